Source: an optimization exercise on an open RTL-to-GDS flow (aim: small area, a short achievable clock period and few clock cycles). Production flows keep margins and buffers that such runs may drop.
RTL that was checked went through simulation tests only; none was proved equivalent to the original.
Order is by start time. A run may have started before the one above it ended, and the first run may already hold edits.
The series may have gaps, and a smaller design here may also do less where the tests do not look.
The RTL of runs 1, 3 and 7 was laid out without a check of its function.

`flow/design.v`:
```
module str_sgm_row (
    input  wire        clk,
    input  wire        rst,
    input  wire        in_valid,
    output wire        in_ready,
    input  wire        in_first,
    input  wire [23:0] in_cl,
    input  wire        in_cl_ok,
    input  wire [23:0] in_cr,
    input  wire        in_cr_ok,
    input  wire [5:0]  cfg_p1,
    input  wire [9:0]  cfg_p2,
    input  wire [7:0]  cfg_conf_min,
    output reg         out_valid,
    input  wire        out_ready,
    output reg  [15:0] out_d16,
    output reg  [7:0]  out_conf
);
    localparam ND   = 16;
    localparam CMAX = 24;
    localparam LW   = 16;
    wire adv = !out_valid || out_ready;
    assign in_ready = adv;
    wire take = in_valid && adv;
    reg        s1_v;
    reg [23:0] s1_cl;
    reg        s1_clok;
    reg        s1_first;
    reg [3:0]  s1_x;         
    reg [5:0]  s1_p1;
    reg [9:0]  s1_p2;
    reg [7:0]  s1_cmin;
    reg [23:0] rc   [0:ND-1];    
    reg        rcok [0:ND-1];
    reg [5:0]  row_p1;
    reg [9:0]  row_p2;
    reg [7:0]  row_cmin;
    reg [3:0]  x_next;
    integer i, j;
    always @(posedge clk) begin
        if (rst) begin
            s1_v <= 1'b0;
        end else if (adv) begin
            s1_v <= in_valid;
        end
        if (take) begin
            s1_cl    <= in_cl;
            s1_clok  <= in_cl_ok;
            s1_first <= in_first;
            rc[0]    <= in_cr;
            rcok[0]  <= in_cr_ok;
            for (i = 1; i < ND; i = i + 1) begin
                rc[i]   <= rc[i-1];
                rcok[i] <= rcok[i-1];
            end
            if (in_first) begin
                row_p1   <= cfg_p1;
                row_p2   <= cfg_p2;
                row_cmin <= cfg_conf_min;
                s1_p1    <= cfg_p1;
                s1_p2    <= cfg_p2;
                s1_cmin  <= cfg_conf_min;
                s1_x     <= 4'd0;
                x_next   <= 4'd1;
            end else begin
                s1_p1    <= row_p1;
                s1_p2    <= row_p2;
                s1_cmin  <= row_cmin;
                s1_x     <= x_next;
                if (x_next != 4'd15)
                    x_next <= x_next + 4'd1;
            end
        end
    end
    reg [5:0]    cost [0:ND-1];
    reg [LW-1:0] L    [0:ND-1];
    reg [LW-1:0] L_new[0:ND-1];
    reg [LW-1:0] m;
    reg [LW-1:0] t;
    reg [23:0]   diff;
    integer d, b;
    always @* begin
        for (d = 0; d < ND; d = d + 1) begin
            diff    = s1_cl ^ rc[d];
            cost[d] = 6'd0;
            for (b = 0; b < 24; b = b + 1)
                cost[d] = cost[d] + {5'd0, diff[b]};
            if (d > s1_x || !s1_clok || !rcok[d])
                cost[d] = CMAX;
        end
        t = {LW{1'b0}};
        m = L[0];
        for (d = 1; d < ND; d = d + 1)
            if (L[d] < m) m = L[d];
        for (d = 0; d < ND; d = d + 1) begin
            if (s1_first) begin
                L_new[d] = {{(LW-6){1'b0}}, cost[d]};
            end else begin
                t = m + {{(LW-10){1'b0}}, s1_p2};
                if (L[d] < t) t = L[d];
                if (d > 0  && L[d-1] + {{(LW-6){1'b0}}, s1_p1} < t) t = L[d-1] + {{(LW-6){1'b0}}, s1_p1};
                if (d < ND-1 && L[d+1] + {{(LW-6){1'b0}}, s1_p1} < t) t = L[d+1] + {{(LW-6){1'b0}}, s1_p1};
                L_new[d] = {{(LW-6){1'b0}}, cost[d]} + t - m;
            end
        end
    end
    reg        s2_v;
    reg        s2_clok;
    reg [3:0]  s2_x;
    reg [7:0]  s2_cmin;
    always @(posedge clk) begin
        if (rst) begin
            s2_v <= 1'b0;
        end else if (adv) begin
            s2_v <= s1_v;
        end
        if (adv && s1_v) begin
            for (j = 0; j < ND; j = j + 1)
                L[j] <= L_new[j];
            s2_clok <= s1_clok;
            s2_x    <= s1_x;
            s2_cmin <= s1_cmin;
        end
    end
    reg [3:0]    dbest;
    reg [LW-1:0] sbest;
    reg [LW-1:0] s2nd;
    reg [LW-1:0] sm, sp;
    reg signed [LW+1:0] num;
    reg [LW+1:0] den;
    reg [LW+1:0] anum;
    reg [LW+6:0] qoff;
    reg signed [5:0] off;
    reg [LW+8:0] cnum;
    reg [LW+8:0] cq;
    reg [7:0]    conf;
    reg [15:0]   d16;
    reg          ok;
    integer      e;
    always @* begin
        dbest = 4'd0;
        sbest = L[0];
        for (e = 1; e < ND; e = e + 1)
            if (L[e] < sbest) begin
                sbest = L[e];
                dbest = e[3:0];
            end
        off = 6'sd0;
        sm  = (dbest != 4'd0)  ? L[dbest - 4'd1] : {LW{1'b0}};
        sp  = (dbest != 4'd15) ? L[dbest + 4'd1] : {LW{1'b0}};
        num = $signed({2'b00, sm}) - $signed({2'b00, sp});
        den = {2'b00, sm} + {2'b00, sp} - {1'b0, sbest, 1'b0};
        anum = num[LW+1] ? -num : num;
        qoff = ({anum, 4'b0000} + {5'd0, den}) / {4'd0, den, 1'b0};
        if (dbest != 4'd0 && dbest != 4'd15 && den != 0)
            off = num[LW+1] ? -$signed(qoff[5:0]) : $signed(qoff[5:0]);
        s2nd = {LW{1'b1}};
        for (e = 0; e < ND; e = e + 1)
            if ((e + 2 <= dbest || e >= dbest + 2) && L[e] < s2nd)
                s2nd = L[e];
        cnum = 254 * (s2nd - sbest);
        cq   = cnum / s2nd;
        if (s2nd == 0)
            conf = 8'd1;
        else
            conf = cq[7:0] + 8'd1;
        d16 = {8'd0, dbest, 4'd0} + {{10{off[5]}}, off};
        ok  = s2_clok && (dbest <= s2_x) && (conf >= s2_cmin);
    end
    always @(posedge clk) begin
        if (rst) begin
            out_valid <= 1'b0;
        end else if (adv) begin
            out_valid <= s2_v;
        end
        if (adv && s2_v) begin
            out_d16  <= ok ? d16  : 16'hFFFF;
            out_conf <= ok ? conf : 8'h00;
        end
    end
endmodule
```
`flow/run.sh`:
```
#!/bin/bash
# synth_recipe.tcl (not shown) runs the flow's synth.tcl, then flattens the netlist and writes it again
# the make line also repeats each setting of config.mk as NAME=value (left out here)
make -C /OpenROAD-flow-scripts/flow DESIGN_CONFIG=/design/flow/config.mk WORK_HOME=/design/flow/orfs CLKGATE_MAP_FILE= SYNTH_SCRIPT=/design/flow/synth_recipe.tcl finish
```
`flow/config.mk`:
```
export PLATFORM = sky130hd
export DESIGN_NAME = str_sgm_row
export DESIGN_NICKNAME = str_sgm_row
export VERILOG_FILES = /design/flow/design.v
export SDC_FILE = /design/flow/constraint.sdc
export NUM_CORES = 4
export LEC_CHECK = 0
export CAP_MARGIN = 20
export CORE_MARGIN = 2
export CORE_UTILIZATION = 40
export SLEW_MARGIN = 20
```
`flow/constraint.sdc`:
```
create_clock -name core_clock -period 180.0 [get_ports {clk}]
set_input_delay 36.0000 -clock core_clock [delete_from_list [all_inputs] [get_ports {clk}]]
set_output_delay 36.0000 -clock core_clock [all_outputs]
set_load 0.01 [all_outputs]
```
==> implementation parameters, run 1 <==
Parameter                              Value

Outcome
  Status  no timing/DRC/antenna violations

Placement
  Placer's final routability congestion estimate    1.07
  Post-Place Worst Slack    12.75 ns
  Port Buffer Count    104
  DPL Wire Length    466000 um

Critical path
  CP Class    register to register
  Reg2reg setup slack    13.87 ns
  Worst stage delay on the critical path    0.84 ns
  Critical register-to-register path startpoint    L[0][1]
  CP startpoint    L[0][1]
  Critical-path top delay cell    sky130_fd_sc_hd__or3_2
  Cell family with most CP delay    compound AO/OA/AOI/OAI gates
  Arrival time at the worst endpoint    166.64 ns
  Crit. path cell count    911
  FF-to-FF End    out_conf[3]
  Kind of end point of the critical path    register
  Endpoint of the worst setup timing path    out_conf[3]
  Cells on worst reg2reg path    844
  Crit path buffers/inverters    75
  Worst EP required    180.51 ns
  Cell type with the highest occurrence count on the critical path    sky130_fd_sc_hd__a21oi_1
  Crit path max fanout    56
  Startpoint type of the worst setup path    register

Layout
  Commonest non-fill, non-tap cell in the layout    sky130_fd_sc_hd__ha_1
  Proportion of layout cells with a drive suffix above 1    7.92%
  FILL cells    34184
  Layout-stage area growth over the synthesis result    9.03%
  Leading cell types in the layout, fill and taps excluded    sky130_fd_sc_hd__ha_1 (2355), sky130_fd_sc_hd__a21oi_1 (1670), sky130_fd_sc_hd__nor2_1 (1310)
  Net total in the final layout    19459

Clocking
  CTS tree    done
  Clock buffer count from CTS    98
  Clock slew at reported path FFs    0.06 ns
  CTS root buffer    sky130_fd_sc_hd__clkbuf_16
  Longest Clk Path Bufs    4
  Worst-skew pair later-pin latency    0.92 ns
  Deepest level of the CTS H-tree    3
  Sinks on the clock net    748
  Cts-stage hold buffer count    0

Floorplanning
  Core box area    0.343 sq mm
  Starting utilization of the core area    40.2%
  Die area    0.349 sq mm
  Placement row count    215
  Chip width    591 um
  Vert. Die Dim    591 um
  I/O pins    105

Yosys
  Warnings, synthesis    6
  Prevailing post-synth register cell    sky130_fd_sc_hd__edfxtp_1
  Share of synthesized flip-flops with an asynchronous set or reset    0%
  Top cells by area in the synthesized netlist    sky130_fd_sc_hd__ha_1 (21%), sky130_fd_sc_hd__edfxtp_1 (16%), sky130_fd_sc_hd__fa_1 (6.4%)
  Total standard cell area after synthesis    0.138 sq mm
  Flip-flop and latch count after synthesis    748
  Share of the synthesized netlist area taken by xor and xnor gates    8.97%
  Top cell type's share of synthesized area    21.4%
  Netlist cell types    145
  Area leader, netlist    sky130_fd_sc_hd__ha_1
  Part of the Yosys area used for sequential elements    16.3%
  Synthesized area per cell    8.37 sq um
  Dominant combinational cell family by area after synthesis    adder cells
  Syn Inst Count    16465
  Compound-Gate Fraction of Synth Area    20.9%
  Portion of netlist area occupied by mux cells    5.72%
  Adder-cell share of the synthesized area    27.8%
  Number of synthesized flops with an enable pin    745
  Post-synthesis simple-gate area fraction    15.0%

Flow run
  Max-cap violations    0

Timing
  Share of the clock period used by the worst path    92.3%
  Worst slew pin tran    1.18 ns
  Final Max Slew Viols    0
  Largest clock skew in the final design    0.144 ns
  Number of setup violations in the final report    0
  Max transition margin    21.0%
  Total negative slack for setup checks    0 ns
  Setup repair after global routing missed its margin    no
  Time the final worst path needs with I/O delays and setup    166.13 ns
  Final-report hold violation count    0
  Worst-case setup margin in the final layout    13.87 ns
  FMAX    0.00602 GHz

Global route
  Wire length of the first global-routing pass    836000 um
  Total gr overflow    0
  Antenna violations before repair    41
  GRT Resource Usage Total    32.5%
  Vias in the first global route    119442
  Largest net degree at the start of global routing    133

Route
  Length of the first detailed-routing pass in iterations    10
  Initial detailed-routing violation count    13628
  Number of vias after detailed routing    127272
  Routed wirelength normalized by instance count    27.5 um
  Total wirelength of the detailed-routed design    584000 um
  Final ANT Viol Nets    0
  Routed vias/inst    5.99
  DRC violations left    0

Hold path
  Hold path depth    0
  Critical hold path startpoint    s1_cmin[0]
  Class of the tightest hold or removal check    register to register
  Hold Path Sink    s2_cmin[0]
what timing repair did:
item                                    in CTS  in global routing
endpoints found under the setup margin       0                 18
setup buffers                                0                  0
resized for setup                            0                 18
stage by stage:
step	area (sq um)	hold slack, ns	std cells	util (%)
2_1_floorplan	138000	0.400	16466	-
3_3_place_gp	147000	0.403	21039	42.9
3_5_place_dp	147000	0.408	21039	42.9
4_1_cts	150000	0.421	21216	43.8
5_1_grt	150000	0.430	21221	43.8
6_report	150000	0.422	21234	43.8
state kept, by name, indices dropped and copies added, names as in the netlist, 4 cells and up:
| register | cells |
|---|---|
| s1_cmin | 8 |
| L | 256 |
| rc | 384 |
| out_d16 | 10 |
| s1_x | 4 |
| s1_cl | 24 |
| s2_x | 4 |
| s1_p2 | 10 |
| s2_cmin | 8 |
| out_conf | 8 |
| s1_p1 | 6 |
| rcok | 16 |
| x_next | 4 |
synth_stat cells (18+ instances only):
library cell	count
sky130_fd_sc_hd__fa_1	439
sky130_fd_sc_hd__o21a_1	319
sky130_fd_sc_hd__a22oi_1	34
sky130_fd_sc_hd__a21oi_1	1697
sky130_fd_sc_hd__a21o_1	464
sky130_fd_sc_hd__inv_1	1230
sky130_fd_sc_hd__o2111ai_1	28
sky130_fd_sc_hd__mux2i_1	427
sky130_fd_sc_hd__a211o_1	28
sky130_fd_sc_hd__o31ai_1	122
sky130_fd_sc_hd__and4_1	20
sky130_fd_sc_hd__a21boi_0	20
sky130_fd_sc_hd__xnor2_1	747
sky130_fd_sc_hd__nor2_1	1318
sky130_fd_sc_hd__clkbuf_1	538
sky130_fd_sc_hd__xor2_1	657
sky130_fd_sc_hd__o21ai_0	928
sky130_fd_sc_hd__or3_1	56
sky130_fd_sc_hd__or2_2	66
sky130_fd_sc_hd__ha_1	2356
sky130_fd_sc_hd__o21ai_1	32
sky130_fd_sc_hd__nand2b_1	380
sky130_fd_sc_hd__nor2b_1	334
sky130_fd_sc_hd__a22o_1	27
sky130_fd_sc_hd__nor3_1	328
sky130_fd_sc_hd__a221o_1	29
sky130_fd_sc_hd__a222oi_1	26
sky130_fd_sc_hd__o21bai_1	296
sky130_fd_sc_hd__o211ai_1	48
sky130_fd_sc_hd__and3_1	116
sky130_fd_sc_hd__edfxtp_1	745
sky130_fd_sc_hd__nand2_1	986
sky130_fd_sc_hd__mux2_2	297
sky130_fd_sc_hd__a211oi_1	56
sky130_fd_sc_hd__o22ai_1	20
sky130_fd_sc_hd__nand3_1	224
sky130_fd_sc_hd__a31oi_1	70
sky130_fd_sc_hd__a221oi_1	61
sky130_fd_sc_hd__buf_2	28
sky130_fd_sc_hd__and2_1	73
sky130_fd_sc_hd__buf_1	55
sky130_fd_sc_hd__o211a_1	24
sky130_fd_sc_hd__nand4_1	197
sky130_fd_sc_hd__o221ai_1	18
sky130_fd_sc_hd__nor4_1	65
metal layers:
| layer | part of all wire (%) | track usage, % |
|---|---|---|
| met5 | 0.032 | 0 |
| met4 | 5.5 | 15.0 |
| met1 | 43 | 43.5 |
| met3 | 11 | 8.66 |
| met2 | 41 | 48.5 |
cell families (layout without fill, tap and decap cells):
group	count (synthesis)	in the layout
XOR/XNOR	1408	1408
AO/OA/AOI/OAI	4588	4589
adder cells (fa/ha/maj)	2808	2808
buffers and inverters	1884	2079
other	1	17
AND/OR/NAND/NOR	4286	4286
flip-flops	748	748
multiplexers	742	742
cell type report:
type / instances / area, sq um / area share (%)
clock inverters: 61 / 647 / 0.430
multi-input cells: 13835 / 109000 / 72.6
inverters: 1248 / 4690 / 3.12
clock buffers: 116 / 2520 / 1.68
repair buffers: 654 / 5210 / 3.46
diodes: 15 / 37.5 / 0.0250
well taps: 4557 / 5700 / 3.79
flip-flops and latches: 748 / 22400 / 14.9
Power of run 1 is not shown: the default activity estimate is doubtful for this run.
==> run 2, diff against run 1 <==
==> flow/design.v (replaced) <==
module str_sgm_row (
    input  wire        clk,
    input  wire        rst,
    input  wire        in_valid,
    output wire        in_ready,
    input  wire        in_first,
    input  wire [23:0] in_cl,
    input  wire        in_cl_ok,
    input  wire [23:0] in_cr,
    input  wire        in_cr_ok,
    input  wire [5:0]  cfg_p1,
    input  wire [9:0]  cfg_p2,
    input  wire [7:0]  cfg_conf_min,
    output wire        out_valid,
    input  wire        out_ready,
    output wire [15:0] out_d16,
    output wire [7:0]  out_conf
);
    localparam ND = 16;
    localparam W  = 11;      
    reg        in_rdy;
    reg  [2:0] owed;         
    reg        s0_v;
    reg        l_v;          
    reg  [1:0] qcnt;
    reg        q_v;          
    wire take    = in_valid && in_rdy;
    wire deliver = q_v && out_ready;
    assign in_ready  = in_rdy;
    assign out_valid = q_v;
    reg        s0_first, s0_clok, s0_crok;
    reg [23:0] s0_cl, s0_cr;
    reg [5:0]  p1;
    reg [9:0]  p2;
    reg [7:0]  cmin_row;
    always @(posedge clk) begin
        s0_first <= in_first;
        s0_clok  <= in_cl_ok;
        s0_crok  <= in_cr_ok;
        s0_cl    <= in_cl;
        s0_cr    <= in_cr;
        if (take && in_first) begin
            p1       <= cfg_p1;
            p2       <= cfg_p2;
            cmin_row <= cfg_conf_min;
        end
    end
    reg [23:0]  rc   [1:ND-1];   
    reg         rcok [1:ND-1];
    reg [W-1:0] L    [0:ND-1];   
    reg [W-1:0] smin;            
    reg [3:0]   dbest;           
    reg [3:0]   x_l;             
    reg         okx_l;           
    reg [7:0]   cmin_l;
    wire [3:0] x_s0 = s0_first ? 4'd0 : (x_l == 4'd15 ? 4'd15 : x_l + 4'd1);
    function [1:0] fa;       
        input a, b, c;
        fa = {(a & b) | (a & c) | (b & c), a ^ b ^ c};
    endfunction
    function lt;
        input [W+3:0] a, b;
        reg c;
        integer i;
        begin
            c = 1'b0;
            for (i = 0; i < W+4; i = i + 1)
                c = (~a[i] & b[i]) | (~a[i] & c) | (b[i] & c);
            lt = c;
        end
    endfunction
    function [4:0] pop24;
        input [23:0] x;
        reg [7:0] s1, c1;
        reg       sa, ca, sb, cb, sc, cc, sd, cd;
        reg [11:0] y2;
        integer i;
        begin
            for (i = 0; i < 8; i = i + 1)
                {c1[i], s1[i]} = fa(x[3*i], x[3*i+1], x[3*i+2]);
            {ca, sa} = fa(s1[0], s1[1], s1[2]);
            {cb, sb} = fa(s1[3], s1[4], s1[5]);
            {cc, sc} = fa(sa, sb, s1[6]);
            sd = sc ^ s1[7];
            cd = sc & s1[7];
            y2 = {c1, ca, cb, cc, cd};
            pop24 = {4'd0, sd} +
                    {3'd0, y2[0], 1'b0} + {3'd0, y2[1], 1'b0} + {3'd0, y2[2], 1'b0} +
                    {3'd0, y2[3], 1'b0} + {3'd0, y2[4], 1'b0} + {3'd0, y2[5], 1'b0} +
                    {3'd0, y2[6], 1'b0} + {3'd0, y2[7], 1'b0} + {3'd0, y2[8], 1'b0} +
                    {3'd0, y2[9], 1'b0} + {3'd0, y2[10], 1'b0} + {3'd0, y2[11], 1'b0};
        end
    endfunction
    wire [23:0] crv   [0:ND-1];
    wire        crokv [0:ND-1];
    assign crv[0]   = s0_cr;
    assign crokv[0] = s0_crok;
    genvar gi;
    generate
        for (gi = 1; gi < ND; gi = gi + 1) begin : g_crv
            assign crv[gi]   = rc[gi];
            assign crokv[gi] = rcok[gi];
        end
    endgenerate
    reg [4:0] cost [0:ND-1];
    integer d;
    always @* begin
        for (d = 0; d < ND; d = d + 1) begin
            if (d > x_s0 || !s0_clok || !crokv[d])
                cost[d] = 5'd24;
            else
                cost[d] = pop24(s0_cl ^ crv[d]);
        end
    end
    wire [W-1:0] A    [0:ND-1];
    wire [W-1:0] u    [0:ND-1];
    wire [W-1:0] y    [0:ND-1];
    wire [W-1:0] z    [0:ND-1];
    wire [W-1:0] Lnew [0:ND-1];
    generate
        for (gi = 0; gi < ND; gi = gi + 1) begin : g_upd
            wire [W-1:0] gn;
            wire         co_a, co_y, co_l;
            str_sgm_rca #(W) u_a (.a(L[gi]), .b({5'd0, p1}), .ci(1'b0), .s(A[gi]), .co(co_a));
            if (gi == 0) begin : g_lo
                assign gn = A[1];
            end else if (gi == ND-1) begin : g_hi
                assign gn = A[ND-2];
            end else begin : g_mid
                assign gn = lt(A[gi+1], A[gi-1]) ? A[gi+1] : A[gi-1];
            end
            assign u[gi] = lt(gn, L[gi]) ? gn : L[gi];
            str_sgm_rca #(W) u_y (.a(u[gi]), .b(~smin), .ci(1'b1), .s(y[gi]), .co(co_y));
            assign z[gi] = s0_first ? {W{1'b0}} : (lt(y[gi], {1'b0, p2}) ? y[gi] : {1'b0, p2});
            str_sgm_rca #(W) u_l (.a(z[gi]), .b({6'd0, cost[gi]}), .ci(1'b0), .s(Lnew[gi]), .co(co_l));
        end
    endgenerate
    reg [W-1:0] v1 [0:7];  reg       i1 [0:7];
    reg [W-1:0] v2 [0:3];  reg [1:0] i2 [0:3];
    reg [W-1:0] v3 [0:1];  reg [2:0] i3 [0:1];
    reg [W-1:0] nmin;
    reg [3:0]   nbest;
    integer k;
    always @* begin
        for (k = 0; k < 8; k = k + 1) begin
            i1[k] = lt(Lnew[2*k+1], Lnew[2*k]);
            v1[k] = i1[k] ? Lnew[2*k+1] : Lnew[2*k];
        end
        for (k = 0; k < 4; k = k + 1) begin
            if (lt(v1[2*k+1], v1[2*k])) begin
                v2[k] = v1[2*k+1];
                i2[k] = {1'b1, i1[2*k+1]};
            end else begin
                v2[k] = v1[2*k];
                i2[k] = {1'b0, i1[2*k]};
            end
        end
        for (k = 0; k < 2; k = k + 1) begin
            if (lt(v2[2*k+1], v2[2*k])) begin
                v3[k] = v2[2*k+1];
                i3[k] = {1'b1, i2[2*k+1]};
            end else begin
                v3[k] = v2[2*k];
                i3[k] = {1'b0, i2[2*k]};
            end
        end
        if (lt(v3[1], v3[0])) begin
            nmin  = v3[1];
            nbest = {1'b1, i3[1]};
        end else begin
            nmin  = v3[0];
            nbest = {1'b0, i3[0]};
        end
    end
    integer j;
    always @(posedge clk) begin
        if (s0_v) begin
            for (j = 0; j < ND; j = j + 1)
                L[j] <= Lnew[j];
            rc[1]   <= s0_cr;
            rcok[1] <= s0_crok;
            for (j = 2; j < ND; j = j + 1) begin
                rc[j]   <= rc[j-1];
                rcok[j] <= rcok[j-1];
            end
            smin   <= nmin;
            dbest  <= nbest;
            x_l    <= x_s0;
            okx_l  <= s0_clok && (nbest <= x_s0);
            cmin_l <= cmin_row;
        end
    end
    reg [ND-1:0] oh;
    reg [W-1:0] mk [0:ND-1];
    reg [W-1:0] w1 [0:7];
    reg [W-1:0] w2 [0:3];
    reg [W-1:0] w3 [0:1];
    reg [W-1:0] s2;
    reg [W-1:0] sm, sp;
    integer e;
    always @* begin
        for (d = 0; d < ND; d = d + 1)
            oh[d] = (dbest == d);
        for (d = 0; d < ND; d = d + 1)
            mk[d] = L[d] | {W{oh[d] | (d > 0 ? oh[d-1] : 1'b0) | (d < ND-1 ? oh[d+1] : 1'b0)}};
        for (k = 0; k < 8; k = k + 1)
            w1[k] = lt(mk[2*k+1], mk[2*k]) ? mk[2*k+1] : mk[2*k];
        for (k = 0; k < 4; k = k + 1)
            w2[k] = lt(w1[2*k+1], w1[2*k]) ? w1[2*k+1] : w1[2*k];
        for (k = 0; k < 2; k = k + 1)
            w3[k] = lt(w2[2*k+1], w2[2*k]) ? w2[2*k+1] : w2[2*k];
        s2 = lt(w3[1], w3[0]) ? w3[1] : w3[0];
        sm = {W{1'b0}};
        sp = {W{1'b0}};
        for (e = 0; e < ND; e = e + 1) begin
            if (e < ND-1) sm = sm | (L[e] & {W{oh[e+1]}});
            if (e > 0)    sp = sp | (L[e] & {W{oh[e-1]}});
        end
    end
    reg [W:0]   den, anum;
    reg         nneg;
    reg [3:0]   qoff;
    reg [4:0]   off;         
    reg [W+2:0] r1;
    reg [W+3:0] t1;
    always @* begin
        nneg = lt(sm, sp);
        anum = nneg ? {1'b0, sp} - {1'b0, sm} : {1'b0, sm} - {1'b0, sp};
        den  = {1'b0, sm} + {1'b0, sp} - {smin, 1'b0};
        r1   = {2'b0, anum} + {6'd0, den[W:4]};
        qoff = 4'd0;
        for (k = 3; k >= 0; k = k - 1) begin
            r1 = {r1[W+1:0], den[k]};
            t1 = {1'b0, r1} - {2'b0, den, 1'b0};
            if (!t1[W+3]) begin
                r1 = t1[W+2:0];
                qoff[k] = 1'b1;
            end
        end
        off = 5'd0;
        if (dbest != 4'd0 && dbest != 4'd15 && den != 0)
            off = nneg ? -{1'b0, qoff} : {1'b0, qoff};
    end
    reg [W-1:0] nhi;         
    reg [7:0]   nlo;         
    reg [W:0]   r2;
    reg [W+1:0] t2;
    reg [7:0]   q2;
    reg [7:0]   conf;
    reg [7:0]   d8;
    reg         ok;
    always @* begin
        nhi = smin - ({7'd0, smin[W-1:7]} + {10'd0, smin[6:0] != 7'd0});
        nlo = 8'd0 - {smin[6:0], 1'b0};
        r2  = {1'b0, nhi};
        q2  = 8'd0;
        for (k = 7; k >= 0; k = k - 1) begin
            r2 = {r2[W-1:0], nlo[k]};
            t2 = {1'b0, r2} - {2'b0, s2};
            if (!t2[W+1]) begin
                r2 = t2[W:0];
                q2[k] = 1'b1;
            end
        end
        if (s2 == 0)
            conf = 8'd1;
        else
            conf = ~q2 - {7'd0, r2 != 0};
        d8 = {dbest, 4'd0} + {{3{off[4]}}, off};
        ok = okx_l && (conf >= cmin_l);
    end
    wire [16:0] res = ok ? {1'b0, d8, conf} : {1'b1, 8'hFF, 8'h00};
    reg [16:0] q0, q1, q2r;
    wire push_n = l_v && (s0_v || qcnt != 2'd3);     
    wire [16:0] q0_n = (qcnt == 2'd0) ? res : q0;
    wire [16:0] q1_n = (qcnt == 2'd1) ? res : q1;
    wire [16:0] q2_n = (qcnt == 2'd2) ? res : q2r;
    wire [16:0] q0_p = (qcnt == 2'd1) ? res : q1;     
    wire [16:0] q1_p = (qcnt == 2'd2) ? res : q2r;
    wire [16:0] q2_p = (qcnt == 2'd3) ? res : q2r;
    wire [1:0]  qcnt_n = qcnt + {1'b0, push_n};
    wire [1:0]  qcnt_p = qcnt - {1'b0, !l_v};
    wire        qv_n   = (qcnt != 2'd0) || push_n;
    wire        qv_p   = (qcnt != 2'd1) || l_v;
    wire        lv_n   = s0_v || (l_v && !push_n);
    wire        lv_p   = s0_v;
    always @(posedge clk) begin
        if (deliver) begin
            q0  <= q0_p;
            q1  <= q1_p;
            q2r <= q2_p;
        end else begin
            q0  <= q0_n;
            q1  <= q1_n;
            q2r <= q2_n;
        end
    end
    always @(posedge clk) begin
        if (rst) begin
            in_rdy <= 1'b1;
            owed   <= 3'd0;
            s0_v   <= 1'b0;
            l_v    <= 1'b0;
            qcnt   <= 2'd0;
            q_v    <= 1'b0;
        end else begin
            s0_v <= take;
            l_v  <= deliver ? lv_p : lv_n;
            qcnt <= deliver ? qcnt_p : qcnt_n;
            q_v  <= deliver ? qv_p : qv_n;
            case ({take, deliver})
                2'b10:   owed <= owed + 3'd1;
                2'b01:   owed <= owed - 3'd1;
                default: owed <= owed;
            endcase
            case (owed)
                3'd0, 3'd1, 3'd2: in_rdy <= 1'b1;
                3'd3:             in_rdy <= !take || deliver;
                default:          in_rdy <= deliver;
            endcase
        end
    end
    assign out_d16  = {{8{q0[16]}}, q0[15:8]};
    assign out_conf = q0[7:0];
endmodule
module str_sgm_rca #(
    parameter N = 11
) (
    input  wire [N-1:0] a,
    input  wire [N-1:0] b,
    input  wire         ci,
    output wire [N-1:0] s,
    output wire         co
);
    wire [N:0] c;
    assign c[0] = ci;
    genvar i;
    generate
        for (i = 0; i < N; i = i + 1) begin : g_bit
            assign s[i]   = a[i] ^ b[i] ^ c[i];
            assign c[i+1] = (a[i] & b[i]) | (a[i] & c[i]) | (b[i] & c[i]);
        end
    endgenerate
    assign co = c[N];
endmodule
==> run 2 against run 1 <==
Against the previous run: critical endpoint is now q1[2]; still clean on timing, DRC and antenna; global-route usage is 3.8 points lower; core utilization down 0.17 points; first-iteration DRC count down 48%.
==> implementation parameters, run 2 <==
Parameter                              Value

Global route
  GRT Resource Usage Total    28.7% (-3.8 points)
  Total gr overflow    0 (unchanged)
  Largest net degree at the start of global routing    188 (+41%)
  Vias in the first global route    65339 (-45%)
  Antenna violations before repair    5 (-88%)
  Wire length of the first global-routing pass    436000 um (-48%)

Timing
  Setup repair after global routing missed its margin    no
  Hold Slack    0.429 ns (+0.00709 ns)
  Final Max Slew Viols    0 (unchanged)
  Share of the clock period used by the worst path    21.1% (-71 points)
  Final-report hold violation count    0 (unchanged)
  Time the final worst path needs with I/O delays and setup    38.05 ns (-128.08 ns)
  FMAX    0.0263 GHz (+340%)
  Number of setup violations in the final report    0 (unchanged)
  Worst slew pin tran    1.21 ns (+0.0259 ns)
  Total negative slack for setup checks    0 ns (unchanged)
  Max transition margin    17.2% (-3.7 points)
  Largest clock skew in the final design    0.0652 ns (-0.0783 ns)

Route
  Length of the first detailed-routing pass in iterations    7 (-3)
  Total wirelength of the detailed-routed design    297000 um (-49%)
  Number of vias after detailed routing    66072 (-48%)
  DRC violations left    0 (unchanged)
  Routed wirelength normalized by instance count    26.9 um (-2.3%)
  Final ANT Viol Nets    0 (unchanged)
  Routed vias/inst    5.98 (-0.29%)
  Initial detailed-routing violation count    7133 (-48%)

Floorplanning
  Chip width    451 um (-24%)
  I/O pins    105 (unchanged)
  Starting utilization of the core area    40.2% (about the same)
  Die area    0.204 sq mm (-42%)
  Core box area    0.199 sq mm (-42%)
  Vert. Die Dim    451 um (-24%)
  Placement row count    164 (-24%)

Clocking
  Cts-stage hold buffer count    0 (unchanged)
  CTS tree    done
  Number of gates resized after cts    0 (unchanged)
  Clock buffer count from CTS    89 (-9.2%)
  Sinks on the clock net    714 (-4.5%)
  Worst-skew pair later-pin latency    0.77 ns (-0.15 ns)
  CTS root buffer    sky130_fd_sc_hd__clkbuf_16
  Post-CTS setup-driven buffer insertion count    0 (unchanged)
  Longest Clk Path Bufs    3 (-1)
  Deepest level of the CTS H-tree    3 (unchanged)
  Clock slew at reported path FFs    0.05 ns (about the same)

Critical path
  Critical-path top delay cell    sky130_fd_sc_hd__nor2_1
  Reg2reg setup slack    143.65 ns (+129.78 ns)
  Cells on worst reg2reg path    151 (-82%)
  Arrival time at the worst endpoint    38.63 ns (-128.01 ns)
  Worst stage delay on the critical path    0.51 ns (-0.33 ns)
  Startpoint type of the worst setup path    primary input
  Crit path max fanout    41 (-27%)
  Kind of end point of the critical path    register
  Worst EP required    180.58 ns (+0.07 ns)
  CP Class    primary input to register
  Critical register-to-register path startpoint    dbest[2]
  Cell type with the highest occurrence count on the critical path    sky130_fd_sc_hd__nand2_1
  FF-to-FF End    q1[2]
  CP cell instances    clkdlybuf4s50_1 -> and2_1 -> buf_4 -> inv_2 -> nor2_1 -> nand2_1 -> o21ai_0 -> a221oi_1 -> nand2_1 -> o31ai_1

Placement
  Port Buffer Count    104 (unchanged)
  DPL Wire Length    237000 um (-49%)
  Placer's final routability congestion estimate    1.04 (-2.9%)

Yosys
  Warnings, synthesis    29 (+23)
  Part of the Yosys area used for sequential elements    25.8% (+9.6 points)
  Most used standard cells in the synthesized netlist    sky130_fd_sc_hd__inv_1 (882), sky130_fd_sc_hd__edfxtp_1 (637), sky130_fd_sc_hd__a21oi_1 (604)
  Flip-flop and latch count after synthesis    714 (-4.5%)
  Prevailing post-synth register cell    sky130_fd_sc_hd__edfxtp_1
  Most instantiated library cell after synthesis    sky130_fd_sc_hd__inv_1
  Netlist cell types    126 (-13%)
  Total standard cell area after synthesis    0.0800 sq mm (-42%)
  Synthesized area per cell    9.60 sq um (+15%)
  Syn Inst Count    8336 (-49%)
  Share of synthesized flip-flops with an asynchronous set or reset    0% (unchanged)
  Top cells by area in the synthesized netlist    sky130_fd_sc_hd__edfxtp_1 (24%), sky130_fd_sc_hd__fa_1 (15%), sky130_fd_sc_hd__ha_1 (8.3%)
  Area leader, netlist    sky130_fd_sc_hd__edfxtp_1
  Number of synthesized flops with an enable pin    637 (-14%)
  Top cell type's share of synthesized area    23.9% (+2.5 points)

Layout
  Commonest non-fill, non-tap cell in the layout    sky130_fd_sc_hd__inv_1
  Layout-stage area growth over the synthesis result    8.70%
  Largest regs    rc x360, L x176
  Proportion of layout cells with a drive suffix above 1    7.91% (about the same)
  Number of flip-flops in the largest register    360 (-6.3%)
  Leading cell types in the layout, fill and taps excluded    sky130_fd_sc_hd__inv_1 (879), sky130_fd_sc_hd__edfxtp_1 (637), sky130_fd_sc_hd__a21oi_1 (604)
  FILL cells    19060 (-44%)
  Net total in the final layout    9534 (-51%)
  Register name with the most flops    rc
  Area used by multi-input combinational logic    0.0541 sq mm (-50%)
  Register area    0.0207 sq mm (-7.8%)

Hold path
  Hold Path Sink    cmin_l[7]
  Critical hold path startpoint    cmin_row[7]
  Hold path depth    0 (unchanged)
  Class of the tightest hold or removal check    register to register

Outcome
  Status  no timing/DRC/antenna violations

Flow run
  Max-cap violations    0 (unchanged)
-- run 2: cell types whose count changed after synthesis, sizes merged, moves of 445 or more --
| cell | previous run | this run |
|---|---|---|
| ha | 2356 | 530 |
| nor2 | 1320 | 441 |
| xor2 | 660 | 215 |
| a21oi | 1705 | 612 |
| o21ai | 966 | 509 |
| nand2 | 988 | 539 |
-- run 2: cell families after synthesis --
logic type,count (synthesis),synth area share [%]
AO/OA/AOI/OAI,2255,18.6
AND/OR/NAND/NOR,1604,9.38
adder cells (fa/ha/maj),1514,28.3
buffers and inverters,1293,6.57
flip-flops,714,25.8
XOR/XNOR,600,6.57
multiplexers,356,4.73
-- run 2: layout make-up --
type	count	share of cell area, %
diodes	4	0.0115
well taps	2656	3.82
clock inverters	52	0.667
flip-flops and latches	714	23.8
multi-input cells	6329	62.2
clock buffers	113	2.78
repair buffers	298	2.90
inverters	890	3.84
-- run 2: worst max-delay path by stage --
stage,from,endpoint,slack (ns),depth (start not counted)
floorplan,out_ready,q0[0],142.27,5
global placement,out_ready,q1[6],141.15,10
detailed placement,out_ready,q1[6],141.19,10
CTS,out_ready,q1[2],141.93,10
global route,dbest[2],q1[1],140.49,151
finish,out_ready,q1[2],141.95,10
-- run 2: layer usage --
layer / global-route usage, % / part of all wire (%) / vias up
li1: - / - / 29860
met1: 36.9 / 41 / 32428
met2: 45.1 / 44 / 3089
met3: 5.94 / 8.2 / 691
met4: 15.5 / 6.3 / 4
met5: 0.466 / 0.051 / -
-- run 2: metrics by stage --
step	cell area, sq um	instances	worst slack [ns]	utilization [%]
after global placement	84000	10887	141.15	42.1
after floorplan	80000	8336	142.27	-
after global routing	87000	11054	140.49	43.7
final	87000	11056	141.95	43.7
after detailed placement	84000	10887	141.19	42.1
after CTS	87000	11052	141.93	43.7
-- run 2: critical path: cells and delay by family --
kind / cells / cell delay (ns)
simple gates: 4 / 1.08
compound gates: 3 / 0.34
buf+inv: 3 / 1.19
Testbench counts for the RTL of run 2, summed over its fixed seeds: cycles 4,780.
Power of run 2 is not shown: default switching activity piles up to over one toggle a cycle in this logic, so the estimate is an artifact.
==> run 3, diff against run 2 <==
--- a/flow/design.v
+++ b/flow/design.v
@@ -23,5 +23,4 @@
     reg        s0_v;
     reg        l_v;          
-    reg  [1:0] qcnt;
     reg        q_v;          
     wire take    = in_valid && in_rdy;
@@ -70,4 +69,19 @@
         end
     endfunction
+    function [W+4:0] radd;
+        input [W+3:0] a, b;
+        input         ci;
+        reg           c;
+        reg [W+3:0]   sum;
+        integer       i;
+        begin
+            c = ci;
+            for (i = 0; i < W+4; i = i + 1) begin
+                sum[i] = a[i] ^ b[i] ^ c;
+                c = (a[i] & b[i]) | (a[i] & c) | (b[i] & c);
+            end
+            radd = {c, sum};
+        end
+    endfunction
     function [4:0] pop24;
         input [23:0] x;
@@ -219,18 +233,25 @@
     end
     reg [W:0]   den, anum;
+    reg [W-1:0] shi, slo;
+    reg [W+4:0] sum2, t1;
     reg         nneg;
     reg [3:0]   qoff;
     reg [4:0]   off;         
     reg [W+2:0] r1;
-    reg [W+3:0] t1;
     always @* begin
         nneg = lt(sm, sp);
-        anum = nneg ? {1'b0, sp} - {1'b0, sm} : {1'b0, sm} - {1'b0, sp};
-        den  = {1'b0, sm} + {1'b0, sp} - {smin, 1'b0};
-        r1   = {2'b0, anum} + {6'd0, den[W:4]};
+        shi  = nneg ? sp : sm;
+        slo  = nneg ? sm : sp;
+        t1   = radd({4'd0, shi}, ~{4'd0, slo}, 1'b1);
+        anum = t1[W:0];
+        sum2 = radd({4'd0, sm}, {4'd0, sp}, 1'b0);
+        t1   = radd(sum2[W+3:0], ~{3'd0, smin, 1'b0}, 1'b1);
+        den  = t1[W:0];
+        t1   = radd({3'd0, anum}, {7'd0, den[W:4]}, 1'b0);
+        r1   = t1[W+2:0];
         qoff = 4'd0;
         for (k = 3; k >= 0; k = k - 1) begin
             r1 = {r1[W+1:0], den[k]};
-            t1 = {1'b0, r1} - {2'b0, den, 1'b0};
+            t1 = radd({1'b0, r1}, ~{2'd0, den, 1'b0}, 1'b1);
             if (!t1[W+3]) begin
                 r1 = t1[W+2:0];
@@ -271,28 +292,17 @@
     end
     wire [16:0] res = ok ? {1'b0, d8, conf} : {1'b1, 8'hFF, 8'h00};
-    reg [16:0] q0, q1, q2r;
-    wire push_n = l_v && (s0_v || qcnt != 2'd3);     
-    wire [16:0] q0_n = (qcnt == 2'd0) ? res : q0;
-    wire [16:0] q1_n = (qcnt == 2'd1) ? res : q1;
-    wire [16:0] q2_n = (qcnt == 2'd2) ? res : q2r;
-    wire [16:0] q0_p = (qcnt == 2'd1) ? res : q1;     
-    wire [16:0] q1_p = (qcnt == 2'd2) ? res : q2r;
-    wire [16:0] q2_p = (qcnt == 2'd3) ? res : q2r;
-    wire [1:0]  qcnt_n = qcnt + {1'b0, push_n};
-    wire [1:0]  qcnt_p = qcnt - {1'b0, !l_v};
-    wire        qv_n   = (qcnt != 2'd0) || push_n;
-    wire        qv_p   = (qcnt != 2'd1) || l_v;
-    wire        lv_n   = s0_v || (l_v && !push_n);
-    wire        lv_p   = s0_v;
+    reg [16:0] head;
+    reg [16:0] fb [0:1];
+    reg        wp, rp;
+    reg [1:0]  nw;           
+    wire push  = l_v && (s0_v || nw != 2'd2);
+    wire hload = out_ready || !q_v;
+    wire fpop  = hload && nw != 2'd0;
+    wire fpush = push && !(hload && nw == 2'd0);
     always @(posedge clk) begin
-        if (deliver) begin
-            q0  <= q0_p;
-            q1  <= q1_p;
-            q2r <= q2_p;
-        end else begin
-            q0  <= q0_n;
-            q1  <= q1_n;
-            q2r <= q2_n;
-        end
+        if (push)
+            fb[wp] <= res;
+        if (hload)
+            head <= (nw != 2'd0) ? fb[rp] : res;
     end
     always @(posedge clk) begin
@@ -302,11 +312,19 @@
             s0_v   <= 1'b0;
             l_v    <= 1'b0;
-            qcnt   <= 2'd0;
             q_v    <= 1'b0;
+            nw     <= 2'd0;
+            wp     <= 1'b0;
+            rp     <= 1'b0;
         end else begin
             s0_v <= take;
-            l_v  <= deliver ? lv_p : lv_n;
-            qcnt <= deliver ? qcnt_p : qcnt_n;
-            q_v  <= deliver ? qv_p : qv_n;
+            l_v  <= s0_v || (l_v && !push);
+            q_v  <= !hload || nw != 2'd0 || push;
+            if (fpush) wp <= !wp;
+            if (fpop)  rp <= !rp;
+            case ({fpush, fpop})
+                2'b10:   nw <= nw + 2'd1;
+                2'b01:   nw <= nw - 2'd1;
+                default: nw <= nw;
+            endcase
             case ({take, deliver})
                 2'b10:   owed <= owed + 3'd1;
@@ -321,6 +339,6 @@
         end
     end
-    assign out_d16  = {{8{q0[16]}}, q0[15:8]};
-    assign out_conf = q0[7:0];
+    assign out_d16  = {{8{head[16]}}, head[15:8]};
+    assign out_conf = head[7:0];
 endmodule
 module str_sgm_rca #(
--- a/flow/config.mk
+++ b/flow/config.mk
@@ -8,4 +8,5 @@
 export CAP_MARGIN = 20
 export CORE_MARGIN = 2
-export CORE_UTILIZATION = 40
+export CORE_UTILIZATION = 60
+export CTS_BUF_LIST = sky130_fd_sc_hd__clkbuf_4 sky130_fd_sc_hd__clkbuf_8
 export SLEW_MARGIN = 20
==> run 3 against run 2 <==
Against the previous run: die area is 34% lower; final cell count is 11% lower; still clean on timing, DRC and antenna; synthesized cell count is 3.5% lower; critical path depth is 9 lower; fmax is 0.39% higher; highest routed layer unchanged.
==> implementation parameters, run 3 <==
Parameter                              Value

Critical path
  Crit path buffers/inverters    1 (-2)
  Critical-path top delay cell    sky130_fd_sc_hd__clkdlybuf4s50_1
  Worst EP required    144.00 ns (-36.58 ns)
  Worst stage delay on the critical path    0.58 ns (+0.07 ns)
  CP Class    register to output pin
  Cell family with most CP delay    buffers and inverters
  Kind of end point of the critical path    output pin
  CP cell instances    clkdlybuf4s50_1
  Arrival time at the worst endpoint    1.90 ns (-36.73 ns)
  Startpoint type of the worst setup path    register
  Crit path max fanout    8 (-80%)

Timing
  Largest clock skew in the final design    0.0586 ns (-0.00662 ns)
  Worst slew pin tran    1.23 ns (+0.0166 ns)
  Max transition margin    17.9% (+0.68 points)
  FMAX    0.0264 GHz (+0.39%)
  Setup repair after global routing missed its margin    no
  Final Max Slew Viols    0 (unchanged)
  Final-report hold violation count    0 (unchanged)
  Number of setup violations in the final report    0 (unchanged)
  Total negative slack for setup checks    0 ns (unchanged)
  Share of the clock period used by the worst path    21.1% (-0.082 points)
  Time the final worst path needs with I/O delays and setup    37.90 ns (-0.148 ns)

Route
  Initial detailed-routing violation count    8247 (+16%)
  Number of vias after detailed routing    65713 (-0.54%)
  DRC violations left    0 (unchanged)
  Routed vias/inst    6.65 (+11%)
  Routed wirelength normalized by instance count    27.8 um (+3.3%)
  Final ANT Viol Nets    0 (unchanged)
  Total wirelength of the detailed-routed design    274000 um (-7.7%)
  Length of the first detailed-routing pass in iterations    7 (unchanged)

Clocking
  Clock buffer count from CTS    130 (+46%)
  Number of gates resized after cts    0 (unchanged)
  Cts-stage hold buffer count    0 (unchanged)
  Worst-skew pair later-pin latency    0.90 ns (+0.13 ns)
  Longest Clk Path Bufs    3 (unchanged)
  CTS root buffer    sky130_fd_sc_hd__clkbuf_8
  Sinks on the clock net    717 (+0.42%)
  Post-CTS setup-driven buffer insertion count    0 (unchanged)
  CTS tree    done
  Deepest level of the CTS H-tree    4 (+1)
  Clock slew at reported path FFs    0.06 ns (about the same)

Yosys
  Top cells by area in the synthesized netlist    sky130_fd_sc_hd__edfxtp_1 (25%), sky130_fd_sc_hd__fa_1 (16%), sky130_fd_sc_hd__ha_1 (7.5%)
  Warnings, synthesis    29 (unchanged)
  Most instantiated library cell after synthesis    sky130_fd_sc_hd__inv_1
  Number of synthesized flops with an enable pin    654 (+2.7%)
  Part of the Yosys area used for sequential elements    26.6% (+0.78 points)
  Total standard cell area after synthesis    0.0785 sq mm (-1.9%)
  Area leader, netlist    sky130_fd_sc_hd__edfxtp_1
  Flip-flop and latch count after synthesis    717 (+0.42%)
  Prevailing post-synth register cell    sky130_fd_sc_hd__edfxtp_1
  Top cell type's share of synthesized area    25.0% (+1.1 points)
  Netlist cell types    116 (-7.9%)
  Share of synthesized flip-flops with an asynchronous set or reset    0% (unchanged)
  Most used standard cells in the synthesized netlist    sky130_fd_sc_hd__inv_1 (815), sky130_fd_sc_hd__edfxtp_1 (654), sky130_fd_sc_hd__fa_1 (646)
  Synthesized area per cell    9.76 sq um (+1.7%)
  Syn Inst Count    8047 (-3.5%)

Flow run
  Max-cap violations    0 (unchanged)

Floorplanning
  Core box area    0.130 sq mm (-35%)
  Vert. Die Dim    366 um (-19%)
  Placement row count    132 (-20%)
  Starting utilization of the core area    60.6% (+20 points)
  I/O pins    105 (unchanged)
  Chip width    366 um (-19%)
  Die area    0.134 sq mm (-34%)

Outcome
  Status  no timing/DRC/antenna violations

Layout
  Leading cell types in the layout, fill and taps excluded    sky130_fd_sc_hd__inv_1 (815), sky130_fd_sc_hd__edfxtp_1 (654), sky130_fd_sc_hd__fa_1 (646)
  Register name with the most flops    rc
  Net total in the final layout    9236 (-3.1%)
  Largest regs    rc x360, L x176, fb x34
  Number of flip-flops in the largest register    360 (unchanged)
  Commonest non-fill, non-tap cell in the layout    sky130_fd_sc_hd__inv_1
  Layout-stage area growth over the synthesis result    7.25%
  Proportion of layout cells with a drive suffix above 1    8.16% (+0.25 points)

Placement
  Placer's final routability congestion estimate    1.07 (+2.5%)
  DPL Wire Length    220000 um (-7.2%)
  Port Buffer Count    104 (unchanged)

Global route
  Largest net degree at the start of global routing    91 (-52%)
  Wire length of the first global-routing pass    405000 um (-7.0%)
  Vias in the first global route    65027 (-0.48%)
  Antenna violations before repair    5 (unchanged)
  Total gr overflow    0 (unchanged)
  GRT Resource Usage Total    40.4% (+12 points)

Hold path
  Class of the tightest hold or removal check    register to register
-- run 3: worst paths after layout --
path                                   from  depth (start not counted)    endpoint  slack (ns)
worst min-delay path            cmin_row[4]                          0   cmin_l[4]        0.43
worst min register to register  cmin_row[4]                          0   cmin_l[4]        0.43
worst max register to register     dbest[0]                        145     head[8]      144.34
worst max-delay path               head[16]                          1  out_d16[9]      142.10
-- run 3: per-layer routing --
layer,vias to the layer above,track usage (%),part of all wire [%]
met5,-,0,0.0073
met4,4,24.1,6.9
met3,900,11.0,11
met2,3940,60.9,43
met1,32046,52.0,38
li1,28823,-,-
-- run 3: final cells by class --
type / count / area (sq um)
Tap cell: 1742 / 2180
Inverter: 816 / 3060
Clock buffer: 176 / 2160
Multi-Input combinational cell: 6098 / 53000
Clock inverter: 53 / 622
Timing Repair Buffer: 275 / 2320
Fill cell: 10523 / 45400
Antenna cell: 4 / 10.0
Sequential cell: 717 / 20900
-- run 3: through the flow --
step                      hold WS [ns]  setup WS [ns]  std cells  area, sq um  utilization (%)
after global placement           0.422         141.34       9644        81400             62.8
after global routing             0.447         141.98       9878        84200             65.0
after detailed placement         0.412         141.31       9645        81400             62.8
after floorplan                  0.400         142.23       8047        78500                -
final                            0.426         142.10       9881        84200             65.0
after CTS                        0.430         142.03       9874        84200             64.9
-- run 3: kinds of logic (layout without fill, tap and decap cells) --
family,Yosys count,count (layout),share of synthesized area [%]
other cells,0,4,0
simple gates,1585,1585,9.65
compound gates,2081,2081,17.5
mux,388,388,5.18
xor+xnor,571,571,6.37
fa+ha+maj,1473,1473,28.5
flops,717,717,26.6
buf+inv,1232,1320,6.14
Power of run 3 is left out for the same reason.
==> run 4, diff against run 3 <==
--- a/flow/design.v
+++ b/flow/design.v
@@ -69,39 +69,33 @@
         end
     endfunction
-    function [W+4:0] radd;
-        input [W+3:0] a, b;
-        input         ci;
-        reg           c;
-        reg [W+3:0]   sum;
-        integer       i;
-        begin
-            c = ci;
-            for (i = 0; i < W+4; i = i + 1) begin
-                sum[i] = a[i] ^ b[i] ^ c;
-                c = (a[i] & b[i]) | (a[i] & c) | (b[i] & c);
-            end
-            radd = {c, sum};
-        end
-    endfunction
     function [4:0] pop24;
         input [23:0] x;
         reg [7:0] s1, c1;
-        reg       sa, ca, sb, cb, sc, cc, sd, cd;
-        reg [11:0] y2;
+        reg [1:0] s2, c2;
+        reg       s3, c3, b0, c4;
+        reg [3:0] s5, c5;
+        reg       s6, c6, b1, c7;
+        reg [1:0] s8, c8;
+        reg       b2, c9, b3, b4;
         integer i;
         begin
             for (i = 0; i < 8; i = i + 1)
                 {c1[i], s1[i]} = fa(x[3*i], x[3*i+1], x[3*i+2]);
-            {ca, sa} = fa(s1[0], s1[1], s1[2]);
-            {cb, sb} = fa(s1[3], s1[4], s1[5]);
-            {cc, sc} = fa(sa, sb, s1[6]);
-            sd = sc ^ s1[7];
-            cd = sc & s1[7];
-            y2 = {c1, ca, cb, cc, cd};
-            pop24 = {4'd0, sd} +
-                    {3'd0, y2[0], 1'b0} + {3'd0, y2[1], 1'b0} + {3'd0, y2[2], 1'b0} +
-                    {3'd0, y2[3], 1'b0} + {3'd0, y2[4], 1'b0} + {3'd0, y2[5], 1'b0} +
-                    {3'd0, y2[6], 1'b0} + {3'd0, y2[7], 1'b0} + {3'd0, y2[8], 1'b0} +
-                    {3'd0, y2[9], 1'b0} + {3'd0, y2[10], 1'b0} + {3'd0, y2[11], 1'b0};
+            {c2[0], s2[0]} = fa(s1[0], s1[1], s1[2]);
+            {c2[1], s2[1]} = fa(s1[3], s1[4], s1[5]);
+            {c3, s3} = fa(s2[0], s2[1], s1[6]);
+            b0 = s3 ^ s1[7];
+            c4 = s3 & s1[7];
+            for (i = 0; i < 4; i = i + 1)
+                {c5[i], s5[i]} = fa(c1[2*i], c1[2*i+1], i < 2 ? c2[i] : (i == 2 ? c3 : c4));
+            {c6, s6} = fa(s5[0], s5[1], s5[2]);
+            b1 = s6 ^ s5[3];
+            c7 = s6 & s5[3];
+            {c8[0], s8[0]} = fa(c5[0], c5[1], c5[2]);
+            {c8[1], s8[1]} = fa(c5[3], c6, c7);
+            b2 = s8[0] ^ s8[1];
+            c9 = s8[0] & s8[1];
+            {b4, b3} = fa(c8[0], c8[1], c9);
+            pop24 = {b4, b3, b2, b1, b0};
         end
     endfunction
@@ -127,4 +121,5 @@
         end
     end
+    wire [W-1:0] p2e = s0_first ? {W{1'b0}} : {1'b0, p2};
     wire [W-1:0] A    [0:ND-1];
     wire [W-1:0] u    [0:ND-1];
@@ -146,5 +141,5 @@
             assign u[gi] = lt(gn, L[gi]) ? gn : L[gi];
             str_sgm_rca #(W) u_y (.a(u[gi]), .b(~smin), .ci(1'b1), .s(y[gi]), .co(co_y));
-            assign z[gi] = s0_first ? {W{1'b0}} : (lt(y[gi], {1'b0, p2}) ? y[gi] : {1'b0, p2});
+            assign z[gi] = lt(y[gi], p2e) ? y[gi] : p2e;
             str_sgm_rca #(W) u_l (.a(z[gi]), .b({6'd0, cost[gi]}), .ci(1'b0), .s(Lnew[gi]), .co(co_l));
         end
@@ -206,10 +201,11 @@
     end
     reg [ND-1:0] oh;
-    reg [W-1:0] mk [0:ND-1];
-    reg [W-1:0] w1 [0:7];
-    reg [W-1:0] w2 [0:3];
-    reg [W-1:0] w3 [0:1];
+    reg [ND-1:0] ok0;            
+    reg [W-1:0] w1 [0:7];  reg ok1 [0:7];
+    reg [W-1:0] w2 [0:3];  reg ok2 [0:3];
+    reg [W-1:0] w3 [0:1];  reg ok3 [0:1];
     reg [W-1:0] s2;
     reg [W-1:0] sm, sp;
+    reg         pb;
     integer e;
     always @* begin
@@ -217,12 +213,22 @@
             oh[d] = (dbest == d);
         for (d = 0; d < ND; d = d + 1)
-            mk[d] = L[d] | {W{oh[d] | (d > 0 ? oh[d-1] : 1'b0) | (d < ND-1 ? oh[d+1] : 1'b0)}};
-        for (k = 0; k < 8; k = k + 1)
-            w1[k] = lt(mk[2*k+1], mk[2*k]) ? mk[2*k+1] : mk[2*k];
-        for (k = 0; k < 4; k = k + 1)
-            w2[k] = lt(w1[2*k+1], w1[2*k]) ? w1[2*k+1] : w1[2*k];
-        for (k = 0; k < 2; k = k + 1)
-            w3[k] = lt(w2[2*k+1], w2[2*k]) ? w2[2*k+1] : w2[2*k];
-        s2 = lt(w3[1], w3[0]) ? w3[1] : w3[0];
+            ok0[d] = !(oh[d] | (d > 0 ? oh[d-1] : 1'b0) | (d < ND-1 ? oh[d+1] : 1'b0));
+        for (k = 0; k < 8; k = k + 1) begin
+            pb     = !ok0[2*k] || (ok0[2*k+1] && lt(L[2*k+1], L[2*k]));
+            w1[k]  = pb ? L[2*k+1] : L[2*k];
+            ok1[k] = ok0[2*k] | ok0[2*k+1];
+        end
+        for (k = 0; k < 4; k = k + 1) begin
+            pb     = !ok1[2*k] || (ok1[2*k+1] && lt(w1[2*k+1], w1[2*k]));
+            w2[k]  = pb ? w1[2*k+1] : w1[2*k];
+            ok2[k] = ok1[2*k] | ok1[2*k+1];
+        end
+        for (k = 0; k < 2; k = k + 1) begin
+            pb     = !ok2[2*k] || (ok2[2*k+1] && lt(w2[2*k+1], w2[2*k]));
+            w3[k]  = pb ? w2[2*k+1] : w2[2*k];
+            ok3[k] = ok2[2*k] | ok2[2*k+1];
+        end
+        pb = !ok3[0] || (ok3[1] && lt(w3[1], w3[0]));
+        s2 = pb ? w3[1] : w3[0];
         sm = {W{1'b0}};
         sp = {W{1'b0}};
@@ -232,31 +238,29 @@
         end
     end
-    reg [W:0]   den, anum;
-    reg [W-1:0] shi, slo;
-    reg [W+4:0] sum2, t1;
-    reg         nneg;
-    reg [3:0]   qoff;
-    reg [4:0]   off;         
-    reg [W+2:0] r1;
-    always @* begin
-        nneg = lt(sm, sp);
-        shi  = nneg ? sp : sm;
-        slo  = nneg ? sm : sp;
-        t1   = radd({4'd0, shi}, ~{4'd0, slo}, 1'b1);
-        anum = t1[W:0];
-        sum2 = radd({4'd0, sm}, {4'd0, sp}, 1'b0);
-        t1   = radd(sum2[W+3:0], ~{3'd0, smin, 1'b0}, 1'b1);
-        den  = t1[W:0];
-        t1   = radd({3'd0, anum}, {7'd0, den[W:4]}, 1'b0);
-        r1   = t1[W+2:0];
-        qoff = 4'd0;
-        for (k = 3; k >= 0; k = k - 1) begin
-            r1 = {r1[W+1:0], den[k]};
-            t1 = radd({1'b0, r1}, ~{2'd0, den, 1'b0}, 1'b1);
-            if (!t1[W+3]) begin
-                r1 = t1[W+2:0];
-                qoff[k] = 1'b1;
-            end
+    wire         nneg = lt(sm, sp);
+    wire [W-1:0] shi  = nneg ? sp : sm;
+    wire [W-1:0] slo  = nneg ? sm : sp;
+    wire [W-1:0] adif;
+    wire [W-1:0] ssum;
+    wire [W:0]   den;
+    wire [W+2:0] r1   [0:4];
+    wire [3:0]   qoff;
+    wire         co_ad, co_ss, co_dn, co_r1;
+    str_sgm_rca #(W)   u_ad (.a(shi), .b(~slo), .ci(1'b1), .s(adif), .co(co_ad));
+    str_sgm_rca #(W)   u_ss (.a(sm), .b(sp), .ci(1'b0), .s(ssum), .co(co_ss));
+    str_sgm_rca #(W+1) u_dn (.a({co_ss, ssum}), .b(~{smin, 1'b0}), .ci(1'b1), .s(den), .co(co_dn));
+    str_sgm_rca #(W+3) u_r1 (.a({3'd0, adif}), .b({7'd0, den[W:4]}), .ci(1'b0), .s(r1[0]), .co(co_r1));
+    generate
+        for (gi = 0; gi < 4; gi = gi + 1) begin : g_sub
+            wire [W+2:0] sh = {r1[gi][W+1:0], den[3-gi]};
+            wire [W+2:0] df;
+            wire         nb;     
+            str_sgm_rca #(W+3) u_st (.a(sh), .b(~{1'b0, den, 1'b0}), .ci(1'b1), .s(df), .co(nb));
+            assign qoff[3-gi] = nb;
+            assign r1[gi+1]   = nb ? df : sh;
         end
+    endgenerate
+    reg [4:0] off;           
+    always @* begin
         off = 5'd0;
         if (dbest != 4'd0 && dbest != 4'd15 && den != 0)
--- a/flow/config.mk
+++ b/flow/config.mk
@@ -8,5 +8,4 @@
 export CAP_MARGIN = 20
 export CORE_MARGIN = 2
-export CORE_UTILIZATION = 60
-export CTS_BUF_LIST = sky130_fd_sc_hd__clkbuf_4 sky130_fd_sc_hd__clkbuf_8
+export CORE_UTILIZATION = 40
 export SLEW_MARGIN = 20
==> run 4 against run 3 <==
Against the previous run: setup slack better by 0.15 ns; area after synthesis down 4.2%; flip-flop and latch count unchanged; die area up 43%; still clean; critical path type unchanged; global-route usage down 12 points.
==> implementation parameters, run 4 <==
Parameter                              Value

Clocking
  CTS root buffer    sky130_fd_sc_hd__clkbuf_16
  Worst-skew pair later-pin latency    0.80 ns (-0.10 ns)
  Number of gates resized after cts    0 (unchanged)
  Clock buffer count from CTS    89 (-32%)
  Longest Clk Path Bufs    3 (unchanged)
  Cts-stage hold buffer count    0 (unchanged)
  Sinks on the clock net    717 (unchanged)
  Deepest level of the CTS H-tree    3 (-1)
  Post-CTS setup-driven buffer insertion count    0 (unchanged)
  Clock slew at reported path FFs    0.09 ns (+0.03 ns)
  CTS tree    done

Yosys
  Netlist cell types    113 (-2.6%)
  Syn Inst Count    7617 (-5.3%)
  Most instantiated library cell after synthesis    sky130_fd_sc_hd__inv_1
  Flip-flop and latch count after synthesis    717 (unchanged)
  Top cells by area in the synthesized netlist    sky130_fd_sc_hd__edfxtp_1 (26%), sky130_fd_sc_hd__fa_1 (18%), sky130_fd_sc_hd__ha_1 (6.5%)
  Most used standard cells in the synthesized netlist    sky130_fd_sc_hd__inv_1 (939), sky130_fd_sc_hd__fa_1 (662), sky130_fd_sc_hd__edfxtp_1 (654)
  Synthesized area per cell    9.88 sq um (+1.2%)
  Share of synthesized flip-flops with an asynchronous set or reset    0% (unchanged)
  Area leader, netlist    sky130_fd_sc_hd__edfxtp_1
  Part of the Yosys area used for sequential elements    27.8% (+1.2 points)
  Prevailing post-synth register cell    sky130_fd_sc_hd__edfxtp_1
  Warnings, synthesis    33 (+14%)
  Total standard cell area after synthesis    0.0753 sq mm (-4.2%)
  Top cell type's share of synthesized area    26.1% (+1.1 points)
  Number of synthesized flops with an enable pin    654 (unchanged)

Placement
  DPL Wire Length    222000 um (+1.1%)
  Port Buffer Count    104 (unchanged)
  Placer's final routability congestion estimate    1.05 (-1.2%)

Global route
  Met2 Use GR    44.3% (-17 points)
  Largest net degree at the start of global routing    171 (+88%)
  Global route hottest layer    met2
  Wire length of the first global-routing pass    404000 um (-0.17%)
  Total gr overflow    0 (unchanged)
  GRT Resource Usage Total    28.6% (-12 points)
  Antenna violations before repair    6 (+1)
  Vias in the first global route    59641 (-8.3%)
  Met3 usage    5.70% (-5.3 points)
  Met1 track utilization from global routing    37.2% (-15 points)

Floorplanning
  Starting utilization of the core area    40.2% (-20 points)
  Vert. Die Dim    438 um (+20%)
  Die area    0.192 sq mm (+43%)
  I/O pins    105 (unchanged)
  Core box area    0.187 sq mm (+45%)
  Placement row count    159 (+20%)
  Chip width    438 um (+20%)

Timing
  Number of setup violations in the final report    0 (unchanged)
  Worst slew pin tran    1.15 ns (-0.0808 ns)
  Total negative slack for setup checks    0 ns (unchanged)
  Setup repair after global routing missed its margin    no
  Hold Slack    0.415 ns (-0.0108 ns)
  FMAX    0.0265 GHz (+0.40%)
  Final-report hold violation count    0 (unchanged)
  Final Max Slew Viols    0 (unchanged)
  Max transition margin    23.3% (+5.4 points)
  Time the final worst path needs with I/O delays and setup    37.75 ns (-0.152 ns)
  Largest clock skew in the final design    0.0967 ns (+0.0381 ns)
  Share of the clock period used by the worst path    21.0% (-0.084 points)

Route
  Final ANT Viol Nets    0 (unchanged)
  Total wirelength of the detailed-routed design    277000 um (+1.0%)
  DRC violations left    0 (unchanged)
  Routed vias/inst    5.85 (-12%)
  Number of vias after detailed routing    59828 (-9.0%)
  Length of the first detailed-routing pass in iterations    10 (+3)
  Routed wirelength normalized by instance count    27.1 um (-2.4%)
  Initial detailed-routing violation count    6539 (-21%)

Critical path
  Crit path max fanout    8 (unchanged)
  Worst EP required    144.00 ns (about the same)
  Crit path buffers/inverters    1 (unchanged)
  Critical-path top delay cell    sky130_fd_sc_hd__clkdlybuf4s50_1
  Cell family with most CP delay    buffers and inverters
  CP Class    register to output pin
  Arrival time at the worst endpoint    1.75 ns (-0.15 ns)
  Kind of end point of the critical path    output pin
  Worst stage delay on the critical path    0.58 ns (about the same)
  CP cell instances    clkdlybuf4s50_1
  Startpoint type of the worst setup path    register

Layout
  Net total in the final layout    8785 (-4.9%)
  Register name with the most flops    rc
  Largest regs    rc x360, L x176, fb x34
  Number of flip-flops in the largest register    360 (unchanged)
  Layout-stage area growth over the synthesis result    9.53%
  Commonest non-fill, non-tap cell in the layout    sky130_fd_sc_hd__inv_1
  Leading cell types in the layout, fill and taps excluded    sky130_fd_sc_hd__inv_1 (935), sky130_fd_sc_hd__fa_1 (662), sky130_fd_sc_hd__edfxtp_1 (654)
  Proportion of layout cells with a drive suffix above 1    7.76% (-0.40 points)
  Share of the core filled with cells in the final layout    44.0% (-21 points)

Flow run
  Max-cap violations    0 (unchanged)

Hold path
  Class of the tightest hold or removal check    register to register

Outcome
  Status  no timing/DRC/antenna violations
-- run 4: cell count changes after synthesis, sizes merged, moves of 25 or more --
cell	previous run	this run
a21o	98	70
a311o	65	0
or2	51	22
o22ai	118	91
o21ai	440	492
clkbuf	332	257
inv	815	940
ha	473	391
a311oi	89	5
a21oi	564	435
a211oi	67	40
a22oi	162	134
mux2i	248	294
a222oi	7	32
-- run 4: logic make-up after synthesis --
group | after synthesis | synth area share (%)
and+or+nand+nor | 1489 | 9.34
DFF | 717 | 27.8
buffers and inverters | 1267 | 6.48
AOI/OAI and AO/OA | 1753 | 15.1
xor gates and xnor gates | 542 | 6.31
adders and majority gates | 1409 | 28.9
muxes | 440 | 6.12
-- run 4: final timing paths --
kind,startpoint,to,slack [ns],cells past startpoint
worst max register to register,dbest[1],head[7],145.04,147
worst max-delay path,head[16],out_d16[8],142.25,1
worst min-delay path,in_rdy,s0_v,0.41,2
worst min register to register,in_rdy,s0_v,0.41,2
-- run 4: cell type report --
class	count	area, sq um
fillers	17841	105000
multi-input cells	5633	49600
flip-flops and latches	717	20900
inverters	941	3530
well taps	2495	3120
clock buffers	105	2370
repair buffers	271	2310
clock inverters	60	581
diodes	2	5.00
-- run 4: metrics by stage --
step | cell area, sq um | setup WS [ns] | std cells
after global placement | 79500 | 141.45 | 10057
after global routing | 82400 | 141.99 | 10222
after floorplan | 75300 | 142.25 | 7617
final | 82400 | 142.25 | 10224
after detailed placement | 79500 | 141.53 | 10057
after CTS | 82400 | 142.19 | 10222
-- run 4: routing by layer --
metal	vias to the layer above	part of all wire [%]
li1	26807	-
met3	697	8.5
met2	2964	44
met5	-	0.020
met4	8	6.7
met1	29352	41
Testbench counts for the RTL of run 4, summed over its fixed seeds: cycles 4,780.
Power of run 4 is left out for the same reason.
==> run 5, diff against run 4 <==
==> flow/flow/run.sh (new file) <==
#!/bin/bash
# The standard layout, with one change: the buffers that buffer_ports
# puts on the input and output ports are buf_2 cells rather than the slow
# delay cell it picks by default. The make output (every tool's full log
# also stays under orfs/logs) goes to standard_flow.log here.
set -euo pipefail
export BUFFER_PORTS_ARGS="-buffer_cell sky130_fd_sc_hd__buf_2"
bash standard.sh > standard_flow.log 2>&1
==> flow/standard.sh (new file) <==
#!/bin/bash
# synth_recipe.tcl (not shown) runs the flow's synth.tcl, then flattens the netlist and writes it again
# the make line also repeats each setting of config.mk as NAME=value (left out here)
make -C /OpenROAD-flow-scripts/flow DESIGN_CONFIG=/design/flow/config.mk WORK_HOME=/design/flow/orfs CLKGATE_MAP_FILE= SYNTH_SCRIPT=/design/flow/synth_recipe.tcl "${@:-finish}"
removed: flow/run.sh
==> run 5 against run 4 <==
Against the previous run: still clean; via count is 0.17% higher; core utilization decreased by 0.29 points; sequential share of layout area increased by 0.17 points.
==> implementation parameters, run 5 <==
Parameter                              Value

Floorplanning
  Starting utilization of the core area    40.2% (unchanged)
  Chip width    438 um (unchanged)
  Core box area    0.187 sq mm (unchanged)
  Placement row count    159 (unchanged)
  Die area    0.192 sq mm (unchanged)
  I/O pins    105 (unchanged)
  Vert. Die Dim    438 um (unchanged)

Timing
  FMAX    0.0268 GHz (+1.0%)
  Total negative slack for setup checks    0 ns (unchanged)
  Largest clock skew in the final design    0.0812 ns (-0.0155 ns)
  Max transition margin    27.1% (+3.8 points)
  Share of the clock period used by the worst path    20.8% (-0.21 points)
  Worst slew pin tran    1.09 ns (-0.0600 ns)
  Number of setup violations in the final report    0 (unchanged)
  Setup repair after global routing missed its margin    no
  Time the final worst path needs with I/O delays and setup    37.37 ns (-0.381 ns)
  Hold Slack    0.431 ns (+0.0156 ns)
  Final-report hold violation count    0 (unchanged)
  Final Max Slew Viols    0 (unchanged)

Layout
  FILL cells    17840 (-0.0056%)
  Commonest non-fill, non-tap cell in the layout    sky130_fd_sc_hd__inv_1
  Largest regs    rc x360, L x176, fb x34
  Layout-stage area growth over the synthesis result    8.81%
  Proportion of layout cells with a drive suffix above 1    8.88% (+1.1 points)
  Net total in the final layout    8784 (-0.011%)
  Number of flip-flops in the largest register    360 (unchanged)
  Leading cell types in the layout, fill and taps excluded    sky130_fd_sc_hd__inv_1 (936), sky130_fd_sc_hd__fa_1 (662), sky130_fd_sc_hd__edfxtp_1 (654)
  Register name with the most flops    rc

Clocking
  Number of gates resized after cts    0 (unchanged)
  Post-CTS setup-driven buffer insertion count    0 (unchanged)
  Deepest level of the CTS H-tree    3 (unchanged)
  Sinks on the clock net    717 (unchanged)
  Longest Clk Path Bufs    3 (unchanged)
  Cts-stage hold buffer count    0 (unchanged)
  Clock slew at reported path FFs    0.06 ns (-0.03 ns)
  CTS tree    done
  Clock buffer count from CTS    88 (-1.1%)
  Worst-skew pair later-pin latency    0.78 ns (-0.02 ns)
  CTS root buffer    sky130_fd_sc_hd__clkbuf_16

Critical path
  Kind of end point of the critical path    register
  Startpoint type of the worst setup path    primary input
  Critical register-to-register path startpoint    dbest[2]
  CP startpoint    out_ready
  Worst EP required    180.62 ns (+36.62 ns)
  CP Class    primary input to register
  Crit path max fanout    20 (+12)
  Cells on worst reg2reg path    145 (-1.4%)
  Arrival time at the worst endpoint    37.98 ns (+36.23 ns)

Yosys
  Top cell type's share of synthesized area    26.1% (unchanged)
  Part of the Yosys area used for sequential elements    27.8% (unchanged)
  Most used standard cells in the synthesized netlist    sky130_fd_sc_hd__inv_1 (939), sky130_fd_sc_hd__fa_1 (662), sky130_fd_sc_hd__edfxtp_1 (654)
  Warnings, synthesis    33 (unchanged)
  Most instantiated library cell after synthesis    sky130_fd_sc_hd__inv_1
  Syn Inst Count    7617 (unchanged)
  Area leader, netlist    sky130_fd_sc_hd__edfxtp_1
  Total standard cell area after synthesis    0.0753 sq mm (unchanged)
  Number of synthesized flops with an enable pin    654 (unchanged)
  Netlist cell types    113 (unchanged)
  Synthesized area per cell    9.88 sq um (unchanged)
  Prevailing post-synth register cell    sky130_fd_sc_hd__edfxtp_1
  Share of synthesized flip-flops with an asynchronous set or reset    0% (unchanged)
  Flip-flop and latch count after synthesis    717 (unchanged)
  Top cells by area in the synthesized netlist    sky130_fd_sc_hd__edfxtp_1 (26%), sky130_fd_sc_hd__fa_1 (18%), sky130_fd_sc_hd__ha_1 (6.5%)

Global route
  Total gr overflow    0 (unchanged)
  Antenna violations before repair    5 (-1)
  Vias in the first global route    59465 (-0.30%)
  GRT Resource Usage Total    28.6% (about the same)
  Largest net degree at the start of global routing    210 (+23%)
  Wire length of the first global-routing pass    404000 um (-0.13%)

Flow run
  Max-cap violations    0 (unchanged)

Route
  Length of the first detailed-routing pass in iterations    13 (+3)
  Routed vias/inst    5.86 (+0.19%)
  Final ANT Viol Nets    0 (unchanged)
  Number of vias after detailed routing    59932 (+0.17%)
  Initial detailed-routing violation count    6742 (+3.1%)
  Routed wirelength normalized by instance count    27.1 um (+0.11%)
  Total wirelength of the detailed-routed design    277000 um (about the same)
  DRC violations left    0 (unchanged)

Placement
  DPL Wire Length    223000 um (+0.32%)
  Port Buffer Count    104 (unchanged)
  Placer's final routability congestion estimate    1.06 (+0.69%)

Hold path
  Class of the tightest hold or removal check    register to register
  Critical hold path startpoint    cmin_row[1]
  Hold path depth    0 (-2)

Outcome
  Status  no timing/DRC/antenna violations
==> run 5: changes by cell type in the layout (fill, tap and decap cells not counted), moves of 2 or more <==
| cell | previous run | this run |
|---|---|---|
| sky130_fd_sc_hd__inv_6 | 3 | 1 |
| sky130_fd_sc_hd__clkinv_4 | 7 | 4 |
| sky130_fd_sc_hd__buf_4 | 166 | 163 |
| sky130_fd_sc_hd__clkdlybuf4s50_1 | 104 | 0 |
| sky130_fd_sc_hd__clkinv_2 | 18 | 8 |
| sky130_fd_sc_hd__buf_2 | 0 | 104 |
| sky130_fd_sc_hd__clkbuf_1 | 10 | 23 |
==> run 5: critical path, stage by stage <==
cell and delay, ns:
sky130_fd_sc_hd__buf_2 0.08, sky130_fd_sc_hd__nand2b_1 0.64, sky130_fd_sc_hd__o21ai_0 0.14, sky130_fd_sc_hd__o21ai_0 0.30, sky130_fd_sc_hd__ha_1 0.32, sky130_fd_sc_hd__or3_1 0.36, sky130_fd_sc_hd__a21oi_1 0.14
==> run 5: metal layers <==
metal,routed length [um],track usage (%),up-vias
met5,0,0,-
met4,19000,16.0,0
met3,22200,5.54,660
met2,123000,44.5,2912
met1,114000,37.3,29566
li1,-,-,26794
==> run 5: final timing paths <==
check / endpoint / slack (ns)
max: nw[1] / 142.63
min: cmin_l[1] / 0.43
max reg2reg: head[1] / 145.55
min reg2reg: cmin_l[1] / 0.43
==> run 5: layout make-up <==
| class | count | area (sq um) | area share (%) |
|---|---|---|---|
| multi-input combinational | 5633 | 49600 | 60.6 |
| sequential | 717 | 20900 | 25.5 |
| inverter | 941 | 3530 | 4.31 |
| tap | 2495 | 3120 | 3.81 |
| clock buffer | 118 | 2410 | 2.94 |
| timing repair buffer | 271 | 1820 | 2.22 |
| clock inverter | 44 | 499 | 0.610 |
| antenna | 3 | 7.51 | 0.00917 |
==> run 5: cell families (layout without fill, tap and decap cells) <==
| kind of cell | after synthesis | after routing | synth area share [%] |
|---|---|---|---|
| mux | 440 | 440 | 6.12 |
| xor+xnor | 542 | 542 | 6.31 |
| fa+ha+maj | 1409 | 1409 | 28.9 |
| compound gates | 1753 | 1753 | 15.1 |
| flops | 717 | 717 | 27.8 |
| simple gates | 1489 | 1489 | 9.34 |
| other cells | 0 | 3 | 0 |
| buf+inv | 1267 | 1374 | 6.48 |
==> run 5: through the flow <==
stage          instances  setup WS (ns)  instance area (sq um)  util, %
2_1_floorplan       7617         142.25                  75300        -
3_3_place_gp       10054         141.90                  78900     42.1
3_5_place_dp       10054         141.96                  78900     42.1
4_1_cts            10216         142.64                  81800     43.7
5_1_grt            10219         142.47                  81900     43.7
6_report           10222         142.63                  81900     43.7
Power of run 5 is left out for the same reason.
==> run 6, diff against run 5 <==
==> flow/run.sh (new file) <==
#!/bin/bash
# synth_recipe.tcl (not shown) runs the flow's synth.tcl, then flattens the netlist and writes it again
# the make line also repeats each setting of config.mk as NAME=value (left out here)
make -C /OpenROAD-flow-scripts/flow DESIGN_CONFIG=/design/flow/config.mk WORK_HOME=/design/flow/orfs CLKGATE_MAP_FILE= SYNTH_SCRIPT=/design/flow/synth_recipe.tcl finish
--- a/flow/config.mk
+++ b/flow/config.mk
@@ -6,4 +6,5 @@
 export NUM_CORES = 4
 export LEC_CHECK = 0
+export ABC_AREA = 1
 export CAP_MARGIN = 20
 export CORE_MARGIN = 2
removed: flow/flow/run.sh
removed: flow/standard.sh
==> run 6 against run 5 <==
Against the previous run: still clean; first-iteration DRC count is 6.8% higher; die area is 3.3% lower; critical path depth is 6 lower; final cell count is 9.1% higher; clock skew is 0.047 ns lower; area after synthesis is 3.4% lower; via count is 4.6% higher; register-to-register slack better by 2.5 ns; critical path type is now register to output pin.
==> implementation parameters, run 6 <==
Parameter                              Value

Floorplanning
  Vert. Die Dim    430 um (-1.7%)
  Starting utilization of the core area    40.2% (+0.084 points)
  Chip width    430 um (-1.7%)
  I/O pins    105 (unchanged)
  Core box area    0.181 sq mm (-3.6%)
  Placement row count    156 (-1.9%)
  Die area    0.185 sq mm (-3.3%)

Timing
  Max transition margin    18.8% (-8.3 points)
  Number of setup violations in the final report    0 (unchanged)
  Largest clock skew in the final design    0.0341 ns (-0.0471 ns)
  Share of the clock period used by the worst path    21.0% (+0.20 points)
  Setup repair after global routing missed its margin    no
  Time the final worst path needs with I/O delays and setup    37.73 ns (+0.361 ns)
  Worst slew pin tran    1.19 ns (+0.101 ns)
  Final-report hold violation count    0 (unchanged)
  Total negative slack for setup checks    0 ns (unchanged)
  FMAX    0.0265 GHz (-0.96%)
  Final Max Slew Viols    0 (unchanged)

Placement
  Port Buffer Count    104 (unchanged)
  Placer's final routability congestion estimate    1.07 (+0.81%)
  DPL Wire Length    236000 um (+5.6%)

Hold path
  Hold path depth    0 (unchanged)
  Class of the tightest hold or removal check    register to register

Flow run
  Max-cap violations    0 (unchanged)

Yosys
  Top cells by area in the synthesized netlist    sky130_fd_sc_hd__edfxtp_1 (27%), sky130_fd_sc_hd__fa_1 (18%), sky130_fd_sc_hd__nand2_1 (10%)
  Top cell type's share of synthesized area    27.0% (+0.90 points)
  Netlist cell types    62 (-45%)
  Area leader, netlist    sky130_fd_sc_hd__edfxtp_1
  Number of synthesized flops with an enable pin    654 (unchanged)
  Most used standard cells in the synthesized netlist    sky130_fd_sc_hd__nand2_1 (1981), sky130_fd_sc_hd__inv_1 (1538), sky130_fd_sc_hd__o21ai_0 (788)
  Warnings, synthesis    33 (unchanged)
  Compound-Gate Fraction of Synth Area    15.3% (+0.24 points)
  Most instantiated library cell after synthesis    sky130_fd_sc_hd__nand2_1
  Portion of netlist area occupied by mux cells    0.181% (-5.9 points)
  Share of synthesized flip-flops with an asynchronous set or reset    0% (unchanged)
  Syn Inst Count    8670 (+14%)
  Part of the Yosys area used for sequential elements    28.7% (+0.96 points)
  Flip-flop and latch count after synthesis    717 (unchanged)
  Synthesized area per cell    8.39 sq um (-15%)
  Share of the synthesized netlist area taken by xor and xnor gates    6.27% (-0.034 points)
  Adder-cell share of the synthesized area    25.1% (-3.8 points)
  Prevailing post-synth register cell    sky130_fd_sc_hd__edfxtp_1
  Dominant combinational cell family by area after synthesis    adder cells
  Total standard cell area after synthesis    0.0727 sq mm (-3.4%)
  Post-synthesis simple-gate area fraction    14.4% (+5.1 points)

Critical path
  Crit path buffers/inverters    1 (unchanged)
  Arrival time at the worst endpoint    1.73 ns (-36.25 ns)
  Kind of end point of the critical path    output pin
  Cell family with most CP delay    buffers and inverters
  Crit. path cell count    1 (-6)
  CP cell instances    clkdlybuf4s50_1
  Critical-path top delay cell    sky130_fd_sc_hd__clkdlybuf4s50_1
  Worst stage delay on the critical path    0.59 ns (-0.05 ns)
  CP Class    register to output pin
  Cells on worst reg2reg path    177 (+22%)
  Worst EP required    144.00 ns (-36.62 ns)
  Startpoint type of the worst setup path    register
  Crit path max fanout    8 (-60%)

Clocking
  Longest Clk Path Bufs    3 (unchanged)
  Post-CTS setup-driven buffer insertion count    0 (unchanged)
  Sinks on the clock net    717 (unchanged)
  CTS root buffer    sky130_fd_sc_hd__clkbuf_16
  Clock buffer count from CTS    82 (-6.8%)
  Deepest level of the CTS H-tree    3 (unchanged)
  Cts-stage hold buffer count    0 (unchanged)
  Clock slew at reported path FFs    0.06 ns (about the same)
  CTS tree    done
  Number of gates resized after cts    0 (unchanged)
  Worst-skew pair later-pin latency    0.71 ns (-0.07 ns)

Layout
  Leading cell types in the layout, fill and taps excluded    sky130_fd_sc_hd__nand2_1 (1979), sky130_fd_sc_hd__inv_1 (1534), sky130_fd_sc_hd__o21ai_0 (781)
  Register area    0.0209 sq mm (unchanged)
  Number of flip-flops in the largest register    360 (unchanged)
  Proportion of layout cells with a drive suffix above 1    4.53% (-4.3 points)
  Register name with the most flops    rc
  Layout-stage area growth over the synthesis result    9.24%
  FILL cells    17796 (-0.25%)
  Net total in the final layout    9847 (+12%)
  Area used by multi-input combinational logic    0.0446 sq mm (-10%)
  Commonest non-fill, non-tap cell in the layout    sky130_fd_sc_hd__nand2_1
  Largest regs    rc x360, L x176, fb x34

Route
  Final ANT Viol Nets    0 (unchanged)
  Routed vias/inst    5.62 (-4.2%)
  DRC violations left    0 (unchanged)
  Initial detailed-routing violation count    7198 (+6.8%)
  Total wirelength of the detailed-routed design    287000 um (+3.4%)
  Length of the first detailed-routing pass in iterations    7 (-6)
  Routed wirelength normalized by instance count    25.7 um (-5.2%)
  Number of vias after detailed routing    62666 (+4.6%)

Global route
  Wire length of the first global-routing pass    413000 um (+2.3%)
  Antenna violations before repair    6 (+1)
  GRT Resource Usage Total    30.5% (+1.9 points)
  Vias in the first global route    60232 (+1.3%)
  Largest net degree at the start of global routing    88 (-58%)
  Total gr overflow    0 (unchanged)

Outcome
  Status  no timing/DRC/antenna violations
[run 6: per-layer routing]
layer,wire length [um],track usage [%],part of all wire (%)
met5,31,0,0.011
met2,128000,48.0,45
met4,15500,14.4,5.4
met3,24400,5.95,8.5
met1,119000,40.5,41
[run 6: logic make-up (layout without fill, tap and decap cells)]
kind of cell             after synthesis  after routing
AND/OR/NAND/NOR                     2630           2630
buffers and inverters               1891           2004
AO/OA/AOI/OAI                       1832           1832
adder cells (fa/ha/maj)             1066           1066
flip-flops                           717            717
XOR/XNOR                             521            521
multiplexers                          13             13
other                                  0              2
[run 6: per-stage QoR]
step / worst slack, ns / cell area (sq um) / instances / utilization, % / hold WS [ns]
3_3_place_gp: 141.85 / 76600 / 10997 / 42.4 / 0.434
4_1_cts: 142.21 / 79400 / 11149 / 43.9 / 0.439
5_1_grt: 142.18 / 79500 / 11153 / 44.0 / 0.443
6_report: 142.27 / 79500 / 11155 / 44.0 / 0.438
3_5_place_dp: 141.87 / 76600 / 10997 / 42.4 / 0.426
2_1_floorplan: 142.47 / 72700 / 8670 / - / 0.400
[run 6: path summary, 6_finish.rpt]
path / startpoint / end / slack, ns
setup / recovery: head[16] / out_d16[14] / 142.27
hold / removal: cmin_row[6] / cmin_l[6] / 0.44
setup reg to reg: dbest[1] / head[2] / 148.02
hold reg to reg: cmin_row[6] / cmin_l[6] / 0.44
[run 6: area by class of cell]
type	instances	share of cell area [%]
antenna	2	0.00630
multi-input combinational	6062	56.1
inverter	1597	7.54
timing repair buffer	255	2.76
clock buffer	111	2.93
clock inverter	41	0.579
tap	2370	3.73
sequential	717	26.3
Power of run 6 is left out for the same reason.
==> run 7, diff against run 6 <==
--- a/flow/design.v
+++ b/flow/design.v
@@ -52,4 +52,5 @@
     reg [3:0]   x_l;             
     reg         okx_l;           
+    reg [7:0]   c1_l;            
     reg [7:0]   cmin_l;
     wire [3:0] x_s0 = s0_first ? 4'd0 : (x_l == 4'd15 ? 4'd15 : x_l + 4'd1);
@@ -197,4 +198,6 @@
             x_l    <= x_s0;
             okx_l  <= s0_clok && (nbest <= x_s0);
+            for (j = 0; j < 8; j = j + 1)
+                c1_l[j] <= i1[j];
             cmin_l <= cmin_row;
         end
@@ -215,5 +218,5 @@
             ok0[d] = !(oh[d] | (d > 0 ? oh[d-1] : 1'b0) | (d < ND-1 ? oh[d+1] : 1'b0));
         for (k = 0; k < 8; k = k + 1) begin
-            pb     = !ok0[2*k] || (ok0[2*k+1] && lt(L[2*k+1], L[2*k]));
+            pb     = !ok0[2*k] || (ok0[2*k+1] && c1_l[k]);
             w1[k]  = pb ? L[2*k+1] : L[2*k];
             ok1[k] = ok0[2*k] | ok0[2*k+1];
--- a/flow/config.mk
+++ b/flow/config.mk
@@ -7,6 +7,6 @@
 export LEC_CHECK = 0
 export ABC_AREA = 1
-export CAP_MARGIN = 20
+export CAP_MARGIN = 10
 export CORE_MARGIN = 2
-export CORE_UTILIZATION = 40
-export SLEW_MARGIN = 20
+export CORE_UTILIZATION = 55
+export SLEW_MARGIN = 10
==> run 7 against run 6 <==
Against the previous run: still clean; flip-flop and latch count up 8; first-iteration DRC count up 15%; area after synthesis down 1.0%; final area down 2.0%; clock skew is 0.023 ns higher; die area fell by 28%; largest cell class unchanged; synthesized cell count decreased by 2.4%; final cell count shrank 7.4%; highest routed layer unchanged; register-to-register slack improved by 1.7 ns; count of clock-buffer cells in the layout fell by 12; worst hold slack worse by 0.019 ns.
==> implementation parameters, run 7 <==
Parameter                              Value

Yosys
  Compound-Gate Fraction of Synth Area    15.1% (-0.24 points)
  Post-synthesis simple-gate area fraction    13.9% (-0.47 points)
  Dominant combinational cell family by area after synthesis    adder cells
  Most instantiated library cell after synthesis    sky130_fd_sc_hd__nand2_1
  Netlist cell types    65 (+4.8%)
  Flip-flop and latch count after synthesis    725 (+1.1%)
  Share of the synthesized netlist area taken by xor and xnor gates    6.28% (about the same)
  Total standard cell area after synthesis    0.0720 sq mm (-1.0%)
  Top cells by area in the synthesized netlist    sky130_fd_sc_hd__edfxtp_1 (28%), sky130_fd_sc_hd__fa_1 (18%), sky130_fd_sc_hd__nand2_1 (9.9%)
  Synthesized area per cell    8.51 sq um (+1.4%)
  Most used standard cells in the synthesized netlist    sky130_fd_sc_hd__nand2_1 (1892), sky130_fd_sc_hd__inv_1 (1498), sky130_fd_sc_hd__o21ai_0 (812)
  Part of the Yosys area used for sequential elements    29.4% (+0.63 points)
  Warnings, synthesis    33 (unchanged)
  Top cell type's share of synthesized area    27.6% (+0.61 points)
  Share of synthesized flip-flops with an asynchronous set or reset    0% (unchanged)
  Portion of netlist area occupied by mux cells    0.143% (-0.038 points)
  Adder-cell share of the synthesized area    25.3% (+0.18 points)
  Prevailing post-synth register cell    sky130_fd_sc_hd__edfxtp_1
  Area leader, netlist    sky130_fd_sc_hd__edfxtp_1
  Syn Inst Count    8464 (-2.4%)
  Number of synthesized flops with an enable pin    662 (+1.2%)

Hold path
  Hold Path Sink    cmin_l[3]
  Hold path depth    0 (unchanged)
  Critical hold path startpoint    cmin_row[3]
  Class of the tightest hold or removal check    register to register

Clocking
  Clock buffer count from CTS    83 (+1.2%)
  CTS root buffer    sky130_fd_sc_hd__clkbuf_16
  Number of gates resized after cts    0 (unchanged)
  CTS tree    done
  Cts-stage hold buffer count    0 (unchanged)
  Post-CTS setup-driven buffer insertion count    0 (unchanged)
  Worst-skew pair later-pin latency    0.74 ns (+0.03 ns)
  Clock slew at reported path FFs    0.06 ns (about the same)
  Sinks on the clock net    725 (+1.1%)
  Longest Clk Path Bufs    3 (unchanged)
  Deepest level of the CTS H-tree    3 (unchanged)

Global route
  Met1 track utilization from global routing    53.6% (+13 points)
  Largest net degree at the start of global routing    95 (+8.0%)
  Total gr overflow    0 (unchanged)
  GRT Resource Usage Total    41.7% (+11 points)
  Met3 usage    11.4% (+5.5 points)
  Wire length of the first global-routing pass    409000 um (-1.1%)
  Global route hottest layer    met2
  Vias in the first global route    60624 (+0.65%)
  Met2 Use GR    63.4% (+15 points)
  Antenna violations before repair    12 (+6)

Floorplanning
  Core box area    0.130 sq mm (-28%)
  Die area    0.134 sq mm (-28%)
  Starting utilization of the core area    55.5% (+15 points)
  Chip width    366 um (-15%)
  Vert. Die Dim    366 um (-15%)
  I/O pins    105 (unchanged)
  Placement row count    132 (-15%)

Placement
  Placer's final routability congestion estimate    1.11 (+3.4%)
  DPL Wire Length    229000 um (-2.7%)
  Port Buffer Count    104 (unchanged)
  Post-Place Worst Slack    141.88 ns (+0.00400 ns)
  Post-Place Cell Area    0.0751 sq mm (-1.9%)

Critical path
  Startpoint type of the worst setup path    register
  Critical-path top delay cell    sky130_fd_sc_hd__clkdlybuf4s50_1
  Crit path buffers/inverters    1 (unchanged)
  Cell family with most CP delay    buffers and inverters
  Kind of end point of the critical path    output pin
  Arrival time at the worst endpoint    1.76 ns (+0.03 ns)
  CP cell instances    clkdlybuf4s50_1
  FF-to-FF End    head[9]
  Worst EP required    144.00 ns (about the same)
  Cells on worst reg2reg path    187 (+5.6%)
  Reg2reg setup slack    149.74 ns (+1.72 ns)
  CP Class    register to output pin
  Crit path max fanout    8 (unchanged)
  Critical register-to-register path startpoint    dbest[1]
  Worst stage delay on the critical path    0.59 ns (about the same)

Timing
  Max transition margin    18.5% (-0.32 points)
  Time the final worst path needs with I/O delays and setup    37.76 ns (+0.0320 ns)
  Hold Slack    0.419 ns (-0.0192 ns)
  FMAX    0.0265 GHz (about the same)
  Setup repair after global routing missed its margin    no
  Share of the clock period used by the worst path    21.0% (about the same)
  Number of setup violations in the final report    0 (unchanged)
  Largest clock skew in the final design    0.0576 ns (+0.0235 ns)
  Worst slew pin tran    1.21 ns (+0.0244 ns)
  Total negative slack for setup checks    0 ns (unchanged)
  Worst-case setup margin in the final layout    142.24 ns (-0.0320 ns)
  Final-report hold violation count    0 (unchanged)
  Final Max Slew Viols    0 (unchanged)

Layout
  Final design area excluding fillers    0.0778 sq mm (-2.0%)
  Layout-stage area growth over the synthesis result    8.11%
  Net total in the final layout    9652 (-2.0%)
  Register name with the most flops    rc
  Number of flip-flops in the largest register    360 (unchanged)
  Proportion of layout cells with a drive suffix above 1    4.65% (+0.12 points)
  Leading cell types in the layout, fill and taps excluded    sky130_fd_sc_hd__nand2_1 (1890), sky130_fd_sc_hd__inv_1 (1496), sky130_fd_sc_hd__o21ai_0 (811)
  Largest regs    rc x360, L x176, fb x34
  Commonest non-fill, non-tap cell in the layout    sky130_fd_sc_hd__nand2_1

Route
  Length of the first detailed-routing pass in iterations    8 (+1)
  Total wirelength of the detailed-routed design    282000 um (-1.6%)
  Initial detailed-routing violation count    8284 (+15%)
  Final ANT Viol Nets    0 (unchanged)
  Number of vias after detailed routing    63244 (+0.92%)
  DRC violations left    0 (unchanged)
  Routed wirelength normalized by instance count    27.3 um (+6.3%)
  Routed vias/inst    6.12 (+9.0%)

Outcome
  Status  no timing/DRC/antenna violations

Flow run
  Max-cap violations    0 (unchanged)
-- run 7: cell types whose count changed after synthesis, sizes merged, moves of 9 or more --
cell	before	now
o21ai	880	906
nor4	12	22
o22ai	265	231
nand3	226	189
clkbuf	238	228
inv	1582	1548
o221ai	227	210
buf	56	65
a21oi	193	183
nand2	2010	1913
-- run 7: layout make-up --
| cell class | count | area, sq um |
|---|---|---|
| fillers | 11065 | 51800 |
| clock inverters | 51 | 492 |
| well taps | 1742 | 2180 |
| diodes | 5 | 12.5 |
| clock buffers | 99 | 2190 |
| flip-flops and latches | 725 | 21100 |
| inverters | 1559 | 5850 |
| multi-input cells | 5887 | 43700 |
| repair buffers | 262 | 2230 |
-- run 7: per-stage QoR --
step,std cells,utilization (%)
CTS,10325,60.0
finish,10330,60.0
detailed placement,10175,58.0
floorplan,8464,-
global placement,10175,58.0
global route,10326,60.0
-- run 7: worst max path at each step --
stage	start	end	slack [ns]	depth (start not counted)
floorplan	in_valid	cmin_row[0]	142.47	2
global placement	out_ready	nw[1]	141.82	9
detailed placement	out_ready	nw[1]	141.88	9
CTS	head[16]	out_d16[13]	142.18	1
global route	head[16]	out_d16[13]	142.17	1
finish	head[16]	out_d16[13]	142.24	1
-- run 7: logic make-up after synthesis --
group / Yosys count
DFF: 725
adders and majority gates: 1060
and+or+nand+nor: 2509
AOI/OAI and AO/OA: 1792
muxes: 10
buffers and inverters: 1852
xor gates and xnor gates: 516
-- run 7: routing by layer --
metal	routed length [um]	part of all wire (%)	vias to the layer above
met1	107000	38	30456
met3	32100	11	818
met2	123000	44	4009
li1	-	-	27949
met5	119	0.042	-
met4	19700	7.0	12
Power of run 7 is left out for the same reason.
==> run 8, diff against run 7 <==
--- a/flow/design.v
+++ b/flow/design.v
@@ -302,14 +302,30 @@
     reg [16:0] fb [0:1];
     reg        wp, rp;
-    reg [1:0]  nw;           
-    wire push  = l_v && (s0_v || nw != 2'd2);
+    reg        nw1, nw2;     
+    wire push  = l_v && (s0_v || !nw2);
     wire hload = out_ready || !q_v;
-    wire fpop  = hload && nw != 2'd0;
-    wire fpush = push && !(hload && nw == 2'd0);
     always @(posedge clk) begin
         if (push)
             fb[wp] <= res;
         if (hload)
-            head <= (nw != 2'd0) ? fb[rp] : res;
+            head <= nw1 ? fb[rp] : res;
+    end
+    wire nw1_r = nw2 || (nw1 && push);
+    wire nw1_n = nw1 || (q_v && push);
+    wire nw2_n = nw2 || (nw1 && q_v && push);
+    wire wp_r  = wp ^ (nw1 && push);
+    wire wp_n  = wp ^ (q_v && push);
+    wire rp_r  = rp ^ nw1;
+    wire qv_r  = nw1 || push;
+    wire qv_n  = q_v || push;
+    reg [2:0] owed_p, owed_m;
+    always @* begin
+        case (owed)
+            3'd0:    begin owed_p = 3'd1; owed_m = 3'd0; end
+            3'd1:    begin owed_p = 3'd2; owed_m = 3'd0; end
+            3'd2:    begin owed_p = 3'd3; owed_m = 3'd1; end
+            3'd3:    begin owed_p = 3'd4; owed_m = 3'd2; end
+            default: begin owed_p = 3'd4; owed_m = 3'd3; end
+        endcase
     end
     always @(posedge clk) begin
@@ -320,5 +336,6 @@
             l_v    <= 1'b0;
             q_v    <= 1'b0;
-            nw     <= 2'd0;
+            nw1    <= 1'b0;
+            nw2    <= 1'b0;
             wp     <= 1'b0;
             rp     <= 1'b0;
@@ -326,17 +343,20 @@
             s0_v <= take;
             l_v  <= s0_v || (l_v && !push);
-            q_v  <= !hload || nw != 2'd0 || push;
-            if (fpush) wp <= !wp;
-            if (fpop)  rp <= !rp;
-            case ({fpush, fpop})
-                2'b10:   nw <= nw + 2'd1;
-                2'b01:   nw <= nw - 2'd1;
-                default: nw <= nw;
-            endcase
-            case ({take, deliver})
-                2'b10:   owed <= owed + 3'd1;
-                2'b01:   owed <= owed - 3'd1;
-                default: owed <= owed;
-            endcase
+            if (out_ready) begin
+                q_v <= qv_r;
+                nw1 <= nw1_r;
+                nw2 <= 1'b0;
+                wp  <= wp_r;
+                rp  <= rp_r;
+            end else begin
+                q_v <= qv_n;
+                nw1 <= nw1_n;
+                nw2 <= nw2_n;
+                wp  <= wp_n;
+            end
+            if (take)
+                owed <= deliver ? owed : owed_p;
+            else
+                owed <= deliver ? owed_m : owed;
             case (owed)
                 3'd0, 3'd1, 3'd2: in_rdy <= 1'b1;
==> flow/flow/run.sh (new file) <==
#!/bin/bash
# The standard layout, with one change: the buffers that buffer_ports
# puts on the input and output ports are buf_2 cells rather than the slow
# delay cell it picks by default. The make output (every tool's full log
# also stays under orfs/logs) goes to standard_flow.log here.
set -euo pipefail
export BUFFER_PORTS_ARGS="-buffer_cell sky130_fd_sc_hd__buf_2"
bash standard.sh > standard_flow.log 2>&1
==> flow/standard.sh (new file) <==
#!/bin/bash
# synth_recipe.tcl (not shown) runs the flow's synth.tcl, then flattens the netlist and writes it again
# the make line also repeats each setting of config.mk as NAME=value (left out here)
make -C /OpenROAD-flow-scripts/flow DESIGN_CONFIG=/design/flow/config.mk WORK_HOME=/design/flow/orfs CLKGATE_MAP_FILE= SYNTH_SCRIPT=/design/flow/synth_recipe.tcl "${@:-finish}"
--- a/flow/config.mk
+++ b/flow/config.mk
@@ -7,6 +7,6 @@
 export LEC_CHECK = 0
 export ABC_AREA = 1
-export CAP_MARGIN = 10
+export CAP_MARGIN = 20
 export CORE_MARGIN = 2
-export CORE_UTILIZATION = 55
-export SLEW_MARGIN = 10
+export CORE_UTILIZATION = 40
+export SLEW_MARGIN = 20
removed: flow/run.sh
==> run 8 against run 7 <==
Against the previous run: die area up 37%; still clean; final cell count up 5.4%; sequential share of layout area about the same; count of clock-buffer cells in the layout down 2; via count down 5.0%; non-clock buffer count down 38; critical path depth unchanged; flip-flop and latch count unchanged; synthesized cell count down 0.33%; critical path type unchanged.
==> implementation parameters, run 8 <==
Parameter                              Value

Outcome
  Status  no timing/DRC/antenna violations

Floorplanning
  Placement row count    155 (+17%)
  Chip width    428 um (+17%)
  Starting utilization of the core area    40.2% (-15 points)
  Die area    0.183 sq mm (+37%)
  I/O pins    105 (unchanged)
  Vert. Die Dim    428 um (+17%)
  Core box area    0.178 sq mm (+38%)

Clocking
  CTS root buffer    sky130_fd_sc_hd__clkbuf_16
  Clock slew at reported path FFs    0.06 ns (about the same)
  Deepest level of the CTS H-tree    3 (unchanged)
  Sinks on the clock net    725 (unchanged)
  Longest Clk Path Bufs    3 (unchanged)
  Post-CTS setup-driven buffer insertion count    0 (unchanged)
  Number of gates resized after cts    0 (unchanged)
  Cts-stage hold buffer count    0 (unchanged)
  Worst-skew pair later-pin latency    0.74 ns (about the same)
  CTS tree    done
  Clock buffer count from CTS    86 (+3.6%)

Critical path
  Worst stage delay on the critical path    0.47 ns (-0.12 ns)
  Crit path buffers/inverters    1 (unchanged)
  CP cell instances    buf_2
  Worst EP required    144.00 ns (about the same)
  Critical-path top delay cell    sky130_fd_sc_hd__edfxtp_1
  Crit path max fanout    8 (unchanged)
  Arrival time at the worst endpoint    1.36 ns (-0.40 ns)
  Cell family with most CP delay    flip-flops
  Kind of end point of the critical path    output pin
  CP Class    register to output pin
  Startpoint type of the worst setup path    register

Timing
  Final Max Slew Viols    0 (unchanged)
  Setup repair after global routing missed its margin    no
  Number of setup violations in the final report    0 (unchanged)
  Largest clock skew in the final design    0.0521 ns (-0.00546 ns)
  Max transition margin    18.2% (-0.28 points)
  FMAX    0.0268 GHz (+1.1%)
  Worst slew pin tran    1.21 ns (+0.00251 ns)
  Final-report hold violation count    0 (unchanged)
  Total negative slack for setup checks    0 ns (unchanged)
  Time the final worst path needs with I/O delays and setup    37.36 ns (-0.401 ns)
  Share of the clock period used by the worst path    20.8% (-0.22 points)

Global route
  Antenna violations before repair    6 (-6)
  GRT Resource Usage Total    28.9% (-13 points)
  Total gr overflow    0 (unchanged)
  Largest net degree at the start of global routing    160 (+68%)
  Wire length of the first global-routing pass    389000 um (-4.9%)
  Vias in the first global route    58291 (-3.8%)

Yosys
  Most instantiated library cell after synthesis    sky130_fd_sc_hd__nand2_1
  Flip-flop and latch count after synthesis    725 (unchanged)
  Prevailing post-synth register cell    sky130_fd_sc_hd__edfxtp_1
  Area leader, netlist    sky130_fd_sc_hd__edfxtp_1
  Syn Inst Count    8436 (-0.33%)
  Part of the Yosys area used for sequential elements    29.4% (+0.084 points)
  Number of synthesized flops with an enable pin    662 (unchanged)
  Most used standard cells in the synthesized netlist    sky130_fd_sc_hd__nand2_1 (1898), sky130_fd_sc_hd__inv_1 (1518), sky130_fd_sc_hd__o21ai_0 (785)
  Top cells by area in the synthesized netlist    sky130_fd_sc_hd__edfxtp_1 (28%), sky130_fd_sc_hd__fa_1 (18%), sky130_fd_sc_hd__nand2_1 (9.9%)
  Top cell type's share of synthesized area    27.7% (+0.079 points)
  Share of synthesized flip-flops with an asynchronous set or reset    0% (unchanged)
  Total standard cell area after synthesis    0.0718 sq mm (-0.29%)
  Synthesized area per cell    8.51 sq um (about the same)
  Netlist cell types    66 (+1.5%)
  Warnings, synthesis    33 (unchanged)

Layout
  Largest regs    rc x360, L x176, fb x34
  Leading cell types in the layout, fill and taps excluded    sky130_fd_sc_hd__nand2_1 (1896), sky130_fd_sc_hd__inv_1 (1517), sky130_fd_sc_hd__o21ai_0 (781)
  Layout-stage area growth over the synthesis result    8.53%
  FILL cells    17516 (+58%)
  Net total in the final layout    9584 (-0.70%)
  Proportion of layout cells with a drive suffix above 1    5.16% (+0.51 points)
  Commonest non-fill, non-tap cell in the layout    sky130_fd_sc_hd__nand2_1
  Final design area excluding fillers    0.0779 sq mm (+0.10%)
  Number of flip-flops in the largest register    360 (unchanged)
  Register name with the most flops    rc

Route
  Initial detailed-routing violation count    6527 (-21%)
  Length of the first detailed-routing pass in iterations    7 (-1)
  Number of vias after detailed routing    60112 (-5.0%)
  Routed wirelength normalized by instance count    24.5 um (-10%)
  Routed vias/inst    5.52 (-9.8%)
  DRC violations left    0 (unchanged)
  Total wirelength of the detailed-routed design    267000 um (-5.5%)
  Final ANT Viol Nets    0 (unchanged)

Placement
  DPL Wire Length    218000 um (-4.8%)
  Port Buffer Count    104 (unchanged)
  Placer's final routability congestion estimate    1.05 (-5.2%)
  Post-Place Cell Area    0.0749 sq mm (-0.26%)

Flow run
  Max-cap violations    0 (unchanged)

Hold path
  Class of the tightest hold or removal check    register to register
run 8: path summary, 6_finish.rpt:
kind              cells past startpoint  slack, ns      start          end
setup reg to reg                    164     148.76   dbest[1]     head[11]
hold / removal                        0       0.45  rc[14][6]    rc[15][6]
setup / recovery                      1     142.64   head[16]  out_d16[10]
hold reg to reg                       0       0.45  rc[14][6]    rc[15][6]
run 8: kinds of logic (layout without fill, tap and decap cells):
logic type	Yosys count	in the layout	share of synthesized area, %
AND/OR/NAND/NOR	2537	2537	14.1
adder cells (fa/ha/maj)	1055	1055	25.3
flip-flops	725	725	29.4
other	0	1	0
XOR/XNOR	523	523	6.38
buffers and inverters	1826	1919	9.75
AO/OA/AOI/OAI	1746	1746	14.7
multiplexers	24	24	0.336
run 8: metrics by stage:
stage,setup slack [ns],hold WS [ns],utilization [%],instances
6_report,142.64,0.446,43.7,10885
5_1_grt,142.56,0.454,43.7,10884
4_1_cts,142.58,0.437,43.6,10883
3_5_place_dp,142.37,0.436,42.0,10724
3_3_place_gp,142.48,0.434,42.0,10724
2_1_floorplan,142.46,0.400,-,8436
run 8: layout make-up:
| cell class | count | area (sq um) | share of cell area, % |
|---|---|---|---|
| Clock buffer | 97 | 2260 | 2.90 |
| Antenna cell | 1 | 2.50 | 0.00321 |
| Multi-Input combinational cell | 5885 | 43700 | 56.1 |
| Timing Repair Buffer | 224 | 1440 | 1.85 |
| Inverter | 1536 | 5770 | 7.40 |
| Tap cell | 2355 | 2950 | 3.78 |
| Clock inverter | 62 | 664 | 0.853 |
| Sequential cell | 725 | 21100 | 27.1 |
run 8: metal layers:
metal / GRT usage, % / wire length [um] / vias to the layer above
met1: 38.5 / 111000 / 29017
met4: 13.5 / 14500 / 6
met3: 5.98 / 22900 / 542
li1: - / - / 27769
met2: 45.2 / 118000 / 2778
met5: 0 / 44 / -
Testbench counts for the RTL of run 8, summed over its fixed seeds: cycles 4,780.
Power of run 8 is left out for the same reason.
==> run 9, diff against run 8 <==
--- a/flow/config.mk
+++ b/flow/config.mk
@@ -10,3 +10,5 @@
 export CORE_MARGIN = 2
 export CORE_UTILIZATION = 40
+export CTS_CLUSTER_DIAMETER = 80
+export CTS_CLUSTER_SIZE = 18
 export SLEW_MARGIN = 20
==> run 9 against run 8 <==
Against the previous run: critical endpoint unchanged; highest routed layer unchanged; via count decreased by 0.24%; final cell count decreased by 0.46%; final area decreased by 1.2%; still clean on timing, DRC and antenna; first-iteration DRC count increased by 1.1%; critical path depth unchanged; synthesized cell count unchanged.
==> implementation parameters, run 9 <==
Parameter                              Value

Yosys
  Number of synthesized flops with an enable pin    662 (unchanged)
  Share of synthesized flip-flops with an asynchronous set or reset    0% (unchanged)
  Part of the Yosys area used for sequential elements    29.4% (unchanged)
  Top cell type's share of synthesized area    27.7% (unchanged)
  Total standard cell area after synthesis    0.0718 sq mm (unchanged)
  Most instantiated library cell after synthesis    sky130_fd_sc_hd__nand2_1
  Synthesized area per cell    8.51 sq um (unchanged)
  Flip-flop and latch count after synthesis    725 (unchanged)
  Warnings, synthesis    33 (unchanged)
  Top cells by area in the synthesized netlist    sky130_fd_sc_hd__edfxtp_1 (28%), sky130_fd_sc_hd__fa_1 (18%), sky130_fd_sc_hd__nand2_1 (9.9%)
  Syn Inst Count    8436 (unchanged)
  Most used standard cells in the synthesized netlist    sky130_fd_sc_hd__nand2_1 (1898), sky130_fd_sc_hd__inv_1 (1518), sky130_fd_sc_hd__o21ai_0 (785)
  Area leader, netlist    sky130_fd_sc_hd__edfxtp_1
  Netlist cell types    66 (unchanged)
  Prevailing post-synth register cell    sky130_fd_sc_hd__edfxtp_1

Critical path
  Kind of end point of the critical path    output pin
  Crit path buffers/inverters    1 (unchanged)
  Worst stage delay on the critical path    0.48 ns (about the same)
  Crit path max fanout    8 (unchanged)
  Crit. path cell count    1 (unchanged)
  Cells on worst reg2reg path    164 (unchanged)
  Worst EP required    144.00 ns (about the same)
  Startpoint type of the worst setup path    register
  Arrival time at the worst endpoint    1.43 ns (+0.07 ns)
  Cell family with most CP delay    flip-flops
  CP Class    register to output pin
  CP cell instances    buf_2
  Critical-path top delay cell    sky130_fd_sc_hd__edfxtp_1

Layout
  Number of flip-flops in the largest register    360 (unchanged)
  Net total in the final layout    9556 (-0.29%)
  Layout-stage area growth over the synthesis result    7.24%
  Register name with the most flops    rc
  Proportion of layout cells with a drive suffix above 1    4.65% (-0.51 points)
  Largest regs    rc x360, L x176, fb x34
  Leading cell types in the layout, fill and taps excluded    sky130_fd_sc_hd__nand2_1 (1896), sky130_fd_sc_hd__inv_1 (1517), sky130_fd_sc_hd__o21ai_0 (781)
  Commonest non-fill, non-tap cell in the layout    sky130_fd_sc_hd__nand2_1

Hold path
  Hold path depth    0 (unchanged)
  Class of the tightest hold or removal check    register to register

Route
  Final ANT Viol Nets    0 (unchanged)
  DRC violations left    0 (unchanged)
  Initial detailed-routing violation count    6599 (+1.1%)
  Total wirelength of the detailed-routed design    266000 um (-0.49%)
  Number of vias after detailed routing    59968 (-0.24%)
  Length of the first detailed-routing pass in iterations    8 (+1)
  Routed wirelength normalized by instance count    24.5 um (about the same)
  Routed vias/inst    5.53 (+0.22%)

Floorplanning
  Die area    0.183 sq mm (unchanged)
  Placement row count    155 (unchanged)
  Core box area    0.178 sq mm (unchanged)
  Starting utilization of the core area    40.2% (unchanged)
  Chip width    428 um (unchanged)
  Vert. Die Dim    428 um (unchanged)
  I/O pins    105 (unchanged)

Placement
  Post-Place Worst Slack    142.37 ns (unchanged)
  DPL Wire Length    218000 um (unchanged)
  Port Buffer Count    104 (unchanged)
  Placer's final routability congestion estimate    1.05 (unchanged)

Outcome
  Status  no timing/DRC/antenna violations

Timing
  Max transition margin    22.4% (+4.2 points)
  Worst slew pin tran    1.15 ns (-0.0619 ns)
  Final Max Slew Viols    0 (unchanged)
  Largest clock skew in the final design    0.0770 ns (+0.0248 ns)
  Number of setup violations in the final report    0 (unchanged)
  FMAX    0.0267 GHz (-0.18%)
  Share of the clock period used by the worst path    20.8% (+0.038 points)
  Worst-case setup margin in the final layout    142.57 ns (-0.0690 ns)
  Time the final worst path needs with I/O delays and setup    37.43 ns (+0.0690 ns)
  Final-report hold violation count    0 (unchanged)
  Total negative slack for setup checks    0 ns (unchanged)
  Setup repair after global routing missed its margin    no

Clocking
  Number of gates resized after cts    0 (unchanged)
  CTS tree    done
  Deepest level of the CTS H-tree    2 (-1)
  Worst-skew pair later-pin latency    0.77 ns (+0.03 ns)
  Clock slew at reported path FFs    0.08 ns (+0.02 ns)
  Longest Clk Path Bufs    3 (unchanged)
  Post-CTS setup-driven buffer insertion count    0 (unchanged)
  Cts-stage hold buffer count    0 (unchanged)
  Sinks on the clock net    725 (unchanged)
  Clock buffer count from CTS    58 (-33%)
  CTS root buffer    sky130_fd_sc_hd__clkbuf_16

Global route
  Wire length of the first global-routing pass    387000 um (-0.38%)
  Total gr overflow    0 (unchanged)
  Antenna violations before repair    3 (-3)
  Largest net degree at the start of global routing    160 (unchanged)
  GRT Resource Usage Total    28.8% (-0.18 points)
  Vias in the first global route    57951 (-0.58%)

Flow run
  Max-cap violations    0 (unchanged)
-- run 9: path summary, 6_finish.rpt --
path	start	endpoint	slack [ns]
hold / removal	s0_cr[11]	rc[1][11]	0.44
setup reg to reg	dbest[1]	head[11]	148.79
hold reg to reg	s0_cr[11]	rc[1][11]	0.44
setup / recovery	head[16]	out_d16[10]	142.57
-- run 9: layout make-up --
class | instances | area [sq um]
Timing Repair Buffer | 224 | 1440
Clock inverter | 29 | 425
Inverter | 1536 | 5770
Clock buffer | 80 | 1570
Fill cell | 17619 | 101000
Tap cell | 2355 | 2950
Antenna cell | 1 | 2.50
Multi-Input combinational cell | 5885 | 43700
Sequential cell | 725 | 21100
-- run 9: stage by stage --
| stage | hold slack, ns | utilization, % | std cells | area (sq um) |
|---|---|---|---|---|
| finish | 0.437 | 43.2 | 10835 | 77000 |
| global route | 0.451 | 43.1 | 10834 | 77000 |
| CTS | 0.441 | 43.1 | 10833 | 76900 |
| detailed placement | 0.436 | 42.0 | 10724 | 74900 |
| global placement | 0.434 | 42.0 | 10724 | 74900 |
| floorplan | 0.400 | - | 8436 | 71800 |
-- run 9: logic make-up (layout without fill, tap and decap cells) --
group / after synthesis / count (layout) / share of synthesized area [%]
AOI/OAI and AO/OA: 1746 / 1746 / 14.7
xor gates and xnor gates: 523 / 523 / 6.38
adders and majority gates: 1055 / 1055 / 25.3
buffers and inverters: 1826 / 1869 / 9.75
DFF: 725 / 725 / 29.4
muxes: 24 / 24 / 0.336
other: 0 / 1 / 0
and+or+nand+nor: 2537 / 2537 / 14.1
-- run 9: per-layer routing --
| metal | wire length, um | vias up | GRT usage [%] |
|---|---|---|---|
| met5 | 13 | - | 0 |
| li1 | - | 27696 | - |
| met2 | 119000 | 2769 | 45.3 |
| met3 | 22700 | 506 | 5.85 |
| met1 | 111000 | 28995 | 38.4 |
| met4 | 13500 | 2 | 12.4 |
Power of run 9 is left out for the same reason.
==> run 10, diff against run 9 <==
--- a/flow/config.mk
+++ b/flow/config.mk
@@ -10,5 +10,5 @@
 export CORE_MARGIN = 2
 export CORE_UTILIZATION = 40
-export CTS_CLUSTER_DIAMETER = 80
-export CTS_CLUSTER_SIZE = 18
+export CTS_CLUSTER_DIAMETER = 100
+export CTS_CLUSTER_SIZE = 24
 export SLEW_MARGIN = 20
==> run 10 against run 9 <==
Against the previous run: still clean; final area shrank 0.56%; critical path depth is the same; global-route usage shrank 0.13 points; via count shrank 0.13%; area after synthesis is the same; setup slack gained 0.085 ns; final cell count shrank 0.24%; flip-flop and latch count is the same; critical path type unchanged.
==> implementation parameters, run 10 <==
Parameter                              Value

Route
  Routed vias/inst    5.54 (+0.11%)
  Initial detailed-routing violation count    6361 (-3.6%)
  Final ANT Viol Nets    0 (unchanged)
  Total wirelength of the detailed-routed design    265000 um (-0.37%)
  Number of vias after detailed routing    59889 (-0.13%)
  Routed wirelength normalized by instance count    24.5 um (-0.13%)
  Length of the first detailed-routing pass in iterations    7 (-1)
  DRC violations left    0 (unchanged)

Layout
  Leading cell types in the layout, fill and taps excluded    sky130_fd_sc_hd__nand2_1 (1896), sky130_fd_sc_hd__inv_1 (1517), sky130_fd_sc_hd__o21ai_0 (781)
  Register name with the most flops    rc
  Commonest non-fill, non-tap cell in the layout    sky130_fd_sc_hd__nand2_1
  Number of flip-flops in the largest register    360 (unchanged)
  Post-layout instance count excluding filler cells    10809 (-0.24%)
  Proportion of layout cells with a drive suffix above 1    4.37% (-0.28 points)
  Largest regs    rc x360, L x176, fb x34
  Net total in the final layout    9542 (-0.15%)
  Layout-stage area growth over the synthesis result    6.64%

Clocking
  Clock slew at reported path FFs    0.10 ns (+0.02 ns)
  Longest Clk Path Bufs    3 (unchanged)
  CTS tree    done
  Cts-stage hold buffer count    0 (unchanged)
  Worst-skew pair later-pin latency    0.69 ns (-0.08 ns)
  Clock buffer count from CTS    44 (-24%)
  Deepest level of the CTS H-tree    2 (unchanged)
  CTS root buffer    sky130_fd_sc_hd__clkbuf_16
  Number of gates resized after cts    0 (unchanged)
  Sinks on the clock net    725 (unchanged)
  Post-CTS setup-driven buffer insertion count    0 (unchanged)

Timing
  Hold Slack    0.444 ns (+0.00682 ns)
  Worst-case setup margin in the final layout    142.66 ns (+0.0850 ns)
  Setup repair after global routing missed its margin    no
  Time the final worst path needs with I/O delays and setup    37.34 ns (-0.0850 ns)
  Max transition margin    22.1% (-0.24 points)
  Number of setup violations in the final report    0 (unchanged)
  Largest clock skew in the final design    0.0359 ns (-0.0410 ns)
  Final-report hold violation count    0 (unchanged)
  FMAX    0.0268 GHz (+0.23%)
  Final Max Slew Viols    0 (unchanged)
  Share of the clock period used by the worst path    20.7% (-0.047 points)
  Total negative slack for setup checks    0 ns (unchanged)
  Worst slew pin tran    1.16 ns (+0.00506 ns)

Global route
  Wire length of the first global-routing pass    386000 um (-0.38%)
  Largest net degree at the start of global routing    160 (unchanged)
  Vias in the first global route    57788 (-0.28%)
  GRT Resource Usage Total    28.6% (-0.13 points)
  Antenna violations before repair    4 (+1)
  Total gr overflow    0 (unchanged)

Critical path
  Crit path buffers/inverters    1 (unchanged)
  CP cell instances    buf_2
  Critical register-to-register path startpoint    dbest[1]
  Startpoint type of the worst setup path    register
  Reg2reg setup slack    148.81 ns (+0.02 ns)
  Endpoint of the worst setup timing path    out_d16[10]
  Worst EP required    144.00 ns (about the same)
  CP Class    register to output pin
  Worst stage delay on the critical path    0.48 ns (about the same)
  Crit path max fanout    8 (unchanged)
  Cells on worst reg2reg path    172 (+4.9%)
  CP startpoint    head[16]
  Critical-path top delay cell    sky130_fd_sc_hd__edfxtp_1
  Kind of end point of the critical path    output pin
  Arrival time at the worst endpoint    1.34 ns (-0.09 ns)
  FF-to-FF End    head[11]
  Crit. path cell count    1 (unchanged)
  Cell family with most CP delay    flip-flops

Yosys
  Number of synthesized flops with an enable pin    662 (unchanged)
  Total standard cell area after synthesis    0.0718 sq mm (unchanged)
  Top cells by area in the synthesized netlist    sky130_fd_sc_hd__edfxtp_1 (28%), sky130_fd_sc_hd__fa_1 (18%), sky130_fd_sc_hd__nand2_1 (9.9%)
  Syn Inst Count    8436 (unchanged)
  Netlist cell types    66 (unchanged)
  Part of the Yosys area used for sequential elements    29.4% (unchanged)
  Share of synthesized flip-flops with an asynchronous set or reset    0% (unchanged)
  Prevailing post-synth register cell    sky130_fd_sc_hd__edfxtp_1
  Area leader, netlist    sky130_fd_sc_hd__edfxtp_1
  Flip-flop and latch count after synthesis    725 (unchanged)
  Synthesized area per cell    8.51 sq um (unchanged)
  Warnings, synthesis    33 (unchanged)
  Most used standard cells in the synthesized netlist    sky130_fd_sc_hd__nand2_1 (1898), sky130_fd_sc_hd__inv_1 (1518), sky130_fd_sc_hd__o21ai_0 (785)
  Most instantiated library cell after synthesis    sky130_fd_sc_hd__nand2_1
  Top cell type's share of synthesized area    27.7% (unchanged)

Hold path
  Critical hold path startpoint    cmin_row[5]
  Class of the tightest hold or removal check    register to register

Floorplanning
  I/O pins    105 (unchanged)
  Chip width    428 um (unchanged)
  Starting utilization of the core area    40.2% (unchanged)
  Vert. Die Dim    428 um (unchanged)
  Placement row count    155 (unchanged)
  Core box area    0.178 sq mm (unchanged)
  Die area    0.183 sq mm (unchanged)

Placement
  Post-Place Worst Slack    142.37 ns (unchanged)
  Placer's final routability congestion estimate    1.05 (unchanged)
  Cell count after placement    10724 (unchanged)
  Port Buffer Count    104 (unchanged)
  DPL Wire Length    218000 um (unchanged)

Outcome
  Status  no timing/DRC/antenna violations

Flow run
  Max-cap violations    0 (unchanged)
-- run 10: final cells by class --
type / count / area [sq um]
fillers: 17690 / 102000
inverters: 1536 / 5770
diodes: 2 / 5.00
well taps: 2355 / 2950
multi-input cells: 5885 / 43700
clock buffers: 61 / 1190
flip-flops and latches: 725 / 21100
repair buffers: 224 / 1440
clock inverters: 21 / 377
-- run 10: cells by family (layout without fill, tap and decap cells) --
logic type                 after synthesis  after routing  synth area share [%]
buffers and inverters                 1826           1842                  9.75
adders and majority gates             1055           1055                  25.3
DFF                                    725            725                  29.4
muxes                                   24             24                 0.336
and+or+nand+nor                       2537           2537                  14.1
other                                    0              2                     0
xor gates and xnor gates               523            523                  6.38
AOI/OAI and AO/OA                     1746           1746                  14.7
-- run 10: routing by layer --
metal	track usage (%)	part of all wire (%)
met3	5.82	8.7
met2	45.1	44
met5	0	0.0049
met1	38.2	42
met4	12.3	5.2
-- run 10: worst min-delay path by stage --
stage | endpoint | slack (ns) | depth (start not counted)
floorplan | cmin_l[0] | 0.40 | 0
global placement | rc[1][10] | 0.43 | 0
detailed placement | rc[1][13] | 0.44 | 0
CTS | cmin_l[5] | 0.45 | 0
global route | cmin_l[5] | 0.46 | 0
finish | cmin_l[5] | 0.44 | 0
-- run 10: through the flow --
| stage | instance area [sq um] | utilization [%] |
|---|---|---|
| after floorplan | 71800 | - |
| after detailed placement | 74900 | 42.0 |
| after global placement | 74900 | 42.0 |
| final | 76600 | 42.9 |
| after CTS | 76500 | 42.9 |
| after global routing | 76600 | 42.9 |
Power of run 10 is left out for the same reason.
==> run 11, diff against run 10 <==
--- a/flow/config.mk
+++ b/flow/config.mk
@@ -7,8 +7,8 @@
 export LEC_CHECK = 0
 export ABC_AREA = 1
-export CAP_MARGIN = 20
+export CAP_MARGIN = 10
 export CORE_MARGIN = 2
-export CORE_UTILIZATION = 40
+export CORE_UTILIZATION = 55
 export CTS_CLUSTER_DIAMETER = 100
 export CTS_CLUSTER_SIZE = 24
-export SLEW_MARGIN = 20
+export SLEW_MARGIN = 10
==> run 11 against run 10 <==
Against the previous run: synthesized cell count unchanged; still clean; global-route usage up 11 points; worst hold slack improved by 0.0085 ns; final area is 1.2% lower; register-to-register slack improved by 0.05 ns; critical endpoint is now out_d16[11]; critical path type unchanged; setup slack improved by 0.021 ns; flip-flop and latch count unchanged; non-clock buffer count grew 7; die area fell by 27%; first-iteration DRC count rose by 18%; critical path depth stayed put.
==> implementation parameters, run 11 <==
Parameter                              Value

Floorplanning
  Vert. Die Dim    365 um (-15%)
  I/O pins    105 (unchanged)
  Chip width    365 um (-15%)
  Starting utilization of the core area    55.4% (+15 points)
  Core box area    0.129 sq mm (-27%)
  Die area    0.133 sq mm (-27%)
  Placement row count    132 (-15%)

Critical path
  Arrival time at the worst endpoint    1.32 ns (-0.02 ns)
  Crit path buffers/inverters    1 (unchanged)
  Critical-path top delay cell    sky130_fd_sc_hd__edfxtp_1
  CP cell instances    buf_2
  Cell family with most CP delay    flip-flops
  Worst EP required    144.00 ns (about the same)
  CP Class    register to output pin
  Worst stage delay on the critical path    0.46 ns (-0.02 ns)
  Kind of end point of the critical path    output pin
  Startpoint type of the worst setup path    register
  Crit path max fanout    8 (unchanged)

Yosys
  Most used standard cells in the synthesized netlist    sky130_fd_sc_hd__nand2_1 (1898), sky130_fd_sc_hd__inv_1 (1518), sky130_fd_sc_hd__o21ai_0 (785)
  Top cells by area in the synthesized netlist    sky130_fd_sc_hd__edfxtp_1 (28%), sky130_fd_sc_hd__fa_1 (18%), sky130_fd_sc_hd__nand2_1 (9.9%)
  Prevailing post-synth register cell    sky130_fd_sc_hd__edfxtp_1
  Most instantiated library cell after synthesis    sky130_fd_sc_hd__nand2_1
  Flip-flop and latch count after synthesis    725 (unchanged)
  Synthesized area per cell    8.51 sq um (unchanged)
  Area leader, netlist    sky130_fd_sc_hd__edfxtp_1
  Number of synthesized flops with an enable pin    662 (unchanged)
  Warnings, synthesis    33 (unchanged)
  Share of synthesized flip-flops with an asynchronous set or reset    0% (unchanged)
  Netlist cell types    66 (unchanged)
  Total standard cell area after synthesis    0.0718 sq mm (unchanged)
  Part of the Yosys area used for sequential elements    29.4% (unchanged)
  Top cell type's share of synthesized area    27.7% (unchanged)
  Syn Inst Count    8436 (unchanged)

Clocking
  CTS tree    done
  Clock buffer count from CTS    41 (-6.8%)
  Clock slew at reported path FFs    0.09 ns (about the same)
  Worst-skew pair later-pin latency    0.71 ns (+0.02 ns)
  Sinks on the clock net    725 (unchanged)
  Deepest level of the CTS H-tree    2 (unchanged)
  Longest Clk Path Bufs    3 (unchanged)
  CTS root buffer    sky130_fd_sc_hd__clkbuf_16
  Post-CTS setup-driven buffer insertion count    0 (unchanged)
  Cts-stage hold buffer count    0 (unchanged)
  Number of gates resized after cts    0 (unchanged)

Timing
  Max transition margin    11.8% (-10 points)
  Number of setup violations in the final report    0 (unchanged)
  Total negative slack for setup checks    0 ns (unchanged)
  Worst slew pin tran    1.32 ns (+0.162 ns)
  Final Max Slew Viols    0 (unchanged)
  Setup repair after global routing missed its margin    no
  Final-report hold violation count    0 (unchanged)
  Share of the clock period used by the worst path    20.7% (about the same)
  Largest clock skew in the final design    0.0435 ns (+0.00753 ns)
  Time the final worst path needs with I/O delays and setup    37.32 ns (-0.0210 ns)
  FMAX    0.0268 GHz (about the same)

Outcome
  Status  no timing/DRC/antenna violations

Flow run
  Max-cap violations    0 (unchanged)

Global route
  Largest net degree at the start of global routing    207 (+29%)
  Total gr overflow    0 (unchanged)
  Met2 Use GR    60.6% (+15 points)
  Wire length of the first global-routing pass    385000 um (-0.14%)
  Met1 track utilization from global routing    52.9% (+15 points)
  Global route hottest layer    met2
  GRT Resource Usage Total    39.9% (+11 points)
  Antenna violations before repair    5 (+1)
  Met3 usage    9.58% (+3.8 points)
  Vias in the first global route    58195 (+0.70%)

Route
  Final ANT Viol Nets    0 (unchanged)
  Length of the first detailed-routing pass in iterations    9 (+2)
  Initial detailed-routing violation count    7526 (+18%)
  Routed wirelength normalized by instance count    26.3 um (+7.3%)
  Routed vias/inst    6.01 (+8.4%)
  Number of vias after detailed routing    61234 (+2.2%)
  DRC violations left    0 (unchanged)
  Total wirelength of the detailed-routed design    268000 um (+1.2%)

Layout
  Register name with the most flops    rc
  Final design area excluding fillers    0.0756 sq mm (-1.2%)
  Commonest non-fill, non-tap cell in the layout    sky130_fd_sc_hd__nand2_1
  FILL cells    11576 (-35%)
  Leading cell types in the layout, fill and taps excluded    sky130_fd_sc_hd__nand2_1 (1896), sky130_fd_sc_hd__inv_1 (1517), sky130_fd_sc_hd__o21ai_0 (781)
  Largest regs    rc x360, L x176, fb x34
  Layout-stage area growth over the synthesis result    5.35%
  Proportion of layout cells with a drive suffix above 1    4.31% (-0.059 points)
  Number of flip-flops in the largest register    360 (unchanged)
  Net total in the final layout    9546 (+0.042%)

Placement
  Port Buffer Count    104 (unchanged)
  Placer's final routability congestion estimate    1.09 (+4.3%)
  DPL Wire Length    220000 um (+0.93%)
  Post-Place Cell Area    0.0743 sq mm (-0.91%)

Hold path
  Class of the tightest hold or removal check    register to register
-- run 11: path summary, 6_finish.rpt --
| check | end | cells past startpoint | start | slack [ns] |
|---|---|---|---|---|
| setup / recovery | out_d16[11] | 1 | head[16] | 142.68 |
| hold / removal | rc[1][18] | 0 | s0_cr[18] | 0.45 |
| setup reg to reg | head[10] | 168 | dbest[3] | 148.86 |
| hold reg to reg | rc[1][18] | 0 | s0_cr[18] | 0.45 |
-- run 11: final cells by class --
class,count,area [sq um],share of cell area (%)
Clock inverter,14,225,0.298
Tap cell,1742,2180,2.88
Inverter,1536,5770,7.62
Multi-Input combinational cell,5885,43700,57.7
Clock buffer,61,1130,1.50
Antenna cell,3,7.51,0.00993
Timing Repair Buffer,231,1510,2.00
Sequential cell,725,21100,28.0
-- run 11: stage by stage --
| step | hold WS [ns] | utilization [%] | setup slack [ns] | std cells |
|---|---|---|---|---|
| floorplan | 0.400 | - | 142.46 | 8436 |
| global placement | 0.416 | 57.4 | 142.36 | 10119 |
| detailed placement | 0.415 | 57.4 | 142.33 | 10119 |
| CTS | 0.449 | 58.4 | 142.64 | 10194 |
| global route | 0.468 | 58.4 | 142.60 | 10194 |
| finish | 0.453 | 58.4 | 142.68 | 10197 |
-- run 11: cell families (layout without fill, tap and decap cells) --
kind of cell,Yosys count,count (layout),synth area share [%]
AOI/OAI and AO/OA,1746,1746,14.7
other,0,3,0
adders and majority gates,1055,1055,25.3
DFF,725,725,29.4
buffers and inverters,1826,1842,9.75
and+or+nand+nor,2537,2537,14.1
muxes,24,24,0.336
xor gates and xnor gates,523,523,6.38
-- run 11: routing by layer --
metal / routed length [um] / share of wire [%] / up-vias
li1: - / - / 27661
met1: 107000 / 40 / 29626
met2: 116000 / 43 / 3299
met3: 27700 / 10 / 648
met4: 17200 / 6.4 / 0
met5: 0 / 0 / -
Power of run 11 is left out for the same reason.
==> run 12, diff against run 11 <==
--- a/flow/config.mk
+++ b/flow/config.mk
@@ -9,6 +9,6 @@
 export CAP_MARGIN = 10
 export CORE_MARGIN = 2
-export CORE_UTILIZATION = 55
-export CTS_CLUSTER_DIAMETER = 100
-export CTS_CLUSTER_SIZE = 24
+export CORE_UTILIZATION = 60
+export CTS_CLUSTER_DIAMETER = 80
+export CTS_CLUSTER_SIZE = 30
 export SLEW_MARGIN = 10
==> run 12 against run 11 <==
Against the previous run: final cell count down 1.3%; non-clock buffer count up 2; setup slack worse by 0.034 ns; sequential share of layout area about the same; area after synthesis unchanged; synthesized cell count unchanged; global-route usage up 2.7 points; die area down 8.2%; critical endpoint is now out_d16[12].
==> implementation parameters, run 12 <==
Parameter                              Value

Yosys
  Area leader, netlist    sky130_fd_sc_hd__edfxtp_1
  Total standard cell area after synthesis    0.0718 sq mm (unchanged)
  Most used standard cells in the synthesized netlist    sky130_fd_sc_hd__nand2_1 (1898), sky130_fd_sc_hd__inv_1 (1518), sky130_fd_sc_hd__o21ai_0 (785)
  Share of synthesized flip-flops with an asynchronous set or reset    0% (unchanged)
  Synthesized area per cell    8.51 sq um (unchanged)
  Warnings, synthesis    33 (unchanged)
  Top cells by area in the synthesized netlist    sky130_fd_sc_hd__edfxtp_1 (28%), sky130_fd_sc_hd__fa_1 (18%), sky130_fd_sc_hd__nand2_1 (9.9%)
  Top cell type's share of synthesized area    27.7% (unchanged)
  Netlist cell types    66 (unchanged)
  Flip-flop and latch count after synthesis    725 (unchanged)
  Prevailing post-synth register cell    sky130_fd_sc_hd__edfxtp_1
  Number of synthesized flops with an enable pin    662 (unchanged)
  Syn Inst Count    8436 (unchanged)
  Part of the Yosys area used for sequential elements    29.4% (unchanged)
  Most instantiated library cell after synthesis    sky130_fd_sc_hd__nand2_1

Clocking
  Longest Clk Path Bufs    3 (unchanged)
  Cts-stage hold buffer count    0 (unchanged)
  Clock slew at reported path FFs    0.11 ns (+0.02 ns)
  Clock buffer count from CTS    42 (+2.4%)
  Worst-skew pair later-pin latency    0.71 ns (about the same)
  Sinks on the clock net    725 (unchanged)
  CTS root buffer    sky130_fd_sc_hd__clkbuf_16
  Post-CTS setup-driven buffer insertion count    0 (unchanged)
  Deepest level of the CTS H-tree    2 (unchanged)
  Number of gates resized after cts    0 (unchanged)
  CTS tree    done

Timing
  Number of setup violations in the final report    0 (unchanged)
  Time the final worst path needs with I/O delays and setup    37.36 ns (+0.0340 ns)
  FMAX    0.0268 GHz (about the same)
  Largest clock skew in the final design    0.0600 ns (+0.0165 ns)
  Share of the clock period used by the worst path    20.8% (about the same)
  Max transition margin    7.61% (-4.2 points)
  Setup repair after global routing missed its margin    no
  Worst slew pin tran    1.37 ns (+0.0519 ns)
  Total negative slack for setup checks    0 ns (unchanged)
  Final Max Slew Viols    0 (unchanged)
  Final-report hold violation count    0 (unchanged)

Global route
  Total gr overflow    0 (unchanged)
  Vias in the first global route    58083 (-0.19%)
  Wire length of the first global-routing pass    379000 um (-1.7%)
  Antenna violations before repair    3 (-2)
  GRT Resource Usage Total    42.5% (+2.7 points)
  Largest net degree at the start of global routing    201 (-2.9%)

Floorplanning
  Starting utilization of the core area    60.6% (+5.2 points)
  Die area    0.122 sq mm (-8.2%)
  I/O pins    105 (unchanged)
  Placement row count    126 (-4.5%)
  Core box area    0.118 sq mm (-8.6%)
  Chip width    350 um (-4.2%)
  Vert. Die Dim    350 um (-4.2%)

Placement
  DPL Wire Length    213000 um (-3.1%)
  Cell count after placement    9979 (-1.4%)
  Port Buffer Count    104 (unchanged)
  Placer's final routability congestion estimate    1.11 (+1.9%)

Layout
  Commonest non-fill, non-tap cell in the layout    sky130_fd_sc_hd__nand2_1
  Largest regs    rc x360, L x176, fb x34
  Post-layout instance count excluding filler cells    10064 (-1.3%)
  Register name with the most flops    rc
  Share of the core filled with cells in the final layout    63.9% (+5.5 points)
  Layout-stage area growth over the synthesis result    5.35% (about the same)
  Proportion of layout cells with a drive suffix above 1    4.45% (+0.14 points)
  Leading cell types in the layout, fill and taps excluded    sky130_fd_sc_hd__nand2_1 (1896), sky130_fd_sc_hd__inv_1 (1517), sky130_fd_sc_hd__o21ai_0 (781)
  Number of flip-flops in the largest register    360 (unchanged)
  Net total in the final layout    9549 (+0.031%)

Critical path
  Crit path buffers/inverters    1 (unchanged)
  CP cell instances    buf_2
  Startpoint type of the worst setup path    register
  Kind of end point of the critical path    output pin
  Worst EP required    144.00 ns (about the same)
  Crit path max fanout    8 (unchanged)
  Worst stage delay on the critical path    0.47 ns (about the same)
  Critical-path top delay cell    sky130_fd_sc_hd__edfxtp_1
  CP Class    register to output pin
  Arrival time at the worst endpoint    1.36 ns (+0.04 ns)
  Cell family with most CP delay    flip-flops

Route
  Number of vias after detailed routing    61923 (+1.1%)
  Initial detailed-routing violation count    8353 (+11%)
  DRC violations left    0 (unchanged)
  Final ANT Viol Nets    0 (unchanged)
  Routed vias/inst    6.15 (+2.5%)
  Length of the first detailed-routing pass in iterations    11 (+2)
  Total wirelength of the detailed-routed design    262000 um (-2.1%)
  Routed wirelength normalized by instance count    26.1 um (-0.81%)

Flow run
  Max-cap violations    0 (unchanged)

Hold path
  Class of the tightest hold or removal check    register to register

Outcome
  Status  no timing/DRC/antenna violations
[run 12: cell count changes in the layout (fill, tap and decap cells not counted), sizes merged]
cell and change:
diode +5, clkinv +7, clkinvlp +1, clkbuf -10, inv +4, buf +2
[run 12: kinds of logic after synthesis]
group           after synthesis  synth area share (%)
fa+ha+maj                  1055                  25.3
buf+inv                    1826                  9.75
mux                          24                 0.336
flops                       725                  29.4
xor+xnor                    523                  6.38
simple gates               2537                  14.1
compound gates             1746                  14.7
[run 12: area by class of cell]
class	count	area [sq um]
Antenna cell	8	20.0
Clock buffer	51	1110
Clock inverter	26	420
Fill cell	9929	42800
Inverter	1536	5770
Multi-Input combinational cell	5885	43700
Sequential cell	725	21100
Tap cell	1600	2000
Timing Repair Buffer	233	1510
[run 12: per-stage QoR]
| step | worst slack, ns | instance area, sq um | hold WS, ns |
|---|---|---|---|
| floorplan | 142.46 | 71800 | 0.400 |
| global placement | 142.52 | 74100 | 0.431 |
| detailed placement | 142.40 | 74100 | 0.434 |
| CTS | 142.61 | 75600 | 0.457 |
| global route | 142.57 | 75600 | 0.470 |
| finish | 142.64 | 75600 | 0.454 |
[run 12: path summary, 6_finish.rpt]
| path | from | end | slack (ns) | depth (start not counted) |
|---|---|---|---|---|
| max | head[16] | out_d16[12] | 142.64 | 1 |
| min | s0_cr[8] | rc[1][8] | 0.45 | 0 |
| max reg2reg | dbest[3] | head[8] | 149.22 | 177 |
| min reg2reg | s0_cr[8] | rc[1][8] | 0.45 | 0 |
[run 12: metal layers]
metal  vias up  wire length (um)  GRT usage (%)
met4         0             18900           24.8
met5         -                 0          0.118
met2      3851            113000           64.1
met1     29631             98800           54.3
li1      27688                 -              -
met3       753             31600           12.9
Power of run 12 is left out for the same reason.

-- separate check: timing with driven ports --
Ports are ideal in the flow. The routed layouts listed here were re-timed in OpenROAD. Step 1 (the two cells are an assumption about what drives the block):
set clk [get_ports {clk}]
set_driving_cell -lib_cell sky130_fd_sc_hd__clkbuf_16 $clk
set_driving_cell -lib_cell sky130_fd_sc_hd__buf_2 [delete_from_list [all_inputs] $clk]
Step 2 adds t to the input delays and takes it off the output delays; t is the mean of the earliest and latest rising clock arrival at the registers after step 1. Input paths then give back, and output paths get back, about the clock's delay inside the block. Three values: ideal, step 1, step 2; two values: the first two.
run	shift t [ns]	setup slack, ns	worst setup path at the end	latest minus earliest clock arrival (ns)
run 1	0.939	13.870 / 13.870 / 13.870	register to register	0.145 / 0.144
run 2	0.830	141.952 / 142.014 / 141.184	input to register	0.065 / 0.065
run 3	0.949	142.100 / 142.017 / 141.250	input to register	0.063 / 0.063
run 4	0.838	142.252 / 142.166 / 141.495	input to register	0.102 / 0.103
run 5	0.808	142.633 / 142.611 / 141.884	input to register	0.099 / 0.099
run 6	0.775	142.272 / 142.190 / 141.845	input to register	0.034 / 0.034
run 7	0.793	142.240 / 142.157 / 141.871	input to register	0.058 / 0.059
run 8	0.804	142.641 / 142.552 / 142.609	input to register	0.052 / 0.053
run 9	0.811	142.572 / 142.490 / 142.642	input to register	0.079 / 0.078
run 10	0.756	142.657 / 142.575 / 142.598	input to register	0.040 / 0.039
run 11	0.761	142.678 / 142.602 / 142.322	input to register	0.044 / 0.044
run 12	0.760	142.644 / 142.568 / 142.449	input to register	0.060 / 0.060
After both steps setup and hold are still met in every run listed. For run 3, which loses most, drivers alone change the setup slack by -0.083 ns; drivers and shift together by -0.850 ns.
